Source: an optimization exercise on an open RTL-to-GDS flow (aim: small area, a short achievable clock period and few clock cycles per item). Production flows keep margins and buffers that such runs may drop.
Function was checked by simulation only, so behaviour that the tests miss may differ from the original.
The runs stand in the order in which they began. Some may have run side by side, so a run need not build on the results above it, and the first need not be the original design.
Not every run is shown, and edits may drop behaviour that the tests do not exercise.

`config.mk`:
```
export PLATFORM = sky130hd
export DESIGN_NAME = viterbi_dec
export DESIGN_NICKNAME = viterbi_dec
export VERILOG_FILES = /design/flow/design.v
export SDC_FILE = /design/flow/constraint.sdc
export NUM_CORES = 4
export LEC_CHECK = 0
export CAP_MARGIN = 20
export CORE_MARGIN = 2
export CORE_UTILIZATION = 40
export SLEW_MARGIN = 20
```
`constraint.sdc`:
```
create_clock -name core_clock -period 18.0 [get_ports {clk}]
set_input_delay 3.6000 -clock core_clock [delete_from_list [all_inputs] [get_ports {clk}]]
set_output_delay 3.6000 -clock core_clock [all_outputs]
set_load 0.01 [all_outputs]
```
`design.v`:
```
module viterbi_dec (
    input  wire        clk,
    input  wire        rst,
    input  wire        start,
    input  wire [2:0]  cfg_n,        
    input  wire [29:0] cfg_gen,      
    input  wire [4:0]  cfg_fb,       
    input  wire [1:0]  cfg_shift,    
    input  wire [12:0] cfg_nstage,   
    output wire        ready,
    input  wire        in_valid,
    input  wire [47:0] in_llr,
    output wire        in_ready,
    output reg         out_valid,
    output reg         out_bit,
    output reg         out_last
);
    localparam S_IDLE  = 2'd0;
    localparam S_RUN   = 2'd1;
    localparam S_FLUSH = 2'd2;
    localparam KC = 5;                         
    localparam NS = 16;                        
    localparam [13:0] PM_START = 14'h3000;    
    reg  [1:0]  state;
    reg  [2:0]  n;
    reg  [29:0] gen;
    reg  [4:0]  fb;
    reg  [1:0]  shift;
    reg  [12:0] nstage;
    wire [12:0] total = nstage + (KC - 1);    
    reg  [12:0] in_cnt;      
    reg  [12:0] acs_cnt;     
    reg  [5:0]  yq [0:5];
    reg         yv;
    reg  [13:0] pm [0:NS-1];
    reg  [63:0] sr [0:NS-1];
    reg         dec_pend;    
    reg  [5:0]  fl_idx;      
    assign ready    = (state == S_IDLE);
    assign in_ready = (state == S_RUN) && (in_cnt != total);
    wire accept  = in_valid && in_ready;
    wire do_acs  = yv;
    wire in_tail = (acs_cnt >= nstage);
    function [5:0] reduce_llr;
        input [7:0] x;
        input [1:0] s;
        reg signed [8:0] xs;
        reg signed [8:0] r;
        begin
            xs = {x[7], x};
            if (x == 8'h80)
                xs = -9'sd127;
            case (s)
                2'd0: r = xs;
                2'd1: r = (xs + 9'sd1) >>> 1;
                2'd2: r = (xs + 9'sd2) >>> 2;
                default: r = (xs + 9'sd4) >>> 3;
            endcase
            if (r > 9'sd31)
                reduce_llr = 6'd31;
            else if (r < -9'sd31)
                reduce_llr = 6'b100001;
            else
                reduce_llr = r[5:0];
        end
    endfunction
    wire [13:0] pm_new  [0:NS-1];
    wire [63:0] sr_new  [0:NS-1];
    genvar s, b, k;
    generate
        for (s = 0; s < NS; s = s + 1) begin : g_state
            wire [13:0] cand [0:1];
            wire        info [0:1];
            wire [3:0]  pred [0:1];
            for (b = 0; b < 2; b = b + 1) begin : g_branch
                localparam [3:0] P = (s >> 1) | (b << (KC - 2));
                localparam [4:0] R = s | (b << (KC - 1));
                wire signed [8:0] term [0:5];
                for (k = 0; k < 6; k = k + 1) begin : g_out
                    wire c = ^(gen[5*k +: 5] & R);
                    wire signed [8:0] yk = {{3{yq[k][5]}}, yq[k]};
                    assign term[k] = (k >= n) ? 9'sd0 : (c ? -yk : yk);
                end
                wire signed [8:0] bm = term[0] + term[1] + term[2]
                                     + term[3] + term[4] + term[5];
                assign pred[b] = P;
                assign cand[b] = pm[P] + {{5{bm[8]}}, bm};
                assign info[b] = (fb == 5'd0) ? R[0] : ^(fb & R);
            end
            wire [13:0] diff = cand[1] - cand[0];
            wire        sel  = (diff != 14'd0) && !diff[13];
            wire [63:0] sr_win = sel ? sr[pred[1]] : sr[pred[0]];
            assign pm_new[s] = sel ? cand[1] : cand[0];
            assign sr_new[s] = in_tail ? sr_win : {sr_win[62:0], info[sel]};
        end
    endgenerate
    wire [13:0] t_pm  [0:2*NS-2];
    wire [3:0]  t_idx [0:2*NS-2];
    genvar i;
    generate
        for (i = 0; i < NS; i = i + 1) begin : g_leaf
            localparam [3:0] IDX = i;
            assign t_pm[NS - 1 + i]  = pm[i];
            assign t_idx[NS - 1 + i] = IDX;
        end
        for (i = NS - 2; i >= 0; i = i - 1) begin : g_node
            wire [13:0] d     = t_pm[2*i + 2] - t_pm[2*i + 1];
            wire        right = (d != 14'd0) && !d[13];
            assign t_pm[i]  = right ? t_pm[2*i + 2]  : t_pm[2*i + 1];
            assign t_idx[i] = right ? t_idx[2*i + 2] : t_idx[2*i + 1];
        end
    endgenerate
    wire [3:0] best = t_idx[0];
    integer j;
    always @(posedge clk) begin
        if (rst) begin
            state     <= S_IDLE;
            yv        <= 1'b0;
            dec_pend  <= 1'b0;
            out_valid <= 1'b0;
            out_bit   <= 1'b0;
            out_last  <= 1'b0;
            in_cnt    <= 13'd0;
            acs_cnt   <= 13'd0;
            fl_idx    <= 6'd0;
        end else begin
            out_valid <= 1'b0;
            out_last  <= 1'b0;
            if (dec_pend) begin
                out_valid <= 1'b1;
                out_bit   <= sr[best][63];
            end
            dec_pend <= 1'b0;
            case (state)
                S_IDLE: begin
                    if (start) begin
                        n       <= cfg_n;
                        gen     <= cfg_gen;
                        fb      <= cfg_fb;
                        shift   <= cfg_shift;
                        nstage  <= cfg_nstage;
                        in_cnt  <= 13'd0;
                        acs_cnt <= 13'd0;
                        yv      <= 1'b0;
                        for (j = 0; j < NS; j = j + 1)
                            pm[j] <= (j == 0) ? 14'd0 : PM_START;
                        state   <= S_RUN;
                    end
                end
                S_RUN: begin
                    if (accept) begin
                        for (j = 0; j < 6; j = j + 1)
                            yq[j] <= reduce_llr(in_llr[8*j +: 8], shift);
                        in_cnt <= in_cnt + 13'd1;
                    end
                    yv <= accept;
                    if (do_acs) begin
                        for (j = 0; j < NS; j = j + 1) begin
                            pm[j] <= pm_new[j];
                            sr[j] <= sr_new[j];
                        end
                        acs_cnt  <= acs_cnt + 13'd1;
                        dec_pend <= (acs_cnt >= 13'd63) && (acs_cnt < nstage);
                        if (acs_cnt == total - 13'd1) begin
                            fl_idx <= (nstage >= 13'd63) ? 6'd62
                                                        : nstage[5:0] - 6'd1;
                            state  <= S_FLUSH;
                        end
                    end
                end
                S_FLUSH: begin
                    out_valid <= 1'b1;
                    out_bit   <= sr[0][fl_idx];
                    out_last  <= (fl_idx == 6'd0);
                    fl_idx    <= fl_idx - 6'd1;
                    if (fl_idx == 6'd0)
                        state <= S_IDLE;
                end
                default: state <= S_IDLE;
            endcase
        end
    end
endmodule
```
`run.sh`:
```
#!/bin/bash
# synth_recipe.tcl (not shown) runs the flow's synth.tcl, then flattens the netlist and writes it again
# the make line also repeats each setting of config.mk as NAME=value (left out here)
make -C /OpenROAD-flow-scripts/flow DESIGN_CONFIG=/design/flow/config.mk WORK_HOME=/design/flow/orfs CLKGATE_MAP_FILE= SYNTH_SCRIPT=/design/flow/synth_recipe.tcl finish
```
==> results of run 1 <==
[worst min-delay path, cell delays in order (launching register included)]
cell	delay, ns
dfxtp_1	0.31
inv_1	0.06
a21oi_1	0.06
[metrics by stage]
step           std cells  utilization, %  area, µm²
2_1_floorplan      16765               -     159000
3_3_place_gp       21573            42.1     167000
3_5_place_dp       21573            42.1     167000
4_1_cts            21874            43.5     172000
5_1_grt            21883            43.5     172000
6_report           21899            43.5     172000
[area by class of cell]
cell class / instances / area [µm²] / area share (%)
well taps: 5242 / 6560 / 3.81
diodes: 23 / 57.6 / 0.0334
repair buffers: 485 / 4090 / 2.37
clock inverters: 89 / 897 / 0.521
inverters: 1093 / 4100 / 2.38
multi-input cells: 13379 / 111000 / 64.5
flip-flops and latches: 1376 / 40900 / 23.8
clock buffers: 212 / 4460 / 2.59
[per-layer routing]
layer / share of wire [%] / wire length (µm) / vias up / GRT usage, %
met1: 42 / 251000 / 62448 / 39.0
met5: 0.013 / 79 / - / 0.0604
met2: 41 / 245000 / 6263 / 41.7
met4: 6.8 / 40400 / 12 / 15.9
met3: 10 / 61700 / 1502 / 7.69
li1: - / - / 57960 / -
[cells in the mapped netlist, types with 327 or more instances]
cell / instances
clkbuf_1: 833
inv_1: 1091
mux2i_1: 2135
o21ai_0: 829
edfxtp_1: 1337
nor2_1: 1187
nand2_1: 1570
o21a_1: 327
xnor2_1: 1091
a21oi_1: 813
a21o_1: 353
ha_1: 1010
xor2_1: 847
fa_1: 988
[registers in the layout, summed over array words and instances, names as in the netlist, 6 cells and up]
| name | cells |
|---|---|
| acs_cnt | 13 |
| fl_idx | 6 |
| gen | 30 |
| in_cnt | 13 |
| nstage | 13 |
| pm | 224 |
| sr | 1024 |
| yq | 36 |
[worst max-delay path by stage]
| stage | start | endpoint |
|---|---|---|
| after global placement | pm[14][1]$_SDFFCE_PN0P_ | out_bit$_SDFFE_PP0P_ |
| final | pm[14][1]$_SDFFCE_PN0P_ | out_bit$_SDFFE_PP0P_ |
| after CTS | pm[14][1]$_SDFFCE_PN0P_ | out_bit$_SDFFE_PP0P_ |
| after global routing | pm[14][1]$_SDFFCE_PN0P_ | out_bit$_SDFFE_PP0P_ |
| after detailed placement | pm[14][1]$_SDFFCE_PN0P_ | out_bit$_SDFFE_PP0P_ |
| after floorplan | rst | dec_pend$_SDFF_PP0_ |
[kinds of logic after synthesis]
logic type                 share of synthesized area, %
and+or+nand+nor                                    10.8
buffers and inverters                              4.75
muxes                                              14.7
adders and majority gates                          20.4
AOI/OAI and AO/OA                                  13.0
DFF                                                25.7
xor gates and xnor gates                           10.7
==> summary.md, run 1 <==
| Metric | Value |
|---|---|
| Ys Warns | 4 |
| Starting Density | 40.2% |
| DR vias | 128185 |
| Core Area | 396000 µm² |
| Most frequent cells in the layout | mux2i_1, nand2_1, edfxtp_1 |
| Worst min-delay path class | flip-flop to flip-flop |
| Setup CP Type | flip-flop to flip-flop |
| Clk latency of the worst-skew pair | 0.90 ns |
| Syn Inst Count | 16765 |
| CTS Hold Buffers Added | 0 |
| Cell variety after synth | 99 |
| Clk slew on worst S/H paths | 0.07 ns |
| Top_reg_cell synth | edfxtp_1 |
| Post-Syn Area per Cell | 9.49 µm² |
| Routed WL | 598 mm |
| Overflow after GRT | 0 |
| Gr usage total | 28.9% |
| CP max FO | 14 |
| Die area | 403000 µm² |
| Most Frequent Cell on Critical Path | o21ai_0 |
| Total stage count of the critical path | 62 |
| Remaining antenna violation count | 0 |
| Buffers and inverters on the worst path | 1 |
| Starting DRT DRC Count | 14206 |
| Post-CTS Repair Setup Buffers | 0 |
| CTS tree | built |
| Vias in the first global route | 122538 |
| EDFF count, synth | 1337 |
| RR Startpoint | pm[14][1]$_SDFFCE_PN0P_ |
| Setup WS pre-CTS | 2.38 ns |
| Synthesized area | 159000 µm² |
| Min-Delay Startpoint | dec_pend$_SDFF_PP0_ |
| Flops & latches, synth | 1376 |
| Crit path DAT | 16.60 ns |
| Buffers on Ports | 109 |
| Post-synth ARST share | 0% |
| Clk root buf | clkbuf_16 |
| Period utilization | 88.2% |
| Largest net degree at the start of global routing | 187 |
| RSZ-0062 raised after global routing | no |
| Setup tns final | 0 ns |
| R2r endpoint | out_bit$_SDFFE_PP0P_ |
| Max capacitance violation total | 0 |
| Crit path max-delay family | compound AO/OA/AOI/OAI gates |
| DP Wirelength | 438 mm |
| Crit path required time | 18.73 ns |
| Commonest non-fill, non-tap cell in the layout | mux2i_1 |
| Htree depth | 4 |
| Crit-path slowest cell | o21ai_0 |
| Post-DR wirelength/cell | 27.3 µm |
| DRT Pass-1 Iters | 6 |
| Die H | 635 µm |
| Hold Slack | 0.489 ns |
| Synth area leader | edfxtp_1 |
| R2R depth | 62 |
| Hold depth | 2 |
| Setup ws final | 2.12 ns |
| Top cell type's share of synthesized area | 25.2% |
| CP endpoint kind | flip-flop |
| FILL cells | 38237 |
| Worst setup SP type | flip-flop |
| First-pass GRT wire length | 853 mm |
| Routability cong. | 1.07 |
| Post-cts resize count | 0 |
| Most area-consuming cells after synthesis | edfxtp_1, mux2i_1, fa_1 |
| Num CTS Buffers | 169 |
| Hold Crit Endpoint | out_valid$_SDFF_PP0_ |
| # rows | 231 |
| Minimum clock period | 15.88 ns |
| # IOs | 110 |
| Post-Syn Nets | 18868 |
| Hold Fails Final Rpt | 0 |
| Vias per cell | 5.85 |
| Initial antenna violation count | 35 |
| Status | finished clean |
| Fin. max-slew vios | 0 |
| Share of cells above drive strength 1 | 5.44% |
| Slew HR | 6.99% |
| Clk sinks | 1376 |
| Bufs on Longest Clock Path | 4 |
| Fmax | 63.0 MHz |
| Setup Skew | 0.0789 ns |
| CP peak stage delay | 1.03 ns |
| Sequential area share after synthesis | 25.7% |
| Final setup fails | 0 |
| Setup slack, reg-to-reg | 2.12 ns |
| Area grow syn2layout | 8.33% |
| Worst slew pin tran | 1.39 ns |
| # nets final | 18607 |
| Die width | 635 µm |
| DRC errors left | 0 |
Testbench counts, summed over its fixed seeds: cycles 14,191, items 10,881.
Power of run 1 is left out: the tool's default activity adds up to more than one toggle a clock period on the data nets, which glitch-free logic cannot reach.
==> run 2: changes to the inputs <==
==> design.v (replaced) <==
module viterbi_dec (
    input  wire        clk,
    input  wire        rst,
    input  wire        start,
    input  wire [2:0]  cfg_n,        
    input  wire [29:0] cfg_gen,      
    input  wire [4:0]  cfg_fb,       
    input  wire [1:0]  cfg_shift,    
    input  wire [12:0] cfg_nstage,   
    output wire        ready,
    input  wire        in_valid,
    input  wire [47:0] in_llr,
    output wire        in_ready,
    output reg         out_valid,
    output reg         out_bit,
    output reg         out_last
);
    localparam NS = 16;
    localparam W  = 11;           
    localparam SD = 64;           
    reg         rdy;              
    reg         run;              
    reg         wt;               
    reg         ir;               
    reg  [2:0]  n;
    reg  [29:0] gen;
    reg  [4:0]  fb;
    reg  [1:0]  shift;
    reg  [12:0] nstage;
    reg  [12:0] bidx;             
    wire        acc = in_valid & ir;
    assign ready    = rdy;
    assign in_ready = ir;
    reg  [47:0] llr_r;
    reg         v1;
    reg         f1_first;         
    reg         f1_dec;           
    reg         f1_last;          
    function [5:0] reduce_llr;
        input [7:0] x;
        input [1:0] s;
        reg signed [8:0] r;
        begin
            case (s)
                2'd0: r = {x[7], x};
                2'd1: r = {{2{x[7]}}, x[7:1]} + x[0];
                2'd2: r = {{3{x[7]}}, x[7:2]} + x[1];
                default: r = {{4{x[7]}}, x[7:3]} + x[2];
            endcase
            if (r > 9'sd31)
                reduce_llr = 6'd31;
            else if (r < -9'sd31)
                reduce_llr = 6'b100001;
            else
                reduce_llr = r[5:0];
        end
    endfunction
    wire [5:0] y [0:5];
    genvar k, r, s;
    generate
        for (k = 0; k < 6; k = k + 1) begin : g_y
            assign y[k] = (k < n) ? reduce_llr(llr_r[8*k +: 8], shift) : 6'd0;
        end
    endgenerate
    reg  [6:0]  ps_r [0:2];
    reg  [6:0]  pd_r [0:2];
    reg  [6:0]  nps_r, npd_r;
    reg         par_r;            
    reg         v2;
    reg         f2_first, f2_dec, f2_last;
    wire [6:0] ps [0:2];
    wire [6:0] pd [0:2];
    generate
        for (k = 0; k < 3; k = k + 1) begin : g_p
            assign ps[k] = {y[2*k][5], y[2*k]} + {y[2*k+1][5], y[2*k+1]};
            assign pd[k] = {y[2*k][5], y[2*k]} - {y[2*k+1][5], y[2*k+1]};
        end
    endgenerate
    wire [7:0] beta [0:NS-1];
    generate
        for (r = 0; r < NS; r = r + 1) begin : g_bm
            localparam [3:0] RV = r;
            wire [5:0] c;
            for (k = 0; k < 6; k = k + 1) begin : g_c
                assign c[k] = ^(gen[5*k+1 +: 4] & RV);
            end
            wire [6:0] u0 = ((c[0] ^ c[1]) ? pd_r[0] : ps_r[0]) ^ {7{c[0]}};
            wire [6:0] u1 = ((c[2] ^ c[3]) ? pd_r[1] : ps_r[1]) ^ {7{c[2]}};
            wire [6:0] u2 = c[4] ? (c[5] ? nps_r : npd_r) : (c[5] ? pd_r[2] : ps_r[2]);
            wire [8:0] bm = {{2{u0[6]}}, u0} + {{2{u1[6]}}, u1} + {{2{u2[6]}}, u2}
                          + {8'd0, c[0]} + {8'd0, c[2]};
            assign beta[r] = bm[8:1];
        end
    endgenerate
    reg  [7:0]  beta_r [0:NS-1];
    reg         npar_r;           
    reg         v3;
    reg         f3_first, f3_dec, f3_last;
    reg  [W-1:0] pm [0:NS-1];
    reg          pol;                         
    wire         pol_n = ~pol;
    wire [NS-1:0] sel;
    wire [W-1:0]  pm_new [0:NS-1];
    wire [NS-1:0] info;
    wire fbnz = (fb != 5'd0);
    generate
        for (s = 0; s < NS; s = s + 1) begin : g_acs
            localparam [3:0] SV = s;
            localparam integer J = s >> 1;
            localparam integer ODD = s & 1;
            wire [W-1:0] b0 = {{(W-8){beta_r[J][7]}},     beta_r[J]};
            wire [W-1:0] b1 = {{(W-8){beta_r[J + 8][7]}}, beta_r[J + 8]};
            wire [W-1:0] c0, c1;
            if (ODD) begin : g_odd
                assign c0 = pm[J]     + ~b0 + {{(W-1){1'b0}}, npar_r};
                assign c1 = pm[J + 8] + ~b1 + {{(W-1){1'b0}}, npar_r};
            end else begin : g_even
                assign c0 = pm[J]     + b0;
                assign c1 = pm[J + 8] + b1;
            end
            wire [W-1:0] d = c0 - c1;
            assign sel[s] = d[W-1] & ~f3_first;
            assign pm_new[s] = sel[s] ? c1 : c0;
            wire ist = fbnz ? ^(fb[3:0] & SV) : SV[0];
            assign info[s] = ist ^ (fb[4] & sel[s]);
        end
    endgenerate
    reg  [NS-1:0] e1, e0;
    reg           h;
    reg  [NS-1:0] info_r;
    reg           v4;
    reg  [SD-1:0] sr [0:NS-1];
    reg  [3:0]    sr64;       
    reg  [1:0]    sr65;       
    reg           sr66;       
    integer q;
    generate
        for (s = 0; s < NS; s = s + 1) begin : g_sr
            localparam integer P0 = s >> 1;
            localparam integer P1 = (s >> 1) | 8;
            wire [SD-1:0] nx;
            assign nx[0] = v4 ? (info_r[s] ^ pol_n) : ~sr[s][0];
            assign nx[SD-1:1] = ~(({(SD-1){e1[s]}} & sr[P1][SD-2:0])
                                | ({(SD-1){e0[s]}} & sr[P0][SD-2:0])
                                | ({(SD-1){h}}     & sr[s][SD-1:1]));
            always @(posedge clk)
                sr[s] <= nx;
        end
    endgenerate
    always @(posedge clk) begin
        e1     <= {NS{v3}} & sel;
        e0     <= {NS{v3}} & ~sel;
        h      <= ~v3;
        info_r <= info;
        v4     <= v3;
        for (q = 0; q < 4; q = q + 1)
            sr64[q] <= ~((e1[4*q] & sr[2*q + 8][SD-1]) | (e0[4*q] & sr[2*q][SD-1])
                       | (h & sr64[q]));
        sr65[0] <= ~((e1[0] & sr64[2]) | (e0[0] & sr64[0]) | (h & sr65[0]));
        sr65[1] <= ~((e1[8] & sr64[3]) | (e0[8] & sr64[1]) | (h & sr65[1]));
        sr66    <= ~((e1[0] & sr65[1]) | (e0[0] & sr65[0]) | (h & sr66));
    end
    function [W+1:0] pick;            
        input [W-1:0] ml, mr;
        input [1:0]   il, ir;
        reg   [W-1:0] d;
        begin
            d = ml - mr;
            pick = d[W-1] ? {ir, mr} : {il, ml};
        end
    endfunction
    reg  [W-1:0] q_pm  [0:3];
    reg  [1:0]   q_idx [0:3];
    genvar i;
    generate
        for (i = 0; i < 4; i = i + 1) begin : g_t1
            wire [W+1:0] a = pick(pm[4*i],     pm[4*i + 1], 2'd0, 2'd1);
            wire [W+1:0] b = pick(pm[4*i + 2], pm[4*i + 3], 2'd2, 2'd3);
            wire [W+1:0] w = pick(a[W-1:0], b[W-1:0], a[W+1:W], b[W+1:W]);
            always @(posedge clk) begin
                q_pm[i]  <= w[W-1:0];
                q_idx[i] <= w[W+1:W];
            end
        end
    endgenerate
    wire [W+1:0] t2a = pick(q_pm[0], q_pm[1], 2'd0, 2'd1);
    wire [W+1:0] t2b = pick(q_pm[2], q_pm[3], 2'd2, 2'd3);
    wire [W+1:0] t2w = pick(t2a[W-1:0], t2b[W-1:0], t2a[W+1:W], t2b[W+1:W]);
    wire [1:0]   grp = t2w[W+1:W];
    reg  [3:0]    best_r;
    reg  [NS-1:0] col63_r;
    wire [NS-1:0] col63;
    generate
        for (i = 0; i < NS; i = i + 1) begin : g_c63
            assign col63[i] = sr[i][SD-1];
        end
    endgenerate
    reg         f4_dec, f5_dec, f6_dec;
    reg         f4_last, f5_last;
    reg  [5:0]  nst4;             
    reg  [62:0] fl_buf;
    reg  [5:0]  fl_rem;           
    reg  [5:0]  fl_nst;           
    wire [62:0] sr0_fin = {sr66, sr65[0], sr64[0], sr[0][SD-1:4]} ^ {63{pol}};
    wire [12:0] bidx_n = bidx + 13'd1;
    wire [12:0] blast  = nstage + 13'd3;
    wire        last_ok_n = (fl_rem <= 6'd7);
    reg         wt2;
    integer j;
    always @(posedge clk) begin
        pol <= rst ? 1'b0 : pol_n;
        llr_r    <= in_llr;
        f1_first <= (bidx < 13'd4);
        f1_dec   <= (bidx >= 13'd63) && (bidx < nstage);
        f1_last  <= (bidx == blast);
        for (j = 0; j < 3; j = j + 1) begin
            ps_r[j] <= ps[j];
            pd_r[j] <= pd[j];
        end
        nps_r    <= -ps[2];
        npd_r    <= -pd[2];
        par_r    <= ^{y[0][0], y[1][0], y[2][0], y[3][0], y[4][0], y[5][0]};
        f2_first <= f1_first;
        f2_dec   <= f1_dec;
        f2_last  <= f1_last;
        for (j = 0; j < NS; j = j + 1)
            beta_r[j] <= beta[j];
        npar_r   <= ~par_r;
        f3_first <= f2_first;
        f3_dec   <= f2_dec;
        f3_last  <= f2_last;
        if (v3)
            for (j = 0; j < NS; j = j + 1)
                pm[j] <= pm_new[j];
        if (rdy && start)
            pm[0] <= {W{1'b0}};
        if (v3 && f3_last)
            nst4 <= (nstage >= 13'd63) ? 6'd63 : nstage[5:0];
        best_r  <= {grp, q_idx[grp]};
        col63_r <= col63 ^ {NS{pol}};
        if (fl_rem != 6'd0)
            fl_rem <= fl_rem - 6'd1;
        fl_buf <= {fl_buf[61:0], 1'b0};
        if (f5_last) begin
            fl_buf <= sr0_fin;
            fl_rem <= 6'd63;
            fl_nst <= nst4;
        end
        out_valid <= 1'b0;
        out_last  <= 1'b0;
        if (f6_dec) begin
            out_valid <= 1'b1;
            out_bit   <= col63_r[best_r];
        end else begin
            out_valid <= (fl_rem != 6'd0) && (fl_rem <= fl_nst);
            out_last  <= (fl_rem == 6'd1);
            out_bit   <= fl_buf[62];
        end
        if (rdy && start) begin
            n      <= cfg_n;
            gen    <= cfg_gen;
            fb     <= cfg_fb;
            shift  <= cfg_shift;
            nstage <= cfg_nstage;
            bidx   <= 13'd0;
            rdy    <= 1'b0;
            run    <= 1'b1;
            ir     <= 1'b1;
        end
        if (acc) begin
            bidx <= bidx_n;
            if (bidx == blast) begin
                run <= 1'b0;
                ir  <= 1'b0;
            end else if (bidx_n == blast) begin
                ir  <= last_ok_n;
            end
        end else if (run && bidx == blast) begin
            ir <= last_ok_n;
        end
        wt2 <= wt;
        wt  <= 1'b0 | (acc && bidx == blast);
        if (wt2)
            rdy <= 1'b1;
        v1 <= acc;
        v2 <= v1;
        v3 <= v2;
        f4_dec  <= v3 & f3_dec;
        f4_last <= v3 & f3_last;
        f5_dec  <= f4_dec;
        f5_last <= f4_last;
        f6_dec  <= f5_dec;
        if (rst) begin
            rdy       <= 1'b1;
            run       <= 1'b0;
            wt        <= 1'b0;
            wt2       <= 1'b0;
            ir        <= 1'b0;
            v1        <= 1'b0;
            v2        <= 1'b0;
            v3        <= 1'b0;
            f4_dec    <= 1'b0;
            f5_dec    <= 1'b0;
            f6_dec    <= 1'b0;
            f4_last   <= 1'b0;
            f5_last   <= 1'b0;
            fl_rem    <= 6'd0;
            out_valid <= 1'b0;
            out_last  <= 1'b0;
        end
    end
endmodule
--- a/config.mk
+++ b/config.mk
@@ -9,3 +9,3 @@
 export CORE_MARGIN = 2
-export CORE_UTILIZATION = 40
+export CORE_UTILIZATION = 50
 export SLEW_MARGIN = 20
==> summary.md, run 2 <==
| Metric | Value |
|---|---|
| Crit-path slowest cell | xor2_1 |
| Worst slew pin tran | 1.23 ns |
| DR vias | 81187 |
| Multi-input logic area | 57100 µm² |
| DP Wirelength | 219 mm |
| Flops & latches, synth | 1725 |
| First-pass GRT wire length | 476 mm |
| Slew HR | 16.0% |
| Routed WL | 319 mm |
| Setup CP Type | flip-flop to flip-flop |
| Most frequent cells in the layout | dfxtp_1, a222oi_1, inv_1 |
| DRT Pass-1 Iters | 14 |
| Post-Syn Area per Cell | 9.78 µm² |
| Die H | 451 µm |
| CTS Hold Buffers Added | 0 |
| FILL cells | 17635 |
| Buffers and inverters on the worst path | 3 |
| Top_reg_cell synth | dfxtp_1 |
| Ys Warns | 8 |
| # IOs | 110 |
| Initial antenna violation count | 10 |
| Most frequent cell after synthesis | dfxtp_1 |
| Synth area leader | dfxtp_1 |
| Top cell type's share of synthesized area | 29.8% |
| Biggest regs | sr: 1024 flops, pm: 176 flops, beta_r: 128 flops |
| Largest net degree at the start of global routing | 267 |
| Setup ws final | 12.10 ns |
| Largest reg by FF count | sr |
| Worst min-delay path class | flip-flop to flip-flop |
| Buffers on Ports | 103 |
| Crit path max-delay family | compound AO/OA/AOI/OAI gates |
| Clk latency of the worst-skew pair | 0.86 ns |
| CP peak stage delay | 0.82 ns |
| EDFF count, synth | 237 |
| Sequential area share after synthesis | 36.9% |
| Final setup fails | 0 |
| Num CTS Buffers | 183 |
| Htree depth | 4 |
| Die area | 204000 µm² |
| # nets final | 11032 |
| Core Area | 199000 µm² |
| Starting DRT DRC Count | 12340 |
| Number of flip-flops under the largest register name | 1024 |
| Crit path required time | 18.55 ns |
| Clk root buf | clkbuf_16 |
| Setup tns final | 0 ns |
| Hold Fails Final Rpt | 0 |
| Starting Density | 50.2% |
| Fin. max-slew vios | 0 |
| CP max FO | 16 |
| Overflow after GRT | 0 |
| Period utilization | 32.8% |
| Most frequent cells after synthesis | dfxtp_1, a222oi_1, inv_1 |
| Most Frequent Cell on Critical Path | o21ai_0 |
| Worst setup SP type | flip-flop |
| Commonest non-fill, non-tap cell in the layout | dfxtp_1 |
| Share of cells above drive strength 1 | 7.93% |
| Storage cell area | 37000 µm² |
| Max capacitance violation total | 0 |
| # rows | 164 |
| Cell variety after synth | 86 |
| Status | finished clean |
| RSZ-0062 raised after global routing | no |
| Vias in the first global route | 77595 |
| Post-CTS Repair Setup Buffers | 0 |
| CP endpoint kind | flip-flop |
| Routability cong. | 0.958 |
| Clk slew on worst S/H paths | 0.07 ns |
| Post-DR wirelength/cell | 25.0 µm |
| Area grow syn2layout | 9.06% |
| CTS tree | built |
| Most area-consuming cells after synthesis | dfxtp_1, ha_1, a222oi_1 |
| Post-Syn Nets | 11329 |
| Die width | 451 µm |
| Vias per cell | 6.37 |
| Post-synth ARST share | 0% |
| Crit path DAT | 6.46 ns |
| Gr usage total | 30.1% |
| CP Cell Sequence | inv_1, buf_4, fa_1, nor2b_1, o21ai_0, a21boi_0, o21ai_0, a211oi_1, o21ai_0, or4b_2, o311ai_0, inv_1, ha_1, nor3_1, o21ai_0, o22a_1, xor2_1, xor2_1, nor2_1, mux2_2 |
| Clk sinks | 1725 |
| Post-cts resize count | 0 |
| Synthesized area | 100000 µm² |
| DRC errors left | 0 |
| Fmax | 169 MHz |
| Bufs on Longest Clock Path | 3 |
| Minimum clock period | 5.90 ns |
| Remaining antenna violation count | 0 |
| Syn Inst Count | 10224 |
| Setup Skew | 0.0606 ns |
| Setup WS pre-CTS | 11.61 ns |
[run 2: changes by cell type after synthesis, moves of 525 or more]
cell / delta
a222oi_1: +1015
dfxtp_1: +1449
edfxtp_1: -1100
fa_1: -822
mux2i_1: -1881
nand2_1: -1092
nor2_1: -625
xnor2_1: -525
xor2_1: -641
[run 2: logic make-up (layout without fill, tap and decap cells)]
| kind of cell | after synthesis | in the layout | synth area share, % |
|---|---|---|---|
| xor+xnor | 779 | 779 | 6.89 |
| buf+inv | 1616 | 1475 | 6.11 |
| mux | 517 | 517 | 6.74 |
| flops | 1725 | 1725 | 36.9 |
| compound gates | 2844 | 2844 | 21.5 |
| simple gates | 1743 | 1743 | 8.09 |
| other cells | 0 | 5 | 0 |
| fa+ha+maj | 1000 | 1000 | 13.8 |
[run 2: worst register-to-register path: stages, from the launching register on]
cell and delay (ns):
dfxtp_1 0.30, inv_1 0.04, buf_4 0.52, fa_1 0.35
nor2b_1 0.05, o21ai_0 0.21, a21boi_0 0.14, o21ai_0 0.24
a211oi_1 0.14, o21ai_0 0.22, or4b_2 0.60, o311ai_0 0.16
inv_1 0.10, ha_1 0.23, nor3_1 0.17, o21ai_0 0.11
o22a_1 0.23, xor2_1 0.18, xor2_1 0.82, nor2_1 0.42
mux2_2 0.38
[run 2: worst paths after layout]
check / from / endpoint / slack [ns] / cells past startpoint
setup / recovery: npar_r$_DFF_P_ / pm[11][1]$_DFFE_PP_ / 12.10 / 20
hold / removal: f1_first$_DFF_P_ / f2_first$_DFF_P_ / 0.32 / 0
setup reg to reg: npar_r$_DFF_P_ / pm[11][1]$_DFFE_PP_ / 12.10 / 20
hold reg to reg: f1_first$_DFF_P_ / f2_first$_DFF_P_ / 0.32 / 0
[run 2: cell type report]
cell class,count,share of cell area [%]
diodes,5,0.0115
clock buffers,259,4.87
clock inverters,82,0.883
inverters,901,3.10
multi-input cells,6883,52.3
flip-flops and latches,1725,33.9
well taps,2656,3.05
repair buffers,233,1.88
[run 2: layer usage]
layer	up-vias	global-route usage [%]	share of wire [%]
met4	6	13.1	4.6
met2	3427	50.1	47
met1	39360	38.8	41
met5	-	0	0.011
met3	698	4.42	7.5
li1	37696	-	-
[run 2: through the flow]
stage | area, µm² | util, % | instances | hold slack [ns]
6_report | 109000 | 54.8 | 12744 | 0.324
5_1_grt | 109000 | 54.8 | 12742 | 0.332
4_1_cts | 109000 | 54.7 | 12738 | 0.327
3_5_place_dp | 103000 | 51.6 | 12397 | 0.312
3_3_place_gp | 103000 | 51.6 | 12397 | 0.313
2_1_floorplan | 100000 | - | 10224 | 0.310
Testbench counts for the RTL of run 2, summed over its fixed seeds: cycles 11,485, items 10,881.
Power of run 2 is not shown: the default activity estimate is doubtful for this run.
==> run 3: changes to the inputs <==
--- a/design.v
+++ b/design.v
@@ -25,3 +25,3 @@
     reg  [2:0]  n;
-    reg  [29:0] gen;
+    reg  [3:0]  ga0, gx0, ga1, gx1, g4, g5;
     reg  [4:0]  fb;
@@ -78,2 +78,21 @@
     endgenerate
+    function [8:0] ks9;
+        input [8:0] a, b;
+        input       ci;
+        reg   [8:0] g, p, gg, pp;
+        integer lv, bi;
+        begin
+            g = a & b;
+            p = a ^ b;
+            gg = g;
+            pp = p;
+            gg[0] = g[0] | (p[0] & ci);
+            for (lv = 1; lv < 9; lv = lv * 2)
+                for (bi = 8; bi >= lv; bi = bi - 1) begin
+                    gg[bi] = gg[bi] | (pp[bi] & gg[bi - lv]);
+                    pp[bi] = pp[bi] & pp[bi - lv];
+                end
+            ks9 = p ^ {gg[7:0], ci};
+        end
+    endfunction
     wire [7:0] beta [0:NS-1];
@@ -82,11 +101,18 @@
             localparam [3:0] RV = r;
-            wire [5:0] c;
-            for (k = 0; k < 6; k = k + 1) begin : g_c
-                assign c[k] = ^(gen[5*k+1 +: 4] & RV);
-            end
-            wire [6:0] u0 = ((c[0] ^ c[1]) ? pd_r[0] : ps_r[0]) ^ {7{c[0]}};
-            wire [6:0] u1 = ((c[2] ^ c[3]) ? pd_r[1] : ps_r[1]) ^ {7{c[2]}};
-            wire [6:0] u2 = c[4] ? (c[5] ? nps_r : npd_r) : (c[5] ? pd_r[2] : ps_r[2]);
-            wire [8:0] bm = {{2{u0[6]}}, u0} + {{2{u1[6]}}, u1} + {{2{u2[6]}}, u2}
-                          + {8'd0, c[0]} + {8'd0, c[2]};
+            wire n0  = ^(ga0 & RV);
+            wire x01 = ^(gx0 & RV);
+            wire n2  = ^(ga1 & RV);
+            wire x23 = ^(gx1 & RV);
+            wire c4  = ^(g4 & RV);
+            wire c5  = ^(g5 & RV);
+            wire [6:0] u0 = (x01 ? pd_r[0] : ps_r[0]) ^ {7{n0}};
+            wire [6:0] u1 = (x23 ? pd_r[1] : ps_r[1]) ^ {7{n2}};
+            wire [6:0] u2 = c4 ? (c5 ? nps_r : npd_r) : (c5 ? pd_r[2] : ps_r[2]);
+            wire [8:0] a0 = {{2{u0[6]}}, u0};
+            wire [8:0] a1 = {{2{u1[6]}}, u1};
+            wire [8:0] a2 = {{2{u2[6]}}, u2};
+            wire [8:0] s1 = a0 ^ a1 ^ a2;
+            wire [8:0] c1 = {(a0[7:0] & a1[7:0]) | (a0[7:0] & a2[7:0])
+                             | (a1[7:0] & a2[7:0]), n0};
+            wire [8:0] bm = ks9(s1, c1, n2);
             assign beta[r] = bm[8:1];
@@ -98,2 +124,37 @@
     reg         f3_first, f3_dec, f3_last;
+    function lt_w;
+        input [W-1:0] a, b;
+        reg   [W-1:0] g, p;
+        integer lv, bi;
+        begin
+            g = a & ~b;
+            p = ~(a ^ b);
+            g[0] = g[0] | p[0];           
+            for (lv = 1; lv < W; lv = lv * 2)
+                for (bi = W - 1; bi >= lv; bi = bi - 1) begin
+                    g[bi] = g[bi] | (p[bi] & g[bi - lv]);
+                    p[bi] = p[bi] & p[bi - lv];
+                end
+            lt_w = ~(a[W-1] ^ b[W-1]) ^ g[W-2];
+        end
+    endfunction
+    function [W-1:0] ks_w;
+        input [W-1:0] a, b;
+        input         ci;
+        reg   [W-1:0] g, p, gg, pp;
+        integer lv, bi;
+        begin
+            g = a & b;
+            p = a ^ b;
+            gg = g;
+            pp = p;
+            gg[0] = g[0] | (p[0] & ci);
+            for (lv = 1; lv < W; lv = lv * 2)
+                for (bi = W - 1; bi >= lv; bi = bi - 1) begin
+                    gg[bi] = gg[bi] | (pp[bi] & gg[bi - lv]);
+                    pp[bi] = pp[bi] & pp[bi - lv];
+                end
+            ks_w = p ^ {gg[W-2:0], ci};
+        end
+    endfunction
     reg  [W-1:0] pm [0:NS-1];
@@ -114,10 +175,9 @@
             if (ODD) begin : g_odd
-                assign c0 = pm[J]     + ~b0 + {{(W-1){1'b0}}, npar_r};
-                assign c1 = pm[J + 8] + ~b1 + {{(W-1){1'b0}}, npar_r};
+                assign c0 = ks_w(pm[J],     ~b0, npar_r);
+                assign c1 = ks_w(pm[J + 8], ~b1, npar_r);
             end else begin : g_even
-                assign c0 = pm[J]     + b0;
-                assign c1 = pm[J + 8] + b1;
+                assign c0 = ks_w(pm[J],     b0, 1'b0);
+                assign c1 = ks_w(pm[J + 8], b1, 1'b0);
             end
-            wire [W-1:0] d = c0 - c1;
-            assign sel[s] = d[W-1] & ~f3_first;
+            assign sel[s] = lt_w(c0, c1) & ~f3_first;
             assign pm_new[s] = sel[s] ? c1 : c0;
@@ -165,6 +225,4 @@
         input [1:0]   il, ir;
-        reg   [W-1:0] d;
         begin
-            d = ml - mr;
-            pick = d[W-1] ? {ir, mr} : {il, ml};
+            pick = lt_w(ml, mr) ? {ir, mr} : {il, ml};
         end
@@ -234,3 +292,3 @@
                 pm[j] <= pm_new[j];
-        if (rdy && start)
+        if (rdy)
             pm[0] <= {W{1'b0}};
@@ -258,5 +316,10 @@
         end
-        if (rdy && start) begin
+        if (rdy) begin
             n      <= cfg_n;
-            gen    <= cfg_gen;
+            ga0    <= cfg_gen[4:1];
+            gx0    <= cfg_gen[4:1]   ^ cfg_gen[9:6];
+            ga1    <= cfg_gen[14:11];
+            gx1    <= cfg_gen[14:11] ^ cfg_gen[19:16];
+            g4     <= cfg_gen[24:21];
+            g5     <= cfg_gen[29:26];
             fb     <= cfg_fb;
@@ -265,2 +328,4 @@
             bidx   <= 13'd0;
+        end
+        if (rdy && start) begin
             rdy    <= 1'b0;
==> flow/run.sh (new file) <==
#!/bin/bash
# The standard layout, with the input and output port buffers in
# sky130_fd_sc_hd__buf_2 instead of the cell buffer_ports picks by itself.
set -euo pipefail
export BUFFER_PORTS_ARGS="-buffer_cell sky130_fd_sc_hd__buf_2"
bash standard.sh > standard.log 2>&1
==> standard.sh (new file) <==
#!/bin/bash
# synth_recipe.tcl (not shown) runs the flow's synth.tcl, then flattens the netlist and writes it again
# the make line also repeats each setting of config.mk as NAME=value (left out here)
make -C /OpenROAD-flow-scripts/flow DESIGN_CONFIG=/design/flow/config.mk WORK_HOME=/design/flow/orfs CLKGATE_MAP_FILE= SYNTH_SCRIPT=/design/flow/synth_recipe.tcl "${@:-finish}"
--- a/config.mk
+++ b/config.mk
@@ -9,3 +9,5 @@
 export CORE_MARGIN = 2
-export CORE_UTILIZATION = 50
-export SLEW_MARGIN = 20
+export CORE_UTILIZATION = 45
+export CTS_CLUSTER_DIAMETER = 80
+export CTS_CLUSTER_SIZE = 24
+export SLEW_MARGIN = 60
removed: run.sh
==> summary.md, run 3 <==
| Metric | Value |
|---|---|
| Most area-consuming cells after synthesis | dfxtp_1, ha_1, a222oi_1 |
| Slew HR | 55.7% |
| Commonest non-fill, non-tap cell in the layout | dfxtp_1 |
| Routed WL | 305 mm |
| Crit path from | npar_r$_DFF_P_ |
| Overflow after GRT | 0 |
| Hold Fails Final Rpt | 0 |
| Post-cts resize count | 0 |
| Minimum clock period | 5.41 ns |
| Storage cell area | 37000 µm² |
| Setup CP Type | flip-flop to flip-flop |
| Worst slew pin tran | 0.659 ns |
| EDFF count, synth | 237 |
| DP Wirelength | 219 mm |
| RR Startpoint | npar_r$_DFF_P_ |
| Multi-input logic area | 57100 µm² |
| Remaining antenna violation count | 0 |
| Die H | 473 µm |
| Syn Inst Count | 9739 |
| Vias per cell | 6.22 |
| Final setup fails | 0 |
| Gr usage total | 26.3% |
| Top cell type's share of synthesized area | 30.1% |
| Flops & latches, synth | 1725 |
| Setup WS pre-CTS | 12.68 ns |
| Setup Skew | 0.0641 ns |
| Setup tns final | 0 ns |
| Clk root buf | clkbuf_16 |
| DRT Pass-1 Iters | 17 |
| Worst min-delay path class | flip-flop to flip-flop |
| Number of flip-flops under the largest register name | 1024 |
| Die area | 224000 µm² |
| Clk slew on worst S/H paths | 0.08 ns |
| Placement Cell Area | 104000 µm² |
| # nets final | 10640 |
| First-pass GRT wire length | 461 mm |
| Routability cong. | 0.949 |
| Bufs on Longest Clock Path | 3 |
| Starting Density | 45.2% |
| Setup ws final | 12.59 ns |
| Area grow syn2layout | 8.96% |
| Cell variety after synth | 101 |
| Initial antenna violation count | 8 |
| # IOs | 110 |
| Post-Syn Area per Cell | 10.2 µm² |
| Clk sinks | 1725 |
| Final core utilization | 49.2% |
| CP endpoint kind | flip-flop |
| Crit path DAT | 5.93 ns |
| # rows | 172 |
| Post-DR wirelength/cell | 24.4 µm |
| Largest reg by FF count | sr |
| Synthesized area | 99000 µm² |
| Min-Delay Startpoint | f1_first$_DFF_P_ |
| Top_reg_cell synth | dfxtp_1 |
| Most frequent cell after synthesis | dfxtp_1 |
| Status | finished clean |
| Num CTS Buffers | 108 |
| Post-synth ARST share | 0% |
| Buffers on Ports | 103 |
| Max capacitance violation total | 0 |
| Vias in the first global route | 75099 |
| Share of cells above drive strength 1 | 9.65% |
| Most frequent cells after synthesis | dfxtp_1, a222oi_1, inv_1 |
| Fin. max-slew vios | 0 |
| Ys Warns | 8 |
| CP max FO | 16 |
| Biggest regs | sr: 1024 flops, pm: 176 flops, beta_r: 128 flops |
| Clk latency of the worst-skew pair | 0.81 ns |
| Synth area leader | dfxtp_1 |
| DRC errors left | 0 |
| DR vias | 77515 |
| Most frequent cells in the layout | dfxtp_1, a222oi_1, inv_1 |
| Period utilization | 30.1% |
| Crit path required time | 18.52 ns |
| CTS Hold Buffers Added | 0 |
| Core Area | 219000 µm² |
| Starting DRT DRC Count | 11246 |
| Post-Syn Nets | 10858 |
| Fmax | 185 MHz |
| RSZ-0062 raised after global routing | no |
| Sequential area share after synthesis | 37.3% |
| Die width | 473 µm |
| Post-CTS Repair Setup Buffers | 0 |
| Largest net degree at the start of global routing | 107 |
| Final design area excluding fillers | 108000 µm² |
| FILL cells | 20047 |
| Worst setup SP type | flip-flop |
| CTS tree | built |
| Htree depth | 3 |
-- run 3: critical path: stages, from the launching register on --
cell and delay (ns):
dfxtp_1 0.30, inv_1 0.05, buf_6 0.34, fa_1 0.30, nor2b_1 0.06, o21ai_0 0.24
a21boi_0 0.15, o21ai_0 0.26, a211oi_1 0.14, o21ai_0 0.29, or4b_2 0.61, o311ai_1 0.15
inv_1 0.08, ha_1 0.22, nor3_1 0.16, o21ai_0 0.10, o22a_1 0.22, xor2_1 0.33
xor2_4 0.22, nor2_2 0.45, mux2_2 0.40
-- run 3: path summary, 6_finish.rpt --
check                        end  slack [ns]  cells past startpoint
min reg2reg     f2_first$_DFF_P_        0.32                      0
max          pm[11][1]$_DFFE_PP_       12.59                     20
max reg2reg  pm[11][1]$_DFFE_PP_       12.59                     20
min             f2_first$_DFF_P_        0.32                      0
-- run 3: kinds of logic (layout without fill, tap and decap cells) --
logic type / Yosys count / after routing / share of synthesized area, %
compound gates: 2534 / 2534 / 20.1
xor+xnor: 895 / 895 / 8.24
fa+ha+maj: 1015 / 1015 / 14.2
buf+inv: 1575 / 1416 / 6.09
flops: 1725 / 1725 / 37.3
mux: 527 / 527 / 6.76
other cells: 0 / 5 / 0
simple gates: 1468 / 1468 / 7.27
-- run 3: layout make-up --
type	instances	area share (%)
multi-input combinational	6439	53.0
sequential	1725	34.3
tap	2871	3.33
inverter	946	3.29
timing repair buffer	301	2.75
clock buffer	121	2.65
clock inverter	48	0.676
antenna	5	0.0116
-- run 3: per-layer routing --
layer,share of wire [%],vias to the layer above,track usage [%]
met2,47,2989,43.8
met3,6.4,606,3.22
met5,0.012,-,0
met1,43,37973,34.7
met4,4.2,4,10.3
li1,-,35943,-
-- run 3: stage by stage --
step / hold WS, ns / std cells
2_1_floorplan: 0.310 / 9739
3_3_place_gp: 0.311 / 12190
3_5_place_dp: 0.312 / 12257
4_1_cts: 0.321 / 12426
5_1_grt: 0.328 / 12451
6_report: 0.317 / 12456
Testbench counts for the RTL of run 3, summed over its fixed seeds: cycles 11,485, items 10,881.
Power of run 3 is not shown: the default activity estimate is doubtful for this run.
==> run 4: changes to the inputs <==
--- a/design.v
+++ b/design.v
@@ -31,4 +31,5 @@
     wire        acc = in_valid & ir;
-    assign ready    = rdy;
-    assign in_ready = ir;
+    reg         rdy_o, ir_o;
+    assign ready    = rdy_o;
+    assign in_ready = ir_o;
     reg  [47:0] llr_r;
@@ -36,2 +37,3 @@
     reg         f1_first;         
+    reg         f1_zero, f2_zero;   
     reg         f1_dec;           
@@ -165,3 +167,5 @@
     wire [NS-1:0] info;
-    wire fbnz = (fb != 5'd0);
+    reg  [4:0] fb3;
+    reg  [5:0] nst3;
+    wire fbnz = (fb3 != 5'd0);
     generate
@@ -183,4 +187,4 @@
             assign pm_new[s] = sel[s] ? c1 : c0;
-            wire ist = fbnz ? ^(fb[3:0] & SV) : SV[0];
-            assign info[s] = ist ^ (fb[4] & sel[s]);
+            wire ist = fbnz ? ^(fb3[3:0] & SV) : SV[0];
+            assign info[s] = ist ^ (fb3[4] & sel[s]);
         end
@@ -265,3 +269,2 @@
     wire        last_ok_n = (fl_rem <= 6'd7);
-    reg         wt2;
     integer j;
@@ -271,2 +274,3 @@
         f1_first <= (bidx < 13'd4);
+        f1_zero  <= (bidx == 13'd0);
         f1_dec   <= (bidx >= 13'd63) && (bidx < nstage);
@@ -281,2 +285,3 @@
         f2_first <= f1_first;
+        f2_zero  <= f1_zero;
         f2_dec   <= f1_dec;
@@ -292,6 +297,8 @@
                 pm[j] <= pm_new[j];
-        if (rdy)
+        if (v2 && f2_zero)
             pm[0] <= {W{1'b0}};
+        fb3  <= fb;
+        nst3 <= (nstage >= 13'd63) ? 6'd63 : nstage[5:0];
         if (v3 && f3_last)
-            nst4 <= (nstage >= 13'd63) ? 6'd63 : nstage[5:0];
+            nst4 <= nst3;
         best_r  <= {grp, q_idx[grp]};
@@ -329,2 +336,6 @@
         end
+        if (rdy_o && start) begin
+            rdy_o  <= 1'b0;
+            ir_o   <= 1'b1;
+        end
         if (rdy && start) begin
@@ -337,14 +348,18 @@
             if (bidx == blast) begin
-                run <= 1'b0;
-                ir  <= 1'b0;
+                run  <= 1'b0;
+                ir   <= 1'b0;
+                ir_o <= 1'b0;
             end else if (bidx_n == blast) begin
-                ir  <= last_ok_n;
+                ir   <= last_ok_n;
+                ir_o <= last_ok_n;
             end
         end else if (run && bidx == blast) begin
-            ir <= last_ok_n;
+            ir   <= last_ok_n;
+            ir_o <= last_ok_n;
+        end
+        wt  <= acc && bidx == blast;
+        if (wt) begin
+            rdy   <= 1'b1;
+            rdy_o <= 1'b1;
         end
-        wt2 <= wt;
-        wt  <= 1'b0 | (acc && bidx == blast);
-        if (wt2)
-            rdy <= 1'b1;
         v1 <= acc;
@@ -359,5 +374,6 @@
             rdy       <= 1'b1;
+            rdy_o     <= 1'b1;
+            ir_o      <= 1'b0;
             run       <= 1'b0;
             wt        <= 1'b0;
-            wt2       <= 1'b0;
             ir        <= 1'b0;
--- a/config.mk
+++ b/config.mk
@@ -7,2 +7,3 @@
 export LEC_CHECK = 0
+export ABC_AREA = 1
 export CAP_MARGIN = 20
==> summary.md, run 4 <==
| Metric | Value |
|---|---|
| Vias in the first global route | 82287 |
| Crit path from | shift[0]$_DFFE_PP_ |
| Share of cells above drive strength 1 | 5.39% |
| Setup Skew | 0.0670 ns |
| Min-Delay Startpoint | f1_last$_DFF_P_ |
| R2R depth | 18 |
| Hold Fails Final Rpt | 0 |
| R2r endpoint | npd_r[6]$_DFF_P_ |
| Sequential area share after synthesis | 36.4% |
| CP max FO | 39 |
| Core Area | 225000 µm² |
| Setup slack, reg-to-reg | 13.10 ns |
| CP peak stage delay | 0.57 ns |
| Num CTS Buffers | 111 |
| RR Startpoint | shift[0]$_DFFE_PP_ |
| DR vias | 86441 |
| Starting Density | 45.4% |
| Die H | 481 µm |
| Top cell type's share of synthesized area | 29.4% |
| Initial antenna violation count | 11 |
| # nets final | 13091 |
| CP endpoint kind | flip-flop |
| EDFF count, synth | 237 |
| Syn Inst Count | 12219 |
| Area grow syn2layout | 7.87% |
| Crit-path slowest cell | edfxtp_1 |
| Multi-input logic area | 58300 µm² |
| Worst setup SP type | flip-flop |
| Most area-consuming cells after synthesis | dfxtp_1, ha_1, a22o_1 |
| CP Cell Sequence | buf_6, nand2_1, buf_4, inv_1, buf_4, o21ai_0, o31ai_1, nor3_1, a21oi_1, or2_2, nor2_1, ha_1, o31ai_1, a21oi_1, o21ai_0, xor2_1, nor3_1, xnor2_1 |
| Storage cell area | 37300 µm² |
| Routed WL | 337 mm |
| Top_reg_cell synth | dfxtp_1 |
| Post-synth ARST share | 0% |
| DRC errors left | 0 |
| RSZ-0062 raised after global routing | no |
| Most frequent cells in the layout | a21oi_1, nand2_1, dfxtp_1 |
| Routability cong. | 0.985 |
| Post-DR wirelength/cell | 22.4 µm |
| Flops & latches, synth | 1739 |
| Clk latency of the worst-skew pair | 0.83 ns |
| Final core utilization | 48.9% |
| Overflow after GRT | 0 |
| Hold Crit Endpoint | f2_last$_DFF_P_ |
| Post-cts resize count | 0 |
| Number of flip-flops under the largest register name | 1024 |
| Die width | 481 µm |
| Final setup fails | 0 |
| Period utilization | 27.2% |
| Largest reg by FF count | sr |
| Bufs on Longest Clock Path | 3 |
| Max capacitance violation total | 0 |
| # IOs | 110 |
| Setup ws final | 13.10 ns |
| Cell variety after synth | 66 |
| Clk slew on worst S/H paths | 0.10 ns |
| CTS tree | built |
| Post-CTS Repair Setup Buffers | 0 |
| Post-Syn Nets | 13339 |
| Setup tns final | 0 ns |
| Htree depth | 3 |
| Commonest non-fill, non-tap cell in the layout | a21oi_1 |
| Crit path required time | 18.65 ns |
| First-pass GRT wire length | 507 mm |
| Minimum clock period | 4.90 ns |
| Starting DRT DRC Count | 7093 |
| Clk sinks | 1739 |
| Fmax | 204 MHz |
| Synth area leader | dfxtp_1 |
| Setup CP Type | flip-flop to flip-flop |
| # rows | 174 |
| Hold depth | 0 |
| Clk root buf | clkbuf_16 |
| CTS Hold Buffers Added | 0 |
| Most frequent cells after synthesis | a21oi_1, nand2_1, dfxtp_1 |
| DP Wirelength | 251 mm |
| Vias per cell | 5.75 |
| Most frequent cell after synthesis | a21oi_1 |
| Die area | 231000 µm² |
| Post-Syn Area per Cell | 8.37 µm² |
| Crit path DAT | 5.55 ns |
| Status | finished clean |
| Remaining antenna violation count | 0 |
| DRT Pass-1 Iters | 9 |
| Biggest regs | sr: 1024 flops, pm: 176 flops, beta_r: 128 flops |
| Worst slew pin tran | 0.602 ns |
| Gr usage total | 28.3% |
| Largest net degree at the start of global routing | 105 |
| Worst min-delay path class | flip-flop to flip-flop |
| Setup WS pre-CTS | 13.15 ns |
| Slew HR | 59.5% |
| Hold Slack | 0.335 ns |
| FILL cells | 21404 |
| Buffers on Ports | 103 |
| Fin. max-slew vios | 0 |
| Synthesized area | 102000 µm² |
| Ys Warns | 8 |
-- run 4: cell count changes after synthesis, sizes merged, moves of 101 or more --
cell,delta
nand2,+1389
a21oi,+1268
a222oi,-1015
a22o,+1014
o21ai,+519
xnor2,-449
xor2,+396
mux2i,-365
inv,+285
nand3,+189
mux4,-108
nor2b,-101
-- run 4: worst max-delay path by stage --
stage and end:
6_report npd_r[6]$_DFF_P_, 4_1_cts ready, 5_1_grt beta_r[13][7]$_DFF_P_, 3_3_place_gp bidx[0]$_SDFFCE_PN0P_
3_5_place_dp q_idx[3][0]$_DFF_P_, 2_1_floorplan nst4[0]$_DFFE_PP_
-- run 4: cell families (layout without fill, tap and decap cells) --
family | Yosys count | after routing | synth area share, %
muxes | 4 | 4 | 0.0441
buffers and inverters | 1888 | 1701 | 7.14
other | 0 | 2 | 0
xor gates and xnor gates | 841 | 841 | 7.39
AOI/OAI and AO/OA | 3986 | 3986 | 24.1
adders and majority gates | 1016 | 1016 | 13.8
and+or+nand+nor | 2745 | 2745 | 11.2
DFF | 1739 | 1739 | 36.4
-- run 4: metal layers --
layer	vias to the layer above	GRT usage [%]	wire, µm
met5	-	0	25
met4	4	11.1	14900
met3	545	2.75	17100
met2	2626	48.1	160000
met1	41770	36.8	145000
li1	41496	-	-
-- run 4: cell type report --
| type | instances | area share [%] |
|---|---|---|
| clock buffers | 121 | 2.58 |
| clock inverters | 53 | 0.727 |
| flip-flops and latches | 1739 | 33.8 |
| repair buffers | 274 | 2.39 |
| diodes | 2 | 0.00454 |
| multi-input cells | 8592 | 52.8 |
| inverters | 1253 | 4.27 |
| well taps | 2992 | 3.39 |
-- run 4: worst max-delay path, delay by kind of cell, from the launching register on --
family                   cells  cell delay, ns
AO/OA/AOI/OAI                6            1.12
XOR/XNOR                     2            0.45
adder cells (fa/ha/maj)      1            0.33
buffers and inverters        4            1.21
flip-flops                   1            0.57
AND/OR/NAND/NOR              5            1.07
-- run 4: through the flow --
step           cell area [µm²]  std cells
2_1_floorplan           102000      12219
3_3_place_gp            105000      14786
3_5_place_dp            106000      14845
4_1_cts                 110000      15019
5_1_grt                 110000      15025
6_report                110000      15026
Testbench counts for the RTL of run 4, summed over its fixed seeds: cycles 11,441, items 10,881.
Power of run 4 is not shown: the default activity estimate is doubtful for this run.
==> run 5: changes to the inputs <==
--- a/config.mk
+++ b/config.mk
@@ -10,3 +10,3 @@
 export CORE_MARGIN = 2
-export CORE_UTILIZATION = 45
+export CORE_UTILIZATION = 50
 export CTS_CLUSTER_DIAMETER = 80
==> summary.md, run 5 <==
| Metric | Value |
|---|---|
| Status | finished clean |
| Post-synthesis compound-gate area fraction | 24.1% |
| EDFF count, synth | 237 |
| Overflow after GRT | 0 |
| DR vias | 86736 |
| First-pass GRT wire length | 515 mm |
| Post-CTS Repair Setup Buffers | 0 |
| Simple-Gate Fraction of Synth Area | 11.2% |
| Starting DRT DRC Count | 7278 |
| CP Cell Sequence | buf_4, clkinv_1, nand2_1, nand2_1, clkinv_1, nand2_1, nand2_1, clkinv_1, o21ai_0, a21oi_1, nor2_1, fa_1, inv_1, ha_1, a21oi_1, nand2_1, a21oi_1, o21bai_1, a21oi_1, nand3_1, o21ai_1 |
| Setup slack, reg-to-reg | 12.98 ns |
| Xor and xnor fraction of the mapped netlist area | 7.39% |
| Num CTS Buffers | 104 |
| Crit-path slowest cell | clkinv_1 |
| CP max FO | 24 |
| Largest net degree at the start of global routing | 103 |
| Sequential area share after synthesis | 36.4% |
| DP Wirelength | 258 mm |
| Biggest regs | sr: 1024 flops, pm: 176 flops, beta_r: 128 flops |
| Clk sinks | 1739 |
| Slew HR | 57.5% |
| DRC errors left | 0 |
| Syn Inst Count | 12219 |
| Ys Warns | 8 |
| Flops & latches, synth | 1739 |
| Setup Skew | 0.0718 ns |
| Commonest non-fill, non-tap cell in the layout | a21oi_1 |
| Adder-Cell Fraction of Synth Area | 13.8% |
| Routed WL | 346 mm |
| RSZ-0062 raised after global routing | no |
| Crit path required time | 18.61 ns |
| # IOs | 110 |
| Area grow syn2layout | 7.43% |
| Most area-consuming cells after synthesis | dfxtp_1, ha_1, a22o_1 |
| Synthesized area | 102000 µm² |
| Gr usage total | 32.0% |
| RR Startpoint | g5[0]$_DFFE_PP_ |
| Cell variety after synth | 66 |
| Period utilization | 27.9% |
| Bufs on Longest Clock Path | 3 |
| Starting Density | 50.4% |
| Die area | 208000 µm² |
| Die width | 456 µm |
| Clk root buf | clkbuf_16 |
| Worst slew pin tran | 0.633 ns |
| Most frequent cell after synthesis | a21oi_1 |
| Crit path DAT | 5.63 ns |
| Post-cts resize count | 0 |
| Routability cong. | 0.986 |
| Top_reg_cell synth | dfxtp_1 |
| Remaining antenna violation count | 0 |
| Vias per cell | 5.90 |
| Max capacitance violation total | 0 |
| Vias in the first global route | 82510 |
| Top cell type's share of synthesized area | 29.4% |
| Initial antenna violation count | 15 |
| Post-synth ARST share | 0% |
| Core Area | 203000 µm² |
| DRT Pass-1 Iters | 6 |
| Number of flip-flops under the largest register name | 1024 |
| Synth area leader | dfxtp_1 |
| Clk slew on worst S/H paths | 0.09 ns |
| Share of cells above drive strength 1 | 5.43% |
| Most frequent cells in the layout | a21oi_1, nand2_1, dfxtp_1 |
| Clk latency of the worst-skew pair | 0.83 ns |
| CP endpoint kind | flip-flop |
| Fin. max-slew vios | 0 |
| Minimum clock period | 5.02 ns |
| # rows | 165 |
| Buffers on Ports | 103 |
| Die H | 456 µm |
| Final setup fails | 0 |
| CP peak stage delay | 0.46 ns |
| Setup tns final | 0 ns |
| Setup CP Type | flip-flop to flip-flop |
| R2R depth | 21 |
| Hold depth | 0 |
| Most Frequent Cell on Critical Path | nand2_1 |
| Post-Syn Area per Cell | 8.37 µm² |
| Combinational family with the most area after synthesis | compound AO/OA/AOI/OAI gates |
| CTS Hold Buffers Added | 0 |
| Hold Crit Endpoint | f3_last$_DFF_P_ |
| Htree depth | 3 |
| # nets final | 13080 |
| Min-Delay Startpoint | f2_last$_DFF_P_ |
| Largest reg by FF count | sr |
| Most frequent cells after synthesis | a21oi_1, nand2_1, dfxtp_1 |
| Worst min-delay path class | flip-flop to flip-flop |
| Post-synthesis mux area share | 0.0441% |
| Post-Syn Nets | 13339 |
| Hold Fails Final Rpt | 0 |
| Fmax | 199 MHz |
| R2r endpoint | beta_r[13][7]$_DFF_P_ |
| CTS tree | built |
| Post-DR wirelength/cell | 23.5 µm |
| Worst setup SP type | flip-flop |
-- run 5: cell count changes in the layout (fill, tap and decap cells not counted), sizes merged --
cell,change
buf,-2
bufinv,-1
inv,+1
diode,+3
clkinv,-10
-- run 5: stage by stage --
stage	area [µm²]	setup slack, ns	std cells	hold WS [ns]	util [%]
after floorplan	102000	12.88	12219	0.310	-
after global placement	104000	12.72	14445	0.311	51.4
after detailed placement	106000	13.10	14513	0.312	52.3
after CTS	109000	12.92	14679	0.334	54.0
after global routing	110000	12.62	14695	0.339	54.2
final	110000	12.98	14697	0.328	54.2
-- run 5: worst max-delay path by stage --
stage,startpoint,end,slack (ns),cells past startpoint
6_report,g5[0]$_DFFE_PP_,beta_r[13][7]$_DFF_P_,12.98,21
5_1_grt,g5[0]$_DFFE_PP_,beta_r[13][7]$_DFF_P_,12.62,21
4_1_cts,out_bit$_DFF_P_,out_bit,12.92,1
3_5_place_dp,g5[2]$_DFFE_PP_,beta_r[13][7]$_DFF_P_,13.10,21
3_3_place_gp,in_valid,bidx[1]$_SDFFCE_PN0P_,12.72,3
2_1_floorplan,v3$_SDFF_PP0_,nst4[0]$_DFFE_PP_,12.88,4
-- run 5: per-layer routing --
layer / track usage, % / wire length [µm]
met3: 3.56 / 18700
met5: 0 / 13
met2: 54.8 / 165000
met4: 13.4 / 15900
met1: 40.9 / 146000
-- run 5: worst max-delay path, delay by kind of cell, from the launching register on --
| family | cells | cell delay [ns] |
|---|---|---|
| fa+ha+maj | 2 | 0.74 |
| compound gates | 7 | 1.34 |
| flops | 1 | 0.32 |
| simple gates | 7 | 0.95 |
| buf+inv | 5 | 1.48 |
-- run 5: final cells by class --
| type | instances | area [µm²] |
|---|---|---|
| Fill cell | 18596 | 92900 |
| Multi-Input combinational cell | 8592 | 58400 |
| Sequential cell | 1739 | 37300 |
| Inverter | 1253 | 4710 |
| Tap cell | 2672 | 3340 |
| Clock buffer | 123 | 2790 |
| Timing Repair Buffer | 270 | 2590 |
| Clock inverter | 43 | 711 |
| Antenna cell | 5 | 12.5 |
-- run 5: cells by family after synthesis --
kind of cell | Yosys count
XOR/XNOR | 841
buffers and inverters | 1888
multiplexers | 4
flip-flops | 1739
adder cells (fa/ha/maj) | 1016
AND/OR/NAND/NOR | 2745
AO/OA/AOI/OAI | 3986
Power of run 5 is not shown: the default activity estimate is doubtful for this run.
==> run 6: changes to the inputs <==
--- a/config.mk
+++ b/config.mk
@@ -10,5 +10,5 @@
 export CORE_MARGIN = 2
-export CORE_UTILIZATION = 50
+export CORE_UTILIZATION = 45
 export CTS_CLUSTER_DIAMETER = 80
 export CTS_CLUSTER_SIZE = 24
-export SLEW_MARGIN = 60
+export SLEW_MARGIN = 50
==> summary.md, run 6 <==
| Metric | Value |
|---|---|
| DRT Pass-1 Iters | 7 |
| DRC errors left | 0 |
| Crit path max-delay family | simple AND/OR/NAND/NOR gates |
| CTS tree | built |
| Largest reg by FF count | sr |
| Post-DR wirelength/cell | 22.5 µm |
| Xor and xnor fraction of the mapped netlist area | 7.39% |
| CP peak stage delay | 0.69 ns |
| Setup CP Type | flip-flop to flip-flop |
| Top cell type's share of synthesized area | 29.4% |
| Buffers and inverters on the worst path | 5 |
| GRT met2 Usage | 47.7% |
| Syn Inst Count | 12219 |
| Most frequent cells after synthesis | a21oi_1, nand2_1, dfxtp_1 |
| Most frequent cell after synthesis | a21oi_1 |
| # IOs | 110 |
| Post-synthesis mux area share | 0.0441% |
| Fmax | 194 MHz |
| Flops & latches, synth | 1739 |
| Met1 usage | 36.9% |
| Ys Warns | 8 |
| Biggest regs | sr: 1024 flops, pm: 176 flops, beta_r: 128 flops |
| Buffers on Ports | 103 |
| Setup WS pre-CTS | 12.67 ns |
| Largest net degree at the start of global routing | 125 |
| Final setup fails | 0 |
| DP Wirelength | 246 mm |
| CP max FO | 39 |
| Die area | 231000 µm² |
| Multi-input logic area | 58100 µm² |
| Clk sinks | 1739 |
| Post-cts resize count | 0 |
| Remaining antenna violation count | 0 |
| Simple-Gate Fraction of Synth Area | 11.2% |
| Overflow after GRT | 0 |
| Starting DRT DRC Count | 7483 |
| Die width | 481 µm |
| Clk slew on worst S/H paths | 0.09 ns |
| Fin. max-slew vios | 0 |
| Bufs on Longest Clock Path | 3 |
| CP endpoint kind | flip-flop |
| Routed WL | 337 mm |
| Worst slew pin tran | 0.788 ns |
| Period utilization | 28.6% |
| Combinational family with the most area after synthesis | compound AO/OA/AOI/OAI gates |
| Share of cells above drive strength 1 | 4.73% |
| Most Frequent Cell on Critical Path | inv_1 |
| # rows | 174 |
| Num CTS Buffers | 114 |
| Crit path DAT | 5.85 ns |
| Gr usage total | 28.3% |
| Slew HR | 47.1% |
| Routability cong. | 0.985 |
| Max capacitance violation total | 0 |
| Met3 Usage GRT | 3.12% |
| Htree depth | 3 |
| Crit path required time | 18.70 ns |
| Area grow syn2layout | 7.06% |
| Hold Fails Final Rpt | 0 |
| # nets final | 13043 |
| Sequential area share after synthesis | 36.4% |
| Most frequent cells in the layout | a21oi_1, nand2_1, dfxtp_1 |
| Cell variety after synth | 66 |
| Synthesized area | 102000 µm² |
| First-pass GRT wire length | 507 mm |
| Core Area | 225000 µm² |
| Post-Syn Nets | 13339 |
| Clk root buf | clkbuf_16 |
| CP Cell Sequence | nand2_1, buf_4, inv_1, buf_4, o21ai_0, o31ai_1, nor3_1, a21oi_1, or2_2, a21oi_1, ha_1, inv_1, o31ai_1, or2_2, nand2_1, inv_1, nand4_1, nor3_1, xnor2_1 |
| Starting Density | 45.4% |
| Setup tns final | 0 ns |
| Post-synthesis compound-gate area fraction | 24.1% |
| Post-synth ARST share | 0% |
| Clk latency of the worst-skew pair | 0.85 ns |
| Worst setup SP type | flip-flop |
| Synth area leader | dfxtp_1 |
| Vias per cell | 5.75 |
| Most area-consuming cells after synthesis | dfxtp_1, ha_1, a22o_1 |
| Die H | 481 µm |
| Minimum clock period | 5.15 ns |
| Top_reg_cell synth | dfxtp_1 |
| Post-CTS Repair Setup Buffers | 0 |
| Commonest non-fill, non-tap cell in the layout | a21oi_1 |
| Setup ws final | 12.85 ns |
| Setup Skew | 0.0794 ns |
| EDFF count, synth | 237 |
| RSZ-0062 raised after global routing | no |
| Worst min-delay path class | flip-flop to flip-flop |
| Crit-path slowest cell | edfxtp_1 |
| DR vias | 86114 |
| Initial antenna violation count | 11 |
| Status | finished clean |
| FILL cells | 21526 |
| Number of flip-flops under the largest register name | 1024 |
| Adder-Cell Fraction of Synth Area | 13.8% |
| Vias in the first global route | 82228 |
| Most Used Layer, Global Route | met2 |
| Post-Syn Area per Cell | 8.37 µm² |
| CTS Hold Buffers Added | 0 |
| Storage cell area | 37200 µm² |
-- run 6: cell counts after synthesis --
Identical to the previous run, type by type.
-- run 6: worst paths after layout --
path                           start          endpoint  slack (ns)  cells past startpoint
setup / recovery  shift[0]$_DFFE_PP_  npd_r[6]$_DFF_P_       12.85                     19
hold / removal        f1_dec$_DFF_P_    f2_dec$_DFF_P_        0.30                      0
setup reg to reg  shift[0]$_DFFE_PP_  npd_r[6]$_DFF_P_       12.85                     19
hold reg to reg       f1_dec$_DFF_P_    f2_dec$_DFF_P_        0.30                      0
-- run 6: per-stage QoR --
step	hold slack, ns	instances	cell area, µm²	utilization (%)
finish	0.301	14985	109000	48.6
global route	0.303	14983	109000	48.6
CTS	0.292	14979	109000	48.5
detailed placement	0.313	14796	105000	46.7
global placement	0.313	14786	105000	46.5
floorplan	0.310	12219	102000	-
-- run 6: logic make-up (layout without fill, tap and decap cells) --
group / after synthesis / count (layout)
xor+xnor: 841 / 841
other cells: 0 / 3
flops: 1739 / 1739
fa+ha+maj: 1016 / 1016
buf+inv: 1888 / 1659
mux: 4 / 4
simple gates: 2745 / 2745
compound gates: 3986 / 3986
-- run 6: routing by layer --
metal,vias up,share of wire (%)
met4,0,4.4
met3,553,5.3
li1,41411,-
met1,41511,43
met2,2639,47
met5,-,0
-- run 6: layout make-up --
cell class / count / share of cell area (%)
multi-input combinational: 8592 / 53.0
sequential: 1739 / 34.0
inverter: 1253 / 4.30
tap: 2992 / 3.42
clock buffer: 127 / 2.74
timing repair buffer: 223 / 1.62
clock inverter: 56 / 0.864
antenna: 3 / 0.00686
-- run 6: worst reg2reg max path: cells and delay by family, from the launching register on --
kind / cells / cell delay [ns]
xor+xnor: 1 / 0.14
compound gates: 5 / 1.34
simple gates: 7 / 1.52
fa+ha+maj: 1 / 0.22
buf+inv: 5 / 1.16
flops: 1 / 0.69
Power of run 6 is not shown: the default activity estimate is doubtful for this run.
==> run 7: changes to the inputs <==
--- a/config.mk
+++ b/config.mk
@@ -11,4 +11,4 @@
 export CORE_UTILIZATION = 45
-export CTS_CLUSTER_DIAMETER = 80
-export CTS_CLUSTER_SIZE = 24
-export SLEW_MARGIN = 50
+export CTS_CLUSTER_DIAMETER = 100
+export CTS_CLUSTER_SIZE = 30
+export SLEW_MARGIN = 60
==> summary.md, run 7 <==
| Metric | Value |
|---|---|
| Vias per cell | 5.76 |
| Biggest regs | sr: 1024 flops, pm: 176 flops, beta_r: 128 flops |
| Number of flip-flops under the largest register name | 1024 |
| Fmax | 204 MHz |
| Hold Crit Endpoint | f3_first$_DFF_P_ |
| Post-synth ARST share | 0% |
| CP max FO | 24 |
| RSZ-0062 raised after global routing | no |
| Sequential area share after synthesis | 36.4% |
| Synth area leader | dfxtp_1 |
| Cell variety after synth | 66 |
| Worst setup SP type | flip-flop |
| Period utilization | 27.2% |
| Area grow syn2layout | 6.99% |
| Overflow after GRT | 0 |
| Setup CP Type | flip-flop to flip-flop |
| Crit-path slowest cell | fa_1 |
| Largest net degree at the start of global routing | 105 |
| Post-DR wirelength/cell | 22.5 µm |
| Clk slew on worst S/H paths | 0.10 ns |
| Simple-Gate Fraction of Synth Area | 11.2% |
| CP Cell Sequence | buf_4, clkinv_2, nand2_1, nand2_1, clkinv_1, nand2_1, nand2_1, clkinv_1, o21ai_0, a21oi_1, nor2_1, fa_1, inv_1, ha_1, nand3_1, nand2_1, a21oi_1, o21bai_1, a21oi_1, nand3_1, o21ai_1 |
| Combinational family with the most area after synthesis | compound AO/OA/AOI/OAI gates |
| Fin. max-slew vios | 0 |
| Syn Inst Count | 12219 |
| Most area-consuming cells after synthesis | dfxtp_1, ha_1, a22o_1 |
| CP peak stage delay | 0.50 ns |
| Clk sinks | 1739 |
| Xor and xnor fraction of the mapped netlist area | 7.39% |
| Top cell type's share of synthesized area | 29.4% |
| Crit path DAT | 5.52 ns |
| Post-cts resize count | 0 |
| RR Startpoint | g5[0]$_DFFE_PP_ |
| Hold Fails Final Rpt | 0 |
| First-pass GRT wire length | 506 mm |
| # IOs | 110 |
| Most frequent cells after synthesis | a21oi_1, nand2_1, dfxtp_1 |
| Clk latency of the worst-skew pair | 0.80 ns |
| Post-CTS Repair Setup Buffers | 0 |
| Crit path max-delay family | buffers and inverters |
| Worst min-delay path class | flip-flop to flip-flop |
| Minimum clock period | 4.90 ns |
| Buffers and inverters on the worst path | 5 |
| # rows | 174 |
| Crit path required time | 18.62 ns |
| Hold depth | 0 |
| DRC errors left | 0 |
| Post-synthesis compound-gate area fraction | 24.1% |
| Adder-Cell Fraction of Synth Area | 13.8% |
| Slew HR | 59.5% |
| CTS Hold Buffers Added | 0 |
| Setup Skew | 0.0564 ns |
| Synthesized area | 102000 µm² |
| Largest reg by FF count | sr |
| Routability cong. | 0.985 |
| Final setup fails | 0 |
| DRT Pass-1 Iters | 8 |
| Die area | 231000 µm² |
| Post-Syn Nets | 13339 |
| Die H | 481 µm |
| Worst slew pin tran | 0.598 ns |
| Max capacitance violation total | 0 |
| Post-synthesis mux area share | 0.0441% |
| Initial antenna violation count | 13 |
| # nets final | 13063 |
| Remaining antenna violation count | 0 |
| DP Wirelength | 251 mm |
| Routed WL | 337 mm |
| Post-Syn Area per Cell | 8.37 µm² |
| Ys Warns | 8 |
| Starting Density | 45.4% |
| Core Area | 225000 µm² |
| Clk root buf | clkbuf_16 |
| Status | finished clean |
| Gr usage total | 28.2% |
| Htree depth | 3 |
| CTS tree | built |
| Min-Delay Startpoint | f2_first$_DFF_P_ |
| Setup tns final | 0 ns |
| Die width | 481 µm |
| R2R depth | 21 |
| Vias in the first global route | 82062 |
| Top_reg_cell synth | dfxtp_1 |
| Buffers on Ports | 103 |
| Num CTS Buffers | 82 |
| Starting DRT DRC Count | 7219 |
| DR vias | 86256 |
| Most frequent cell after synthesis | a21oi_1 |
| Share of cells above drive strength 1 | 5.07% |
| CP endpoint kind | flip-flop |
| Setup slack, reg-to-reg | 13.10 ns |
| R2r endpoint | beta_r[13][7]$_DFF_P_ |
| Most Frequent Cell on Critical Path | nand2_1 |
| Commonest non-fill, non-tap cell in the layout | a21oi_1 |
| Most frequent cells in the layout | a21oi_1, nand2_1, dfxtp_1 |
| Flops & latches, synth | 1739 |
| EDFF count, synth | 237 |
| Bufs on Longest Clock Path | 3 |
[run 7: cell counts after synthesis]
No cell type changed its count.
[run 7: metal layers]
layer	vias to the layer above	track usage (%)	wire [µm]
met2	2536	48.0	159000
met5	-	0	23
met4	4	11.0	15100
met3	540	2.65	16900
met1	41722	36.8	145000
li1	41454	-	-
[run 7: area by class of cell]
| type | instances | area (µm²) |
|---|---|---|
| diodes | 6 | 15.0 |
| clock inverters | 40 | 577 |
| multi-input cells | 8592 | 58300 |
| clock buffers | 89 | 2130 |
| inverters | 1253 | 4710 |
| well taps | 2992 | 3740 |
| flip-flops and latches | 1739 | 37300 |
| repair buffers | 275 | 2670 |
| fillers | 21465 | 116000 |
[run 7: worst max-delay path by stage]
stage	start	to	slack [ns]	cells after the start
after floorplan	v3$_SDFF_PP0_	nst4[0]$_DFFE_PP_	12.88	4
after global placement	in_valid	bidx[0]$_SDFFCE_PN0P_	12.70	3
after detailed placement	pm[12][1]$_DFFE_PP_	q_idx[3][0]$_DFF_P_	13.15	17
after CTS	rdy_o$_SDFFE_PP1P_	ready	13.04	1
after global routing	g5[3]$_DFFE_PP_	beta_r[11][7]$_DFF_P_	12.71	20
final	g5[0]$_DFFE_PP_	beta_r[13][7]$_DFF_P_	13.10	21
[run 7: cell families (layout without fill, tap and decap cells)]
kind of cell | Yosys count | in the layout
multiplexers | 4 | 4
XOR/XNOR | 841 | 841
buffers and inverters | 1888 | 1657
AO/OA/AOI/OAI | 3986 | 3986
AND/OR/NAND/NOR | 2745 | 2745
adder cells (fa/ha/maj) | 1016 | 1016
other | 0 | 6
flip-flops | 1739 | 1739
[run 7: stage by stage]
step | worst slack (ns) | cells | utilization (%) | hold slack (ns) | instance area, µm²
after global routing | 12.71 | 14981 | 48.5 | 0.345 | 109000
after detailed placement | 13.15 | 14845 | 47.2 | 0.313 | 106000
after global placement | 12.70 | 14786 | 46.5 | 0.313 | 105000
after CTS | 13.04 | 14974 | 48.4 | 0.339 | 109000
after floorplan | 12.88 | 12219 | - | 0.310 | 102000
final | 13.10 | 14986 | 48.5 | 0.336 | 109000
Power of run 7 is not shown: the default activity estimate is doubtful for this run.

what the ideal ports hide:
No port has a modelled driver above. Below, the same layouts with a new extraction and two added sets of constraints. Step 1: set_driving_cell puts a clkbuf_16 on clk and a buf_2 on each other input, an assumption about the parent block. Step 2 also shifts input and output timing later by t, the mid clock arrival at the registers, as if the neighbouring blocks saw the same clock. a / b / c = ideal ports / drivers / drivers and shift; a / b = the first two.
run	t (ns)	setup WS [ns]	hold WS [ns]	slew at the worst register clock pin (ns)	worst slew at a driven data input, ns
run 1	0.969	2.123 / 2.123 / 2.123	0.489 / 0.489 / 0.489	0.08 / 0.08	0.14
run 2	0.914	12.097 / 12.097 / 11.517	0.324 / 0.324 / 0.324	0.07 / 0.07	0.15
run 3	0.875	12.591 / 12.591 / 12.591	0.317 / 0.317 / 0.317	0.10 / 0.10	0.14
run 4	0.895	13.097 / 13.000 / 13.097	0.335 / 0.335 / 0.335	0.10 / 0.10	0.09
run 5	0.893	12.979 / 12.918 / 12.979	0.328 / 0.328 / 0.328	0.10 / 0.10	0.06
run 6	0.902	12.852 / 12.852 / 12.852	0.301 / 0.301 / 0.301	0.10 / 0.10	0.09
run 7	0.875	13.101 / 13.012 / 13.101	0.336 / 0.336 / 0.336	0.12 / 0.12	0.09
After both steps every run listed still meets setup and hold. The setup slack of run 2, which loses most, moves by 0.000 ns with the drivers and by -0.580 ns with both steps.
